Source: an optimization exercise on an open RTL-to-GDS flow (aim: small area). Production flows keep margins and buffers that such runs may drop.
At most, simulation tests tie the RTL to the original design; equivalence was not proved.
Order is by start time. A run may have started before the one above it ended, and the first run may already hold edits.
Not every run is shown, and edits may drop behaviour that the tests do not exercise.
For run 7, only the layout was checked, not whether the RTL still works.

$ cat config.mk
export PLATFORM = sky130hd
export DESIGN_NAME = ds_frame_rx
export DESIGN_NICKNAME = ds_frame_rx
export VERILOG_FILES = /design/flow/design.v
export SDC_FILE = /design/flow/constraint.sdc
export NUM_CORES = 4
export LEC_CHECK = 0
export CAP_MARGIN = 20
export CORE_MARGIN = 2
export CORE_UTILIZATION = 40
export PLACE_DENSITY = 0.6
export SLEW_MARGIN = 20
$ cat constraint.sdc
create_clock -name core_clock -period 50.0 [get_ports {clk}]
set_input_delay 10.0000 -clock core_clock [delete_from_list [all_inputs] [get_ports {clk}]]
set_output_delay 10.0000 -clock core_clock [all_outputs]
set_load 0.01 [all_outputs]
$ cat design.v
module ds_frame_rx (
    input  wire         clk,
    input  wire         rst,         
    input  wire         lock,        
    input  wire         in_valid,    
    input  wire         in_hdr,      
    input  wire [255:0] in_body,     
    output reg          out_valid,
    output reg  [1:0]   out_type,    
    output reg  [255:0] out_body,
    output reg  [31:0]  out_fn,
    output wire [1:0]   state,       
    output reg          ev_sync_gained,
    output reg          ev_oof_entered,
    output reg          ev_hdr_bad,
    output reg          ev_hdr_invalid,
    output reg          ev_faw_bad,
    output reg          ev_fn_jump,
    output reg          ev_false_cand,
    output reg          ev_cand_ovf,
    output reg          ev_err_block,
    output reg          ev_bip_err,
    output reg  [4:0]   bip_bits
);
    localparam [1:0] ST_HUNT = 2'd0, ST_PRESYNC = 2'd1, ST_SYNC = 2'd2, ST_OOF = 2'd3;
    localparam [1:0] T_DATA = 2'd0, T_OAM = 2'd1, T_GMAP = 2'd2, T_HDR = 2'd3;
    localparam [12:0] FRAME_LAST = 13'd7999;
    localparam [31:0] FN_LAST    = 32'd4292607999;
    localparam [55:0] TYPE_FAW   = 56'h1E5B3C96E1A47D;
    reg  [1:0]  st;
    reg  [12:0] bc;             
    reg  [3:0]  cand_v;
    reg  [12:0] cand_p [0:3];
    reg  [31:0] cand_n [0:3];
    reg  [12:0] vpos;           
    reg  [12:0] fidx;           
    reg  [31:0] cur_fn;         
    reg  [6:0]  cur_g;          
    reg  [6:0]  last_g;         
    reg         cur_hv;         
    reg         cur_oam;        
    reg  [1:0]  faw_cnt;        
    reg  [30:0] scr;            
    reg  [15:0] bip_acc;        
    reg         vp_prev_valid;  
    reg  [31:0] vp_prev_fn;
    wire [7:0]  rx_type = in_body[255:248];
    wire [47:0] rx_faw  = in_body[247:200];
    wire [31:0] rx_fn   = in_body[199:168];
    wire        rx_es   = in_body[165];
    wire        rx_oam  = in_body[166];
    wire [6:0]  rx_g    = in_body[163:157];
    wire [15:0] rx_bip  = in_body[156:141];
    wire [14:0] rx_ptr  = in_body[140:126];
    wire [15:0] rx_hcrc = in_body[15:0];
    localparam [15:0] HCRC_ZERO = 16'h2a45;
    localparam [16*240-1:0] HCRC_MASKS = {
        240'h90ff642865822cc6d61b6ccbff8845253e82c0ab96a7c2cd82058e2c0c88,   
        240'hc87fb21432c116636b0db665ffc422929f416055cb53e166c102c7160644,   
        240'h643fd90a19608b31b586db32ffe211494fa0b02ae5a9f0b36081638b0322,   
        240'h321fec850cb04598dac36d997ff108a4a7d0581572d4f859b040b1c58191,   
        240'h89f0926ae3da0e0abb7ada074070c1776d6aeca12fcdbee15a25d6cecc40,   
        240'hc4f8493571ed07055dbd6d03a03860bbb6b5765097e6df70ad12eb676620,   
        240'he27c249ab8f68382aedeb681d01c305ddb5abb284bf36fb8568975b3b310,   
        240'hf13e124d5c7b41c1576f5b40e80e182eedad5d9425f9b7dc2b44bad9d988,   
        240'h789f0926ae3da0e0abb7ada074070c1776d6aeca12fcdbee15a25d6cecc4,   
        240'h3c4f8493571ed07055dbd6d03a03860bbb6b5765097e6df70ad12eb67662,   
        240'h1e27c249ab8f68382aedeb681d01c305ddb5abb284bf36fb8568975b3b31,   
        240'h1fec850cb04598dac36d997ff108a4a7d0581572d4f859b040b1c5819110,   
        240'h0ff642865822cc6d61b6ccbff8845253e82c0ab96a7c2cd82058e2c0c888,   
        240'h87fb21432c116636b0db665ffc422929f416055cb53e166c102c71606444,   
        240'h43fd90a19608b31b586db32ffe211494fa0b02ae5a9f0b36081638b03222,   
        240'h21fec850cb04598dac36d997ff108a4a7d0581572d4f859b040b1c581911    
    };
    integer i;
    wire [15:0] crc;
    genvar gi;
    generate
        for (gi = 0; gi < 16; gi = gi + 1) begin : g_crc
            assign crc[gi] = HCRC_ZERO[gi] ^ (^(in_body[255:16] & HCRC_MASKS[240*gi +: 240]));
        end
    endgenerate
    wire crc_ok = (crc == rx_hcrc);
    reg [5:0] faw_errs;
    always @* begin
        faw_errs = 6'd0;
        for (i = 0; i < 56; i = i + 1)
            faw_errs = faw_errs + {5'd0, in_body[200 + i] ^ TYPE_FAW[i]};
    end
    wire faw_good = (faw_errs <= 6'd2);
    wire [15:0] d_words = 16'd31988 - {7'd0, rx_g, 2'b00};    
    wire        fn_ok   = (rx_fn <= FN_LAST);
    wire        es_ok   = (rx_es == ((rx_fn % 32'd100) == 32'd0));
    wire        g_ok    = (rx_g <= 7'd64);
    wire        ptr_ok  = (rx_ptr == 15'h7FFF) || ({1'b0, rx_ptr} < d_words);
    wire        hv      = in_hdr && (rx_type == 8'h1E) && (rx_faw == TYPE_FAW[47:0]) &&
                          crc_ok && g_ok && fn_ok && es_ok && ptr_ok;
    wire [31:0] cur_fn_inc = (cur_fn == FN_LAST) ? 32'd0 : cur_fn + 32'd1;
    wire [31:0] vp_fn_inc  = (vp_prev_fn == FN_LAST) ? 32'd0 : vp_prev_fn + 32'd1;
    reg  [31:0] cand_inc [0:3];
    always @* begin
        for (i = 0; i < 4; i = i + 1)
            cand_inc[i] = (cand_n[i] == FN_LAST) ? 32'd0 : cand_n[i] + 32'd1;
    end
    wire [286:0] seq;
    wire [255:0] ks;
    wire [30:0]  scr_adv;
    generate
        for (gi = 0; gi < 31; gi = gi + 1) begin : g_seq_init
            assign seq[gi] = scr[30 - gi];
            assign scr_adv[gi] = seq[286 - gi];
        end
        for (gi = 31; gi < 287; gi = gi + 1) begin : g_seq
            assign seq[gi] = seq[gi - 31] ^ seq[gi - 28];
            assign ks[255 - (gi - 31)] = seq[gi];
        end
    endgenerate
    wire [30:0] seed_rx_x  = rx_fn[30:0] ^ 31'h55555555;
    wire [30:0] seed_rx    = (seed_rx_x == 31'd0) ? 31'h7FFFFFFF : seed_rx_x;
    wire [30:0] seed_inc_x = cur_fn_inc[30:0] ^ 31'h55555555;
    wire [30:0] seed_inc   = (seed_inc_x == 31'd0) ? 31'h7FFFFFFF : seed_inc_x;
    reg [15:0] fold;
    always @* begin
        fold = 16'd0;
        for (i = 0; i < 16; i = i + 1)
            fold = fold ^ in_body[16*i +: 16];
    end
    wire [15:0] bip_diff = rx_bip ^ bip_acc;
    reg  [4:0]  bip_pop;
    always @* begin
        bip_pop = 5'd0;
        for (i = 0; i < 16; i = i + 1)
            bip_pop = bip_pop + {4'd0, bip_diff[i]};
    end
    wire        blk       = lock && in_valid;
    wire        at_vpos   = (st == ST_SYNC || st == ST_OOF) && (bc == vpos);
    wire [12:0] bc_next   = (bc == FRAME_LAST) ? 13'd0 : bc + 13'd1;
    reg        cm_hit;
    reg [1:0]  cm_idx;
    reg        cm_ok;
    always @* begin
        cm_hit = 1'b0;
        cm_idx = 2'd0;
        for (i = 3; i >= 0; i = i - 1)
            if (cand_v[i] && cand_p[i] == bc) begin
                cm_hit = 1'b1;
                cm_idx = i[1:0];
            end
        cm_ok = cm_hit && hv && (rx_fn == cand_inc[cm_idx]);
    end
    wire vp_ok = (st == ST_OOF) && at_vpos && hv && vp_prev_valid && (rx_fn == vp_fn_inc);
    reg  [3:0] v_after;
    reg        free_hit;
    reg [1:0]  free_idx;
    always @* begin
        v_after = cand_v;
        if (cm_hit) v_after[cm_idx] = 1'b0;
        free_hit = 1'b0;
        free_idx = 2'd0;
        for (i = 3; i >= 0; i = i - 1)
            if (!v_after[i]) begin
                free_hit = 1'b1;
                free_idx = i[1:0];
            end
    end
    always @(posedge clk) begin
        out_valid      <= 1'b0;
        ev_sync_gained <= 1'b0;
        ev_oof_entered <= 1'b0;
        ev_hdr_bad     <= 1'b0;
        ev_hdr_invalid <= 1'b0;
        ev_faw_bad     <= 1'b0;
        ev_fn_jump     <= 1'b0;
        ev_false_cand  <= 1'b0;
        ev_cand_ovf    <= 1'b0;
        ev_err_block   <= 1'b0;
        ev_bip_err     <= 1'b0;
        bip_bits       <= 5'd0;
        if (rst || !lock) begin
            st            <= ST_HUNT;
            bc            <= 13'd0;
            cand_v        <= 4'd0;
            vpos          <= 13'd0;
            fidx          <= 13'd0;
            cur_fn        <= 32'd0;
            cur_g         <= 7'd0;
            last_g        <= 7'd0;
            cur_hv        <= 1'b0;
            cur_oam       <= 1'b0;
            faw_cnt       <= 2'd0;
            scr           <= 31'd0;
            bip_acc       <= 16'd0;
            vp_prev_valid <= 1'b0;
            vp_prev_fn    <= 32'd0;
            if (rst) begin
                out_type <= 2'd0;
                out_body <= 256'd0;
                out_fn   <= 32'd0;
            end
        end else if (blk) begin
            bc <= bc_next;
            if (st == ST_SYNC) begin
                if (at_vpos) begin
                    ev_err_block <= !in_hdr;
                    fidx    <= 13'd1;
                    bip_acc <= 16'd0;
                    if (!hv) begin
                        ev_hdr_bad     <= 1'b1;
                        ev_hdr_invalid <= crc_ok;
                    end
                    if (!faw_good && faw_cnt == 2'd3) begin
                        st             <= ST_OOF;
                        ev_oof_entered <= 1'b1;
                        cur_hv         <= 1'b0;
                        cur_oam        <= 1'b0;
                        vp_prev_valid  <= 1'b0;
                        faw_cnt        <= 2'd0;
                    end else begin
                        if (faw_good) begin
                            faw_cnt <= 2'd0;
                        end else begin
                            faw_cnt    <= faw_cnt + 2'd1;
                            ev_faw_bad <= 1'b1;
                        end
                        if (hv) begin
                            if (rx_fn != cur_fn_inc) ev_fn_jump <= 1'b1;
                            if (cur_hv && bip_diff != 16'd0) begin
                                ev_bip_err <= 1'b1;
                                bip_bits   <= bip_pop;
                            end
                            cur_fn    <= rx_fn;
                            cur_g     <= rx_g;
                            last_g    <= rx_g;
                            cur_hv    <= 1'b1;
                            cur_oam   <= rx_oam;
                            scr       <= seed_rx;
                            out_valid <= 1'b1;
                            out_type  <= T_HDR;
                            out_body  <= in_body;
                            out_fn    <= rx_fn;
                        end else begin
                            cur_fn  <= cur_fn_inc;
                            cur_g   <= last_g;
                            cur_hv  <= 1'b0;
                            cur_oam <= 1'b0;
                            scr     <= seed_inc;
                        end
                    end
                end else begin
                    fidx <= fidx + 13'd1;
                    if (fidx <= 13'd2) begin
                        ev_err_block <= !in_hdr;
                        if (cur_oam) begin
                            out_valid <= 1'b1;
                            out_type  <= T_OAM;
                            out_body  <= in_body;
                            out_fn    <= cur_fn;
                        end
                    end else if (fidx <= 13'd2 + {6'd0, cur_g}) begin
                        ev_err_block <= !in_hdr;
                        if (cur_hv) begin
                            out_valid <= 1'b1;
                            out_type  <= T_GMAP;
                            out_body  <= in_body;
                            out_fn    <= cur_fn;
                        end
                    end else begin
                        ev_err_block <= in_hdr;
                        out_valid <= 1'b1;
                        out_type  <= T_DATA;
                        out_body  <= in_body ^ ks;
                        out_fn    <= cur_fn;
                        scr       <= scr_adv;
                        bip_acc   <= bip_acc ^ fold;
                    end
                end
            end else begin
                if (st == ST_OOF && at_vpos) begin
                    if (!hv) begin
                        ev_hdr_bad     <= 1'b1;
                        ev_hdr_invalid <= crc_ok;
                    end
                    vp_prev_valid <= hv;
                    vp_prev_fn    <= rx_fn;
                end
                if (vp_ok || cm_ok) begin
                    st             <= ST_SYNC;
                    ev_sync_gained <= 1'b1;
                    cand_v         <= 4'd0;
                    vpos           <= bc;
                    fidx           <= 13'd1;
                    faw_cnt        <= 2'd0;
                    bip_acc        <= 16'd0;
                    cur_fn         <= rx_fn;
                    cur_g          <= rx_g;
                    last_g         <= rx_g;
                    cur_hv         <= 1'b1;
                    cur_oam        <= rx_oam;
                    scr            <= seed_rx;
                    out_valid      <= 1'b1;
                    out_type       <= T_HDR;
                    out_body       <= in_body;
                    out_fn         <= rx_fn;
                end else begin
                    if (cm_hit) ev_false_cand <= 1'b1;
                    if (hv) begin
                        if (free_hit) begin
                            cand_v         <= v_after | (4'd1 << free_idx);
                            cand_p[free_idx] <= bc;
                            cand_n[free_idx] <= rx_fn;
                        end else begin
                            cand_v      <= v_after;
                            ev_cand_ovf <= 1'b1;
                        end
                    end else begin
                        cand_v <= v_after;
                    end
                    if (st != ST_OOF) begin
                        if (hv || (v_after != 4'd0)) st <= ST_PRESYNC;
                        else                         st <= ST_HUNT;
                    end
                end
            end
        end
    end
    assign state = st;
endmodule
$ cat run.sh
#!/bin/bash
# synth_recipe.tcl (not shown) runs the flow's synth.tcl, then flattens the netlist and writes it again
# the make line also repeats each setting of config.mk as NAME=value (left out here)
make -C /OpenROAD-flow-scripts/flow DESIGN_CONFIG=/design/flow/config.mk WORK_HOME=/design/flow/orfs CLKGATE_MAP_FILE= SYNTH_SCRIPT=/design/flow/synth_recipe.tcl finish
==> results.cfg, run 1 <==
[detailed_routing]
dr.pass1.iters = 7
drt-initial-drc-count = 11100
wire_per_inst_um = 32.2
drt-vias-per-instance = 6.39
via_count = 86100
drt-total-wl_mm = 434
drc_errors = 0
ant_nets = 0

[cells_and_area]
fillCellCount = 20700
fin_nets = 11100
multi_input_area_um2 = 61300
regArea_um2 = 17800
postLayoutCoreUtil = 0.463
drive_above_1_share = 0.162
area_growth_pct = 15.2
stdcell_area_um2 = 96900

[global_route]
grt_antenna_before_repair = 22
grt_first_pass_wirelength_mm = 603
grt_usage = 0.385
grt_max_degree = 153
grt_pass1_vias = 80100
grt-ovfl-total = 0

[yosys]
netlist_top_cells_area = xnor2_1 17%, edfxtp_1 17%, xor2_1 4.5%, dfxtp_1 4.4%, a21oi_1 3.6%
synth_comb_area_leader = XOR/XNOR gates
synth-edff-count = 470
synth_compound_area_frac = 0.212
synthesis.nets = 10300
synth.top_cell.area_share = 0.175
synth_fa_ha_area_frac = 0.0365
yosys.cell_count.top_type = xnor2_1
netlist_area_um2 = 84100
synthFlopType = edfxtp_1
postSynthAreaPerCell_um2 = 8.52
synth.cells.most_frequent = 1678 x xnor2_1, 679 x nor2_1, 611 x nand2_1
yosysTopAreaCell = xnor2_1
yosys.area_share.simple = 0.218
synth_cells = 9873
yosysSeqAreaShare = 0.212
ys_seq_elements = 654
ys_types = 209
synth_mux_area_frac = 0.0255
synth_async_sr_flop_share = 0
synthXorXnorAreaFrac = 0.228
yosys_warnings = 2

[floorplanning]
core_area_um2 = 209000
dieHeight_um = 463
start_util = 0.402
num_rows = 168
io_pins = 569
dieArea_um2 = 214000
die_w_um = 463

[setup_path]
crit_path_start_kind = input pin
path_class = in -> reg
end_kind = register
crit_required_ns = 50.37
path_common_cell = buf_4
critical_path_peak_fanout = 36
max_stage_delay_ns = 0.81
crit_arrival_ns = 48.81
cp_slowest_cell = nor3_1

[timing]
max_slew_margin = 0.146
slew_violations = 0
min_period_ns = 48.44
tightest_slew_ns = 1.27
period_share = 0.969
clock_skew_ns = 0.0399
fmaxAchievable_mhz = 20.6
setup_violations = 0
finalSetupTns_ns = 0
hold_viol = 0

[place]
dp_hpwl_mm = 346
routabilityCongestion = 1.08
dpl-instance-area_um2 = 93900
numPortBuffers = 568

[cts]
numCtsBuffers = 69
cts_max_level = 3
ctsLongestPathBuffers = 3
cts.clk_slew.worst_paths_ns = 0.07
ctsHoldBuffers = 0
cts_sinks = 654
insertion_delay_ns = 0.71
cts_tree = done
clockRootBuffer = clkbuf_16

[outcome]
status = complete, no violations

[min_path]
hold_path_class = reg -> reg

[flow_run]
cap_violations = 0
==> placed cells by master (no fill, tap or decap), drive strengths merged, types with 88 or more instances in the layout <==
master,n
xnor2,1694
nand3,354
or3,317
and3,146
nor3,293
and2,101
inv,239
xor2,442
buf,717
edfxtp,470
nor4,128
dfxtp,184
mux2i,140
nand4,192
ha,154
a21oi,671
clkdlybuf4s50,546
o21ai,588
nand2,637
a211oi,112
o22ai,88
a31oi,152
nor2,717
==> layer usage <==
metal / up-vias / GRT usage / share of wire
li1: 37600 / - / -
met1: 42000 / 0.487 / 0.39
met2: 5275 / 0.608 / 0.44
met3: 1204 / 0.0641 / 0.092
met4: 8 / 0.249 / 0.080
met5: - / 0 / 0.00013
==> layout make-up <==
cell class              count  area share
well taps                2805      0.0362
diodes                     10    0.000258
inverters                 243     0.00945
clock buffers              73      0.0183
clock inverters            52     0.00510
multi-input cells        8366       0.633
repair buffers           1263       0.114
flip-flops and latches    654       0.184
==> cell families after synthesis <==
logic type / Yosys count
flip-flops: 654
AO/OA/AOI/OAI: 2494
XOR/XNOR: 2146
AND/OR/NAND/NOR: 3315
adder cells (fa/ha/maj): 212
buffers and inverters: 854
multiplexers: 198
==> final timing paths <==
check                                        startpoint                    endpoint  slack [ns]  cells after the start
worst min-delay path            faw_cnt[1]$_SDFFE_PN0P_     faw_cnt[1]$_SDFFE_PN0P_        0.47                      2
worst max-delay path                       in_body[185]  out_body[56]$_SDFFCE_PN0P_        1.56                    127
worst min register to register  faw_cnt[1]$_SDFFE_PN0P_     faw_cnt[1]$_SDFFE_PN0P_        0.47                      2
worst max register to register       bc[8]$_SDFFE_PN0P_  out_body[56]$_SDFFCE_PN0P_       42.34                     21
==> sequential cells by signal, indices dropped and copies added, names as in the netlist, 4 cells and up <==
name / count
cand_p: 52
cur_fn: 32
scr: 31
bc: 13
out_fn: 32
cur_g: 7
out_body: 256
bip_bits: 5
vpos: 13
vp_prev_fn: 32
cand_n: 128
bip_acc: 16
fidx: 13
cand_v: 4
==> stage by stage <==
| stage | std cells | hold slack (ns) | setup WS [ns] |
|---|---|---|---|
| global placement | 13300 | 0.449 | -0.261 |
| floorplan | 9873 | 0.440 | 0.0780 |
| detailed placement | 13300 | 0.460 | 0.0708 |
| global route | 13500 | 0.501 | -0.00915 |
| CTS | 13400 | 0.469 | 0.672 |
| finish | 13500 | 0.471 | 1.56 |
==> timing repair <==
action                     CTS  global route
setup buffers                0            22
setup endpoints to repair    0           606
gates resized for setup      0            81
==> worst max-delay path, delay by kind of cell <==
| kind | cells | cell delay [ns] |
|---|---|---|
| AND/OR/NAND/NOR | 43 | 13.56 |
| XOR/XNOR | 4 | 0.95 |
| buffers and inverters | 20 | 4.78 |
| multiplexers | 5 | 1.40 |
| AO/OA/AOI/OAI | 54 | 17.59 |
| adder cells (fa/ha/maj) | 1 | 0.39 |
Power of run 1 is not shown: default switching activity piles up to over one toggle a cycle in this logic, so the estimate is an artifact.
==> run 2: changes to the inputs <==
==> design.v (replaced) <==
module ds_frame_rx (
    input  wire         clk,
    input  wire         rst,         
    input  wire         lock,        
    input  wire         in_valid,    
    input  wire         in_hdr,      
    input  wire [255:0] in_body,     
    output reg          out_valid,
    output reg  [1:0]   out_type,    
    output reg  [255:0] out_body,
    output wire [31:0]  out_fn,
    output wire [1:0]   state,       
    output reg          ev_sync_gained,
    output reg          ev_oof_entered,
    output reg          ev_hdr_bad,
    output reg          ev_hdr_invalid,
    output reg          ev_faw_bad,
    output reg          ev_fn_jump,
    output reg          ev_false_cand,
    output reg          ev_cand_ovf,
    output reg          ev_err_block,
    output reg          ev_bip_err,
    output reg  [4:0]   bip_bits
);
    localparam [1:0] ST_HUNT = 2'd0, ST_PRESYNC = 2'd1, ST_SYNC = 2'd2, ST_OOF = 2'd3;
    localparam [12:0] FRAME_LAST = 13'd7999;
    localparam [31:0] FN_LAST    = 32'd4292607999;
    localparam [55:0] TYPE_FAW   = 56'h1E5B3C96E1A47D;
    reg  [1:0]  st;
    reg  [12:0] bc;             
    reg  [12:0] cq_p [0:3];     
    reg  [31:0] cq_n [0:3];     
    reg  [1:0]  cq_rd;          
    reg  [2:0]  cq_n_used;      
    reg  [31:0] cur_fn;         
    reg  [6:0]  cur_g;          
    reg         cur_hv;         
    reg         cur_oam;        
    reg  [1:0]  faw_cnt;        
    reg  [30:0] scr;            
    reg  [15:0] bip_acc;        
    wire [7:0]  rx_type = in_body[255:248];
    wire [47:0] rx_faw  = in_body[247:200];
    wire [31:0] rx_fn   = in_body[199:168];
    wire        rx_es   = in_body[165];
    wire        rx_oam  = in_body[166];
    wire [6:0]  rx_g    = in_body[163:157];
    wire [15:0] rx_bip  = in_body[156:141];
    wire [14:0] rx_ptr  = in_body[140:126];
    wire [15:0] rx_hcrc = in_body[15:0];
    integer i;
    genvar gi;
    reg [15:0] crc;
    always @* begin
        crc = 16'hFFFF;
        for (i = 255; i >= 16; i = i - 1)
            crc = {crc[14:0], 1'b0} ^ ((crc[15] ^ in_body[i]) ? 16'h1021 : 16'h0000);
    end
    wire crc_ok = (crc == rx_hcrc);
    reg [1:0] faw_sat;   
    reg [2:0] faw_sum;
    always @* begin
        faw_sat = 2'd0;
        for (i = 0; i < 56; i = i + 1) begin
            faw_sum = {1'b0, faw_sat} + {2'd0, in_body[200 + i] ^ TYPE_FAW[i]};
            faw_sat = faw_sum[2] ? 2'd3 : faw_sum[1:0];
        end
    end
    wire faw_good = (faw_sat != 2'd3);
    wire [29:0] q    = rx_fn[31:2];
    wire [11:0] m1   = {2'd0, q[9:0]} + {2'd0, q[29:20]} + {2'd0, ~q[19:10]};  
    wire [10:0] m2   = {1'b0, m1[9:0]} + 11'd25 - {9'd0, m1[11:10]};           
    reg         m2_hit;
    always @* begin
        m2_hit = 1'b0;
        for (i = 23; i <= 1048; i = i + 25)
            if (m2 == i) m2_hit = 1'b1;
    end
    wire        fn_div100 = (rx_fn[1:0] == 2'd0) && m2_hit;
    wire        fn_ok   = (rx_fn <= FN_LAST);
    wire        es_ok   = (rx_es == fn_div100);
    wire        g_ok    = (rx_g <= 7'd64);
    wire [13:0] ptr_sum = {1'b0, rx_ptr[14:2]} + {7'd0, rx_g};
    wire        ptr_ok  = (&rx_ptr) || (ptr_sum < 14'd7997);
    wire        hv      = in_hdr && ({rx_type, rx_faw} == TYPE_FAW) &&
                          crc_ok && g_ok && fn_ok && es_ok && ptr_ok;
    wire        blk      = lock && in_valid;
    wire        in_sync  = (st == ST_SYNC);
    wire        in_oof   = (st == ST_OOF);
    wire        bc0      = (bc == 13'd0);
    wire        is_data  = in_sync && ({6'd0, cur_g} + 13'd2 < bc);
    wire        is_pre   = in_sync && !bc0 && !is_data;    
    wire [12:0] hd_p     = cq_p[cq_rd];
    wire [31:0] hd_n     = cq_n[cq_rd];
    wire        due      = (cq_n_used != 3'd0) && (hd_p == bc);
    wire        use_cur  = in_sync || (in_oof && bc0);
    wire [31:0] ref_fn   = use_cur ? cur_fn : hd_n;
    wire [31:0] ref_inc  = (ref_fn == FN_LAST) ? 32'd0 : ref_fn + 32'd1;
    wire        fn_match = (rx_fn == ref_inc);
    wire        oof_go   = in_sync && bc0 && !faw_good && (faw_cnt == 2'd3);
    wire        enter    = !in_sync && hv && fn_match && (due || (in_oof && bc0 && cur_hv));
    wire        pop      = due;
    wire        full     = (cq_n_used == 3'd4) && !pop;
    wire        push     = hv && !full;
    wire [1:0]  cq_wr    = cq_rd + cq_n_used[1:0];
    wire [31:0] fn_new   = hv ? rx_fn : ref_inc;
    wire [30:0] seed_x   = fn_new[30:0] ^ 31'h55555555;
    wire [30:0] seed     = seed_x | {31{seed_x == 31'd0}};
    wire [30:0] scr_m = scr & {31{is_data}};
    wire [286:0] seq;
    wire [255:0] ks;
    wire [30:0]  scr_adv;
    generate
        for (gi = 0; gi < 31; gi = gi + 1) begin : g_seq_init
            assign seq[gi] = scr_m[30 - gi];
            assign scr_adv[gi] = seq[286 - gi];
        end
        for (gi = 31; gi < 287; gi = gi + 1) begin : g_seq
            assign seq[gi] = seq[gi - 31] ^ seq[gi - 28];
            assign ks[255 - (gi - 31)] = seq[gi];
        end
    endgenerate
    reg [15:0] fold;
    always @* begin
        fold = 16'd0;
        for (i = 0; i < 16; i = i + 1)
            fold = fold ^ in_body[16*i +: 16];
    end
    wire [15:0] bip_diff = rx_bip ^ bip_acc;
    reg  [4:0]  bip_pop;
    always @* begin
        bip_pop = 5'd0;
        for (i = 0; i < 16; i = i + 1)
            bip_pop = bip_pop + {4'd0, bip_diff[i]};
    end
    wire hdr_chk  = blk && st[1] && bc0;              
    wire sync_hdr = blk && in_sync && bc0;
    wire bip_chk  = sync_hdr && hv && cur_hv;
    always @(posedge clk) begin
        out_body       <= in_body ^ ks;
        out_valid      <= !rst && blk && (enter || (in_sync && (bc0 ? hv :
                                          is_data || (bc < 13'd3 ? cur_oam : cur_hv))));
        out_type       <= (enter || bc0) ? 2'd3 : is_data ? 2'd0 : (bc < 13'd3) ? 2'd1 : 2'd2;
        ev_sync_gained <= !rst && blk && enter;
        ev_oof_entered <= !rst && blk && oof_go;
        ev_hdr_bad     <= !rst && hdr_chk && !hv;
        ev_hdr_invalid <= !rst && hdr_chk && !hv && crc_ok;
        ev_faw_bad     <= !rst && sync_hdr && !faw_good && (faw_cnt != 2'd3);
        ev_fn_jump     <= !rst && sync_hdr && hv && !fn_match;
        ev_false_cand  <= !rst && blk && !in_sync && due && !enter;
        ev_cand_ovf    <= !rst && blk && !in_sync && !enter && hv && full;
        ev_err_block   <= !rst && blk && in_sync && (in_hdr == is_data);
        bip_bits       <= (!rst && bip_chk) ? bip_pop : 5'd0;
        ev_bip_err     <= !rst && bip_chk && (bip_diff != 16'd0);
    end
    always @(posedge clk) begin
        if (rst || !lock) begin
            st        <= ST_HUNT;
            bc        <= 13'd0;
            cq_n_used <= 3'd0;
            cq_rd     <= 2'd0;
        end else if (blk) begin
            bc <= enter ? 13'd1 : (bc == FRAME_LAST) ? 13'd0 : bc + 13'd1;
            if (in_sync) begin
                if (oof_go) st <= ST_OOF;
            end else if (enter) begin
                st        <= ST_SYNC;
                cq_n_used <= 3'd0;
            end else begin
                cq_rd     <= cq_rd + {1'b0, pop};
                cq_n_used <= cq_n_used - {2'd0, pop} + {2'd0, push};
                if (!in_oof)
                    st <= (hv || (cq_n_used != {2'd0, pop})) ? ST_PRESYNC : ST_HUNT;
            end
        end
    end
    always @(posedge clk) begin
        if (blk && push) begin
            cq_p[cq_wr] <= bc;
            cq_n[cq_wr] <= rx_fn;
        end
    end
    wire ld_hdr = blk && ((st[1] && bc0) || enter);
    always @(posedge clk) begin
        if (ld_hdr) begin
            cur_fn  <= fn_new;
            cur_hv  <= hv && !oof_go;
            cur_oam <= hv && rx_oam;
            if (hv) cur_g <= rx_g;
        end
        if (blk && (ld_hdr || is_data))
            scr <= is_data ? scr_adv : seed;
        if (blk && !is_pre)
            bip_acc <= (bip_acc ^ fold) & {16{is_data}};
        if (blk && (!in_sync || bc0))
            faw_cnt <= (in_sync && !faw_good) ? faw_cnt + 2'd1 : 2'd0;
    end
    assign out_fn = cur_fn;
    assign state  = st;
endmodule
==> results.cfg, run 2 <==
[detailed_routing]
drc_errors = 0
drt-initial-drc-count = 3782
wire_per_inst_um = 34.0
drt-vias-per-instance = 5.55
dr.pass1.iters = 6
ant_nets = 0
drt-total-wl_mm = 199
via_count = 32500

[global_route]
grt_pass1_vias = 31600
grt_antenna_before_repair = 6
grt_first_pass_wirelength_mm = 266
grt_max_degree = 76
grt-ovfl-total = 0
grt_usage = 0.346

[timing]
finalSetupTns_ns = 0
hold_viol = 0
period_share = 0.695
tightest_slew_ns = 1.34
clock_skew_ns = 0.0489
rsz0062_at_grt = false
max_slew_margin = 0.106
min_period_ns = 34.76
setup_violations = 0
slew_violations = 0
fmaxAchievable_mhz = 28.8
hold_ws_ns = 0.527

[floorplanning]
io_pins = 569
num_rows = 122
dieHeight_um = 337
dieArea_um2 = 113000
start_util = 0.402
die_w_um = 337
core_area_um2 = 110000

[cells_and_area]
area_growth_pct = 22.6
final_cell_mix = 980 x xnor2_1, 568 x clkdlybuf4s50_1, 353 x xor2_1
top_register = out_body
drive_above_1_share = 0.0839
top_regs = out_body x256, cq_n x128, cq_p x52
final_common_cell = xnor2_1
postLayoutCoreUtil = 0.492
fin_nets = 4696
largest_reg_flops = 256

[setup_path]
max_stage_delay_ns = 0.73
cp_slowest_cell = or4b_2
path_common_cell = ha_1
critical_path_peak_fanout = 4
crit_required_ns = 50.57
crit_path_start_kind = input pin
end_kind = register
crit_arrival_ns = 35.33
path_class = in -> reg

[cts]
ctsHoldBuffers = 0
cts_max_level = 3
cts-resized-gates = 0
cts_sinks = 566
insertion_delay_ns = 0.69
post_cts_buffers = 0
numCtsBuffers = 70
cts.clk_slew.worst_paths_ns = 0.06
ctsLongestPathBuffers = 3
cts_tree = done
clockRootBuffer = clkbuf_16

[yosys]
postSynthAreaPerCell_um2 = 11.8
yosysSeqAreaShare = 0.317
synth.cells.most_frequent = 980 x xnor2_1, 354 x xor2_1, 296 x dfxtp_1
synth-edff-count = 270
synthesis.nets = 4141
yosys.cell_count.top_type = xnor2_1
ys_seq_elements = 566
synth_async_sr_flop_share = 0
ys_types = 79
yosys_warnings = 1
netlist_top_cells_area = xnor2_1 19%, edfxtp_1 18%, xnor3_1 15%, dfxtp_1 13%, xor2_1 7.0%
synth_cells = 3752
yosysTopAreaCell = xnor2_1
netlist_area_um2 = 44300
synth.top_cell.area_share = 0.194
synthFlopType = dfxtp_1

[outcome]
status = complete, no violations

[place]
dp_hpwl_mm = 161
numPortBuffers = 568
routabilityCongestion = 1.02

[flow_run]
cap_violations = 0

[min_path]
hold_path_class = reg -> reg
[run 2: cell types whose count changed after synthesis, moves of 122 or more]
cell and change:
xnor2_1 -698, a21oi_1 -558, nor2_1 -548, o21ai_0 -451, nand2_1 -376, xnor3_1 +285
nand3_1 -279, or3_1 -263, nor3_1 -218, edfxtp_1 -200, nand4_1 -151, buf_6 -142
clkbuf_1 -122
[run 2: final timing paths]
| path | end | slack (ns) | depth (start not counted) | startpoint |
|---|---|---|---|---|
| setup / recovery | st[0]$_SDFFE_PP0P_ | 15.24 | 106 | in_body[201] |
| setup reg to reg | cur_g[2]$_DFFE_PP_ | 42.52 | 25 | bc[9]$_SDFFE_PP0P_ |
| hold reg to reg | cq_n_used[0]$_SDFFE_PP0P_ | 0.53 | 2 | cq_n_used[0]$_SDFFE_PP0P_ |
| hold / removal | cq_n_used[0]$_SDFFE_PP0P_ | 0.53 | 2 | cq_n_used[0]$_SDFFE_PP0P_ |
[run 2: metrics by stage]
| step | cell area [um^2] | worst slack, ns | std cells |
|---|---|---|---|
| 4_1_cts | 54200 | 15.23 | 5850 |
| 3_5_place_dp | 51800 | 14.64 | 5722 |
| 3_3_place_gp | 51800 | 14.94 | 5722 |
| 2_1_floorplan | 44300 | 16.90 | 3752 |
| 5_1_grt | 54200 | 13.96 | 5851 |
| 6_report | 54300 | 15.24 | 5855 |
[run 2: area by class of cell]
cell class	count	area, um^2
Antenna cell	4	10.0
Clock buffer	96	1980
Clock inverter	32	417
Fill cell	10100	56000
Inverter	116	435
Multi-Input combinational cell	2899	29200
Sequential cell	566	14000
Tap cell	1488	1860
Timing Repair Buffer	654	6330
[run 2: per-layer routing]
layer	vias to the layer above	global-route usage	wire (um)
met5	-	0	30
met2	1903	0.535	89000
met3	401	0.0763	18800
met4	4	0.183	11900
met1	16300	0.453	79500
li1	13900	-	-
[run 2: logic make-up (layout without fill, tap and decap cells)]
family | count (synthesis) | after routing | synth area share
xor gates and xnor gates | 1733 | 1733 | 0.467
DFF | 566 | 566 | 0.317
other | 0 | 4 | 0
and+or+nand+nor | 689 | 689 | 0.0760
adders and majority gates | 128 | 128 | 0.0404
muxes | 96 | 96 | 0.0356
AOI/OAI and AO/OA | 253 | 253 | 0.0383
buffers and inverters | 287 | 898 | 0.0258
[run 2: critical path: cells and delay by family]
kind,cells,cell delay (ns)
AOI/OAI and AO/OA,31,5.46
and+or+nand+nor,27,7.56
buffers and inverters,3,0.72
adders and majority gates,45,11.61
Power of run 2 is left out for the same reason.
==> run 3: changes to the inputs <==
--- a/design.v
+++ b/design.v
@@ -30,4 +30,4 @@
     reg  [12:0] bc;             
-    reg  [12:0] cq_p [0:3];     
-    reg  [31:0] cq_n [0:3];     
+    reg  [51:0] cq_p;           
+    reg  [127:0] cq_n;          
     reg  [1:0]  cq_rd;          
@@ -59,12 +59,15 @@
     wire crc_ok = (crc == rx_hcrc);
-    reg [1:0] faw_sat;   
-    reg [2:0] faw_sum;
-    always @* begin
-        faw_sat = 2'd0;
-        for (i = 0; i < 56; i = i + 1) begin
-            faw_sum = {1'b0, faw_sat} + {2'd0, in_body[200 + i] ^ TYPE_FAW[i]};
-            faw_sat = faw_sum[2] ? 2'd3 : faw_sum[1:0];
-        end
-    end
-    wire faw_good = (faw_sat != 2'd3);
+    integer n;
+    reg [63:0] f1, f2, f3;
+    always @* begin
+        f1 = 64'd0; f2 = 64'd0; f3 = 64'd0;
+        for (i = 0; i < 56; i = i + 1) f1[i] = in_body[200 + i] ^ TYPE_FAW[i];
+        for (n = 32; n >= 1; n = n / 2)
+            for (i = 0; i < n; i = i + 1) begin
+                f3[i] = f3[2*i] | f3[2*i+1] | (f2[2*i] & f1[2*i+1]) | (f1[2*i] & f2[2*i+1]);
+                f2[i] = f2[2*i] | f2[2*i+1] | (f1[2*i] & f1[2*i+1]);
+                f1[i] = f1[2*i] | f1[2*i+1];
+            end
+    end
+    wire faw_good = !f3[0];
     wire [29:0] q    = rx_fn[31:2];
@@ -92,4 +95,4 @@
     wire        is_pre   = in_sync && !bc0 && !is_data;    
-    wire [12:0] hd_p     = cq_p[cq_rd];
-    wire [31:0] hd_n     = cq_n[cq_rd];
+    wire [12:0] hd_p     = cq_p[13*cq_rd +: 13];
+    wire [31:0] hd_n     = cq_n[32*cq_rd +: 32];
     wire        due      = (cq_n_used != 3'd0) && (hd_p == bc);
@@ -177,6 +180,7 @@
     always @(posedge clk) begin
-        if (blk && push) begin
-            cq_p[cq_wr] <= bc;
-            cq_n[cq_wr] <= rx_fn;
-        end
+        for (i = 0; i < 4; i = i + 1)
+            if (blk && push && cq_wr == i) begin
+                cq_p[13*i +: 13] <= bc;
+                cq_n[32*i +: 32] <= rx_fn;
+            end
     end
==> flow/run.sh (new file) <==
#!/bin/bash
# Own layout flow: the standard flow (standard.sh) with
#  - synthesis through flow/my_synth.tcl (synth_recipe.tcl with an
#    area-oriented ABC mapping script, flow/area.script);
#  - the port buffers made from the smallest buffer, buf_1.
set -euo pipefail
export MY_WORK_DIR=$PWD
export MY_FLOW_DIR=$PWD/flow
bash standard.sh SYNTH_SCRIPT=$PWD/flow/my_synth.tcl \
  "BUFFER_PORTS_ARGS=-buffer_cell sky130_fd_sc_hd__buf_1" finish > $PWD/flow.log 2>&1
==> flow/area.script (new file) <==
&get -n
&st
&dch
&nf -R 1000 -p
&put
==> flow/my_synth.tcl (new file) <==
# The standard synthesis (synth_recipe.tcl), with ABC's technology mapping
# run by an area-oriented script that keeps the XOR structure of the RTL,
# and without the 3-input XOR cells. Registers are mapped before ABC runs,
# so they are the standard synthesis's.
proc abc {args} {
  set i [lsearch $args -script]
  if {$i >= 0} { lset args [expr {$i + 1}] [file join $::env(MY_FLOW_DIR) area.script] }
  foreach c {xor3_1 xor3_2 xor3_4 xnor3_1 xnor3_2 xnor3_4} {
    lappend args -dont_use sky130_fd_sc_hd__$c
  }
  puts "abc (own flow): $args"
  yosys abc {*}$args
}
source [file join $::env(MY_WORK_DIR) synth_recipe.tcl]
==> standard.sh (new file) <==
#!/bin/bash
# synth_recipe.tcl (not shown) runs the flow's synth.tcl, then flattens the netlist and writes it again
# the make line also repeats each setting of config.mk as NAME=value (left out here)
make -C /OpenROAD-flow-scripts/flow DESIGN_CONFIG=/design/flow/config.mk WORK_HOME=/design/flow/orfs CLKGATE_MAP_FILE= SYNTH_SCRIPT=/design/flow/synth_recipe.tcl "${@:-finish}"
removed: run.sh
==> results.cfg, run 3 <==
[outcome]
status = complete, no violations

[detailed_routing]
via_count = 28200
drt-total-wl_mm = 160
wire_per_inst_um = 30.9
dr.pass1.iters = 5
drt-vias-per-instance = 5.44
drt-initial-drc-count = 3157
drc_errors = 0
ant_nets = 0

[flow_run]
cap_violations = 0

[cells_and_area]
top_regs = out_body x256, cq_n x128, cq_p x52
final_common_cell = xnor2_1
final_cell_mix = 1143 x xnor2_1, 568 x buf_1, 443 x xor2_1
largest_reg_flops = 256
stdcell_area_um2 = 41800
fin_nets = 4303
postLayoutCoreUtil = 0.480
drive_above_1_share = 0.0669
area_growth_pct = 18.6
top_register = out_body

[yosys]
yosys_warnings = 1
netlist_area_um2 = 35200
ys_types = 60
netlist_top_cells_area = xnor2_1 28%, edfxtp_1 23%, dfxtp_1 17%, xor2_1 11%, mux4_2 2.9%
yosys.cell_count.top_type = xnor2_1
postSynthAreaPerCell_um2 = 10.9
synthFlopType = dfxtp_1
synth-edff-count = 270
synthesis.nets = 3556
synth.top_cell.area_share = 0.285
synth.cells.most_frequent = 1145 x xnor2_1, 445 x xor2_1, 294 x dfxtp_1
yosysTopAreaCell = xnor2_1
yosysSeqAreaShare = 0.397
ys_seq_elements = 564
synth_cells = 3222
synth_async_sr_flop_share = 0

[setup_path]
crit_required_ns = 50.49
max_stage_delay_ns = 0.92
path_delay_family = XOR/XNOR gates
path_common_cell = xnor2_1
crit_arrival_ns = 36.17
path_buf_inv = 2
end_kind = register
critical_path_peak_fanout = 32
path_class = in -> reg
crit_path_start_kind = input pin
cp_slowest_cell = or4_1

[timing]
min_period_ns = 35.69
slew_violations = 0
setup_violations = 0
hold_viol = 0
clock_skew_ns = 0.0324
max_slew_margin = 0.168
tightest_slew_ns = 1.24
rsz0062_at_grt = false
finalSetupTns_ns = 0
period_share = 0.714
worst_slack_ns = 14.31
fmaxAchievable_mhz = 28.0

[cts]
cts_sinks = 564
insertion_delay_ns = 0.67
cts.clk_slew.worst_paths_ns = 0.06
clockRootBuffer = clkbuf_16
ctsLongestPathBuffers = 3
post_cts_buffers = 0
cts-resized-gates = 0
cts_max_level = 2
numCtsBuffers = 61
cts_tree = done
ctsHoldBuffers = 0

[min_path]
hold_path_class = reg -> reg

[place]
dp_hpwl_mm = 129
place_ws_ns = 13.90
routabilityCongestion = 1.03
numPortBuffers = 568
dpl-instance-area_um2 = 39800

[floorplanning]
core_area_um2 = 87000
die_w_um = 301
dieHeight_um = 301
start_util = 0.405
num_rows = 108
dieArea_um2 = 90500
io_pins = 569

[global_route]
grt_pass1_vias = 27400
grt-ovfl-total = 0
grt_first_pass_wirelength_mm = 215
grt_usage = 0.343
grt_antenna_before_repair = 5
grt_max_degree = 79
==> run 3: cell count changes after synthesis, moves of 27 or more <==
cell,before,now
xor2_1,354,445
o211ai_1,30,3
xor3_1,53,0
nand2_1,235,144
or3_1,34,5
ha_1,103,49
xnor2_1,980,1145
a22oi_1,1,48
mux2_2,39,0
clkinv_1,1,72
xnor3_1,294,0
clkbuf_1,135,0
nor2_1,131,165
inv_1,114,0
==> run 3: layer usage <==
layer | up-vias | global-route usage | wire (um)
li1 | 12400 | - | -
met1 | 13800 | 0.451 | 63800
met2 | 1592 | 0.534 | 71100
met3 | 373 | 0.0702 | 15200
met4 | 2 | 0.176 | 9660
met5 | - | 0 | 13
==> run 3: cell type report <==
class                   instances  area, um^2
diodes                          1        2.50
clock inverters                30         337
multi-input cells            2586       21100
fillers                      8315       45200
repair buffers                684        3000
inverters                      72         270
flip-flops and latches        564       14000
clock buffers                  84        1670
well taps                    1155        1450
==> run 3: worst paths after layout <==
| check | endpoint | slack (ns) | cells past startpoint | from |
|---|---|---|---|---|
| worst min register to register | faw_cnt[0]$_SDFFCE_PN0P_ | 0.56 | 1 | faw_cnt[0]$_SDFFCE_PN0P_ |
| worst max-delay path | scr[6]$_DFFE_PP_ | 14.31 | 77 | in_body[250] |
| worst min-delay path | faw_cnt[0]$_SDFFCE_PN0P_ | 0.56 | 1 | faw_cnt[0]$_SDFFCE_PN0P_ |
| worst max register to register | cur_fn[6]$_DFFE_PP_ | 40.06 | 28 | bc[9]$_SDFFE_PP0P_ |
==> run 3: per-stage QoR <==
stage          std cells  hold slack [ns]
3_3_place_gp        5061            0.551
5_1_grt             5175            0.577
2_1_floorplan       3222            0.507
3_5_place_dp        5061            0.557
6_report            5176            0.561
4_1_cts             5175            0.566
==> run 3: cell families (layout without fill, tap and decap cells) <==
family          count (synthesis)  in the layout  share of synthesized area
fa+ha+maj                      74             74                     0.0313
buf+inv                        72            870                    0.00767
mux                            85             85                     0.0403
compound gates                231            231                     0.0434
simple gates                  606            606                     0.0851
flops                         564            564                      0.397
xor+xnor                     1590           1590                      0.395
other cells                     0              1                          0
Power of run 3 is left out for the same reason.
==> run 4: changes to the inputs <==
--- a/config.mk
+++ b/config.mk
@@ -9,4 +9,4 @@
 export CORE_MARGIN = 2
-export CORE_UTILIZATION = 40
-export PLACE_DENSITY = 0.6
+export CORE_UTILIZATION = 65
+export PLACE_DENSITY = 0.8
 export SLEW_MARGIN = 20
==> results.cfg, run 4 <==
[global_route]
grt-ovfl-total = 0
grt_max_degree = 79
grt_usage = 0.517
grt_pass1_vias = 28600
grt_first_pass_wirelength_mm = 204
grt_antenna_before_repair = 4

[yosys]
synth_mux_area_frac = 0.0403
synthFlopType = dfxtp_1
yosys_warnings = 1
yosys.area_share.simple = 0.0851
synthXorXnorAreaFrac = 0.395
synth_cells = 3222
netlist_area_um2 = 35200
synth_compound_area_frac = 0.0434
netlist_top_cells_area = xnor2_1 28%, edfxtp_1 23%, dfxtp_1 17%, xor2_1 11%, mux4_2 2.9%
ys_types = 60
yosysSeqAreaShare = 0.397
synth-edff-count = 270
yosysTopAreaCell = xnor2_1
synth_fa_ha_area_frac = 0.0313
synth_async_sr_flop_share = 0
synth_comb_area_leader = XOR/XNOR gates
synth.cells.most_frequent = 1145 x xnor2_1, 445 x xor2_1, 294 x dfxtp_1
synth.top_cell.area_share = 0.285
synthesis.nets = 3556
postSynthAreaPerCell_um2 = 10.9
ys_seq_elements = 564
yosys.cell_count.top_type = xnor2_1

[floorplanning]
dieArea_um2 = 56100
start_util = 0.656
num_rows = 85
core_area_um2 = 53700
io_pins = 569
die_w_um = 237
dieHeight_um = 237

[cells_and_area]
final_cell_mix = 1143 x xnor2_1, 568 x buf_1, 443 x xor2_1
postLayoutCoreUtil = 0.765
top_register = out_body
top_regs = out_body x256, cq_n x128, cq_p x52
drive_above_1_share = 0.0641
final_common_cell = xnor2_1
largest_reg_flops = 256
area_growth_pct = 16.5
fin_nets = 4282
diodes = 0
fillCellCount = 3638

[detailed_routing]
drt-initial-drc-count = 4648
ant_nets = 0
drt-total-wl_mm = 148
drc_errors = 0
drt-vias-per-instance = 6.36
via_count = 29800
wire_per_inst_um = 31.6
dr.pass1.iters = 7

[place]
numPortBuffers = 568
routabilityCongestion = 1.14
dp_hpwl_mm = 116
place_ws_ns = 14.55

[timing]
hold_ws_ns = 0.578
period_share = 0.711
fmaxAchievable_mhz = 28.1
hold_viol = 0
rsz0062_at_grt = false
setup_violations = 0
worst_slack_ns = 14.44
finalSetupTns_ns = 0
min_period_ns = 35.56
tightest_slew_ns = 1.30
clock_skew_ns = 0.0393
max_slew_margin = 0.132
slew_violations = 0

[outcome]
status = complete, no violations

[setup_path]
path_buf_inv = 2
path_delay_family = XOR/XNOR gates
crit_arrival_ns = 36.05
path_common_cell = xnor2_1
crit_required_ns = 50.48
cp_slowest_cell = or4_1
critical_path_peak_fanout = 32
max_stage_delay_ns = 0.98
crit_path_start_kind = input pin
path_class = in -> reg
end_kind = register

[cts]
cts_sinks = 564
ctsHoldBuffers = 0
cts_max_level = 2
clockRootBuffer = clkbuf_16
insertion_delay_ns = 0.66
cts.clk_slew.worst_paths_ns = 0.06
post_cts_buffers = 0
cts_tree = done
cts-resized-gates = 0
numCtsBuffers = 56
ctsLongestPathBuffers = 3

[flow_run]
cap_violations = 0

[min_path]
hold_path_class = reg -> reg
-- run 4: cell counts after synthesis --
Identical to the previous run, type by type.
-- run 4: kinds of logic (layout without fill, tap and decap cells) --
| group | after synthesis | after routing |
|---|---|---|
| AO/OA/AOI/OAI | 231 | 231 |
| XOR/XNOR | 1590 | 1590 |
| adder cells (fa/ha/maj) | 74 | 74 |
| buffers and inverters | 72 | 844 |
| flip-flops | 564 | 564 |
| multiplexers | 85 | 85 |
| AND/OR/NAND/NOR | 606 | 606 |
-- run 4: worst reg2reg max path: cells and delay by family, from the launching register on --
family	cells	cell delay, ns
buffers and inverters	3	0.86
DFF	1	0.46
muxes	1	0.38
adders and majority gates	1	0.20
AOI/OAI and AO/OA	5	0.75
and+or+nand+nor	18	7.09
-- run 4: final cells by class --
cell class	count	area [um^2]	share of cell area
well taps	696	871	0.0212
repair buffers	668	2880	0.0702
clock buffers	69	1530	0.0373
flip-flops and latches	564	14000	0.341
clock inverters	35	429	0.0105
multi-input cells	2586	21100	0.513
inverters	72	270	0.00658
-- run 4: layer usage --
layer	vias to the layer above	wire [um]	track usage
met2	2682	61100	0.740
met4	4	14400	0.397
met5	-	27	0
met1	14100	49500	0.637
met3	735	23300	0.183
li1	12300	-	-
-- run 4: metrics by stage --
stage | instances | area [um^2]
4_1_cts | 4690 | 41000
6_report | 4690 | 41100
3_3_place_gp | 4586 | 39100
5_1_grt | 4690 | 41100
2_1_floorplan | 3222 | 35200
3_5_place_dp | 4586 | 39100
-- run 4: final timing paths --
kind                                 start  depth (start not counted)  slack, ns                  endpoint
setup reg to reg        bc[9]$_SDFFE_PP0P_                         28      39.87      cur_fn[23]$_DFFE_PP_
hold reg to reg   faw_cnt[0]$_SDFFCE_PN0P_                          1       0.58  faw_cnt[0]$_SDFFCE_PN0P_
setup / recovery              in_body[254]                         77      14.44         scr[24]$_DFFE_PP_
hold / removal    faw_cnt[0]$_SDFFCE_PN0P_                          1       0.58  faw_cnt[0]$_SDFFCE_PN0P_
Power of run 4 is left out for the same reason.
==> run 5: changes to the inputs <==
--- a/config.mk
+++ b/config.mk
@@ -7,6 +7,7 @@
 export LEC_CHECK = 0
-export CAP_MARGIN = 20
+export CAP_MARGIN = 0
 export CORE_MARGIN = 2
 export CORE_UTILIZATION = 65
+export CTS_BUF_LIST = sky130_fd_sc_hd__clkbuf_4
 export PLACE_DENSITY = 0.8
-export SLEW_MARGIN = 20
+export SLEW_MARGIN = 0
==> results.cfg, run 5 <==
[detailed_routing]
wire_per_inst_um = 30.5
drt-total-wl_mm = 148
drc_errors = 0
drt-vias-per-instance = 6.22
dr.pass1.iters = 8
ant_nets = 0
via_count = 30100
drt-initial-drc-count = 4763

[setup_path]
crit_required_ns = 50.88
r2r_start = bc[9]$_SDFFE_PP0P_
path_common_cell = xnor2_1
crit_arrival_ns = 36.07
critical_path_peak_fanout = 32
end_kind = register
rr_endpoint = cur_fn[8]$_DFFE_PP_
r2r_cells = 28
max_stage_delay_ns = 0.97
ff2ff_setup_slack_ns = 39.91
crit_path_start_kind = input pin
path_class = in -> reg
cp_slowest_cell = or4_1

[outcome]
failed_checks = capacitance limit, slew limit
status = complete, but fails checks

[min_path]
worstHoldStart = faw_cnt[0]$_SDFFCE_PN0P_
holdPathStages = 1
min_to = faw_cnt[0]$_SDFFCE_PN0P_
hold_path_class = reg -> reg

[place]
routabilityCongestion = 1.14
dpl-instance-area_um2 = 39100
dp_hpwl_mm = 116
numPortBuffers = 568

[yosys]
synth.top_cell.area_share = 0.285
yosys.cell_count.top_type = xnor2_1
ys_seq_elements = 564
synthFlopType = dfxtp_1
yosysTopAreaCell = xnor2_1
synth.cells.most_frequent = 1145 x xnor2_1, 445 x xor2_1, 294 x dfxtp_1
ys_types = 60
netlist_area_um2 = 35200
postSynthAreaPerCell_um2 = 10.9
yosysSeqAreaShare = 0.397
synth_cells = 3222
synthesis.nets = 3556
netlist_top_cells_area = xnor2_1 28%, edfxtp_1 23%, dfxtp_1 17%, xor2_1 11%, mux4_2 2.9%
synth_async_sr_flop_share = 0
yosys_warnings = 1
synth-edff-count = 270

[cts]
cts_max_level = 4
post_cts_buffers = 0
ctsHoldBuffers = 0
cts_sinks = 564
numCtsBuffers = 144
cts-resized-gates = 0
clockRootBuffer = clkbuf_4
ctsLongestPathBuffers = 3
cts_tree = done
cts.clk_slew.worst_paths_ns = 0.07
insertion_delay_ns = 1.07

[cells_and_area]
stdcell_area_um2 = 40900
area_growth_pct = 16.1
top_regs = out_body x256, cq_n x128, cq_p x52
final_common_cell = xnor2_1
top_register = out_body
drive_above_1_share = 0.0927
largest_reg_flops = 256
final_cell_mix = 1144 x xnor2_1, 568 x buf_1, 444 x xor2_1
fin_nets = 4370
postLayoutCoreUtil = 0.762

[floorplanning]
dieHeight_um = 237
die_w_um = 237
dieArea_um2 = 56100
num_rows = 85
start_util = 0.656
core_area_um2 = 53700
io_pins = 569

[timing]
period_share = 0.704
clock_skew_ns = 0.0756
rsz0062_at_grt = false
slew_violations = 1
finalSetupTns_ns = 0
min_period_ns = 35.19
fmaxAchievable_mhz = 28.4
max_slew_margin = -0.00205
setup_violations = 0
hold_ws_ns = 0.571
hold_viol = 0
tightest_slew_ns = 1.50

[global_route]
grt_usage = 0.519
grt_antenna_before_repair = 4
grt-ovfl-total = 0
grt_first_pass_wirelength_mm = 204
grt_max_degree = 79
grt_pass1_vias = 29200

[flow_run]
cap_violations = 1
-- run 5: changes by cell type in the layout (fill, tap and decap cells not counted), sizes merged --
cell      change
clkinvlp      +1
clkbuf      +124
bufinv        -4
clkinv       +21
inv           +7
diode         +3
-- run 5: logic make-up (layout without fill, tap and decap cells) --
| logic type | after synthesis | in the layout | synth area share |
|---|---|---|---|
| compound gates | 231 | 231 | 0.0434 |
| xor+xnor | 1590 | 1590 | 0.395 |
| fa+ha+maj | 74 | 74 | 0.0313 |
| buf+inv | 72 | 993 | 0.00767 |
| flops | 564 | 564 | 0.397 |
| mux | 85 | 85 | 0.0403 |
| other cells | 0 | 3 | 0 |
| simple gates | 606 | 606 | 0.0851 |
-- run 5: worst max-delay path by stage --
| stage | cells after the start | startpoint | to | slack, ns |
|---|---|---|---|---|
| 2_1_floorplan | 68 | in_body[248] | cq_n[100]$_DFFE_PP_ | 14.12 |
| 3_3_place_gp | 77 | in_body[254] | scr[20]$_DFFE_PP_ | 14.84 |
| 3_5_place_dp | 77 | in_body[254] | scr[24]$_DFFE_PP_ | 14.64 |
| 4_1_cts | 77 | in_body[254] | scr[20]$_DFFE_PP_ | 15.61 |
| 5_1_grt | 77 | in_body[254] | scr[24]$_DFFE_PP_ | 13.55 |
| 6_report | 77 | in_body[254] | scr[20]$_DFFE_PP_ | 14.81 |
-- run 5: worst max-delay path: cells and delay by family --
| kind | cells | cell delay (ns) |
|---|---|---|
| AO/OA/AOI/OAI | 2 | 0.47 |
| XOR/XNOR | 61 | 21.08 |
| buffers and inverters | 2 | 0.52 |
| AND/OR/NAND/NOR | 12 | 3.97 |
-- run 5: final cells by class --
type / instances / area (um^2)
Inverter: 72 / 270
Multi-Input combinational cell: 2586 / 21000
Sequential cell: 564 / 14000
Clock inverter: 60 / 388
Fill cell: 3715 / 12800
Clock buffer: 193 / 1450
Tap cell: 696 / 871
Timing Repair Buffer: 668 / 2880
Antenna cell: 3 / 7.51
-- run 5: per-stage QoR --
stage                     setup slack, ns  instances
after global routing                13.55       4840
final                               14.81       4842
after CTS                           15.61       4839
after floorplan                     14.12       3222
after detailed placement            14.64       4586
after global placement              14.84       4586
-- run 5: layer usage --
metal / vias up / track usage / share of wire
li1: 12600 / - / -
met1: 14100 / 0.638 / 0.34
met2: 2713 / 0.755 / 0.42
met3: 699 / 0.185 / 0.15
met4: 6 / 0.376 / 0.088
met5: - / 0.0165 / 0.0010
Power of run 5 is left out for the same reason.
==> run 6: changes to the inputs <==
--- a/config.mk
+++ b/config.mk
@@ -10,3 +10,4 @@
 export CORE_UTILIZATION = 65
-export CTS_BUF_LIST = sky130_fd_sc_hd__clkbuf_4
+export CTS_BUF_LIST = sky130_fd_sc_hd__clkbuf_8
+export GPL_TIMING_DRIVEN = 0
 export PLACE_DENSITY = 0.8
==> results.cfg, run 6 <==
[outcome]
status = complete, but fails checks
failed_checks = capacitance limit, slew limit

[timing]
slew_violations = 50
hold_viol = 0
fmaxAchievable_mhz = 26.7
setup_violations = 0
clock_skew_ns = 0.0417
period_share = 0.748
min_period_ns = 37.40
max_slew_margin = -0.0846
tightest_slew_ns = 1.62
rsz0062_at_grt = false
hold_ws_ns = 0.568
worst_slack_ns = 12.60
finalSetupTns_ns = 0

[cells_and_area]
area_growth_pct = 15.4
top_regs = out_body x256, cq_n x128, cq_p x52
largest_reg_flops = 256
final_common_cell = xnor2_1
postLayoutCoreUtil = 0.757
fillCellCount = 3715
final_cell_mix = 1143 x xnor2_1, 568 x buf_1, 443 x xor2_1
top_register = out_body
drive_above_1_share = 0.0585
fin_nets = 4243

[yosys]
ys_seq_elements = 564
netlist_top_cells_area = xnor2_1 28%, edfxtp_1 23%, dfxtp_1 17%, xor2_1 11%, mux4_2 2.9%
synth-edff-count = 270
synth_async_sr_flop_share = 0
synth.cells.most_frequent = 1145 x xnor2_1, 445 x xor2_1, 294 x dfxtp_1
yosysTopAreaCell = xnor2_1
synthFlopType = dfxtp_1
yosys.cell_count.top_type = xnor2_1
synth.top_cell.area_share = 0.285
yosysSeqAreaShare = 0.397
postSynthAreaPerCell_um2 = 10.9
synth_cells = 3222
yosys_warnings = 1
synthesis.nets = 3556
ys_types = 60
netlist_area_um2 = 35200

[global_route]
grt-ovfl-total = 0
grt_pass1_vias = 28300
grt_first_pass_wirelength_mm = 199
grt_max_degree = 41
grt_antenna_before_repair = 8
grt_usage = 0.508

[floorplanning]
num_rows = 85
dieArea_um2 = 56100
io_pins = 569
die_w_um = 237
core_area_um2 = 53700
dieHeight_um = 237
start_util = 0.656

[cts]
ctsLongestPathBuffers = 3
numCtsBuffers = 90
cts-resized-gates = 0
ctsHoldBuffers = 0
insertion_delay_ns = 0.76
cts.clk_slew.worst_paths_ns = 0.07
post_cts_buffers = 0
cts_max_level = 3
cts_sinks = 564
cts_tree = done
clockRootBuffer = clkbuf_8

[detailed_routing]
via_count = 29400
ant_nets = 0
drt-initial-drc-count = 4086
drc_errors = 0
drt-total-wl_mm = 145
drt-vias-per-instance = 6.27
dr.pass1.iters = 7
wire_per_inst_um = 31.0

[setup_path]
crit_start = in_body[252]
path_class = in -> reg
path_common_cell = xnor2_1
cp_slowest_cell = or4_1
crit_arrival_ns = 37.99
crit_required_ns = 50.59
r2r_start = bc[9]$_SDFFE_PP0P_
crit_path_start_kind = input pin
critical_path_peak_fanout = 31
end_kind = register
max_stage_delay_ns = 1.02

[flow_run]
cap_violations = 7

[place]
dp_hpwl_mm = 115
routabilityCongestion = 1.10
numPortBuffers = 568
place_ws_ns = 12.54

[min_path]
worstHoldStart = faw_cnt[0]$_SDFFCE_PN0P_
hold_path_class = reg -> reg
[run 6: cell counts after synthesis]
Identical to the previous run, type by type.
[run 6: final timing paths]
kind,endpoint,slack (ns),cells after the start
worst min-delay path,faw_cnt[0]$_SDFFCE_PN0P_,0.57,1
worst max-delay path,scr[24]$_DFFE_PP_,12.60,77
worst min register to register,faw_cnt[0]$_SDFFCE_PN0P_,0.57,1
worst max register to register,cur_fn[8]$_DFFE_PP_,39.94,26
[run 6: through the flow]
stage,instances,instance area (um^2)
finish,4685,40700
global route,4683,40700
CTS,4679,40600
detailed placement,4512,38600
global placement,4486,38200
floorplan,3222,35200
[run 6: worst max-delay path, delay by kind of cell]
kind / cells / cell delay (ns)
buffers and inverters: 2 / 0.90
XOR/XNOR: 60 / 21.87
AND/OR/NAND/NOR: 13 / 4.68
AO/OA/AOI/OAI: 2 / 0.48
[run 6: layout make-up]
cell class              count  area (um^2)  area share
inverters                  72          270     0.00664
diodes                      5         12.5    0.000308
repair buffers            595         2460      0.0604
clock buffers             106         1460      0.0359
flip-flops and latches    564        14000       0.344
clock inverters            61          539      0.0133
multi-input cells        2586        21100       0.518
well taps                 696          871      0.0214
[run 6: kinds of logic (layout without fill, tap and decap cells)]
| family | after synthesis | after routing | synth area share |
|---|---|---|---|
| compound gates | 231 | 231 | 0.0434 |
| xor+xnor | 1590 | 1590 | 0.395 |
| fa+ha+maj | 74 | 74 | 0.0313 |
| buf+inv | 72 | 834 | 0.00767 |
| flops | 564 | 564 | 0.397 |
| mux | 85 | 85 | 0.0403 |
| other cells | 0 | 5 | 0 |
| simple gates | 606 | 606 | 0.0851 |
[run 6: metal layers]
layer  GRT usage  share of wire  routed length (um)
met5           0        0.00038                  55
met2       0.732           0.41               60000
met4       0.386          0.092               13400
met1       0.624           0.35               50400
met3       0.184           0.15               21500
Power of run 6 is left out for the same reason.
==> run 7: changes to the inputs <==
--- a/design.v
+++ b/design.v
@@ -35,8 +35,8 @@
     reg  [31:0] cur_fn;         
-    reg  [6:0]  cur_g;          
     reg         cur_hv;         
-    reg         cur_oam;        
-    reg  [1:0]  faw_cnt;        
-    reg  [30:0] scr;            
-    reg  [15:0] bip_acc;        
+    wire [6:0]  cur_g   = cq_p[6:0];     
+    wire [1:0]  faw_cnt = cq_p[8:7];     
+    wire        cur_oam = cq_p[9];       
+    wire [30:0] scr     = cq_n[30:0];    
+    wire [15:0] bip_acc = cq_n[47:32];   
     wire [7:0]  rx_type = in_body[255:248];
@@ -179,10 +179,4 @@
     end
-    always @(posedge clk) begin
-        for (i = 0; i < 4; i = i + 1)
-            if (blk && push && cq_wr == i) begin
-                cq_p[13*i +: 13] <= bc;
-                cq_n[32*i +: 32] <= rx_fn;
-            end
-    end
-    wire ld_hdr = blk && ((st[1] && bc0) || enter);
+    wire ld_hdr  = blk && ((st[1] && bc0) || enter);
+    wire sync_bk = blk && (in_sync || enter);    
     always @(posedge clk) begin
@@ -191,11 +185,22 @@
             cur_hv  <= hv && !oof_go;
-            cur_oam <= hv && rx_oam;
-            if (hv) cur_g <= rx_g;
-        end
-        if (blk && (ld_hdr || is_data))
-            scr <= is_data ? scr_adv : seed;
-        if (blk && !is_pre)
-            bip_acc <= (bip_acc ^ fold) & {16{is_data}};
-        if (blk && (!in_sync || bc0))
-            faw_cnt <= (in_sync && !faw_good) ? faw_cnt + 2'd1 : 2'd0;
+        end
+    end
+    always @(posedge clk) begin
+        for (i = 0; i < 4; i = i + 1)
+            if (blk && !in_sync && push && cq_wr == i) begin
+                cq_p[13*i +: 13] <= bc;
+                cq_n[32*i +: 32] <= rx_fn;
+            end
+        if (sync_bk) begin
+            if (bc0 || enter) begin
+                cq_p[9] <= hv && rx_oam;                      
+                if (hv) cq_p[6:0] <= rx_g;                    
+            end
+            if (bc0 || enter || is_data)
+                cq_n[30:0] <= is_data ? scr_adv : seed;       
+            if (!is_pre)
+                cq_n[47:32] <= (bip_acc ^ fold) & {16{is_data}};   
+            if (bc0 || enter)
+                cq_p[8:7] <= (in_sync && !faw_good) ? faw_cnt + 2'd1 : 2'd0;   
+        end
     end
==> flow/run.sh (replaced) <==
#!/bin/bash
# Own layout flow: the standard flow (standard.sh) with
#  - synthesis through flow/my_synth.tcl (synth_recipe.tcl with an
#    area-oriented ABC mapping script, flow/area.script);
#  - the port buffers made from the smallest buffer, buf_1;
#  - clock tree synthesis with larger sink clusters and no dummy loads.
set -euo pipefail
export MY_WORK_DIR=$PWD
export MY_FLOW_DIR=$PWD/flow
bash standard.sh SYNTH_SCRIPT=$PWD/flow/my_synth.tcl \
  "BUFFER_PORTS_ARGS=-buffer_cell sky130_fd_sc_hd__buf_1" \
  "CTS_ARGS=-sink_clustering_enable -repair_clock_nets -dont_use_dummy_load -sink_clustering_size 30 -sink_clustering_max_diameter 100 -buf_list sky130_fd_sc_hd__clkbuf_16" \
  finish > $PWD/flow.log 2>&1
--- a/config.mk
+++ b/config.mk
@@ -7,8 +7,6 @@
 export LEC_CHECK = 0
-export CAP_MARGIN = 0
+export CAP_MARGIN = 10
 export CORE_MARGIN = 2
 export CORE_UTILIZATION = 65
-export CTS_BUF_LIST = sky130_fd_sc_hd__clkbuf_8
-export GPL_TIMING_DRIVEN = 0
 export PLACE_DENSITY = 0.8
-export SLEW_MARGIN = 0
+export SLEW_MARGIN = 10
==> results.cfg, run 7 <==
[setup_path]
crit_path_start_kind = input pin
crit_required_ns = 50.56
cp_slowest_cell = nand2_1
max_stage_delay_ns = 0.71
ff2ff_setup_slack_ns = 39.47
end_kind = register
rr_endpoint = cq_p[4]$_DFF_P_
critical_path_peak_fanout = 31
path_common_cell = xnor2_1
r2r_start = bc[9]$_SDFFE_PP0P_
path_class = in -> reg
r2r_cells = 33
crit_arrival_ns = 37.12

[cells_and_area]
postLayoutCoreUtil = 0.741
final_cell_mix = 1096 x xnor2_1, 568 x buf_1, 500 x xor2_1
fillCellCount = 3713
final_common_cell = xnor2_1
drive_above_1_share = 0.0382
area_growth_pct = 12.3
largest_reg_flops = 256
fin_nets = 4338
top_regs = out_body x256, cq_n x128, cq_p x52
top_register = out_body

[timing]
max_slew_margin = -0.0556
slew_violations = 3
tightest_slew_ns = 1.57
rsz0062_at_grt = false
fmaxAchievable_mhz = 27.4
min_period_ns = 36.56
hold_ws_ns = 0.548
setup_violations = 0
clock_skew_ns = 0.0577
hold_viol = 0
finalSetupTns_ns = 0
period_share = 0.731

[cts]
insertion_delay_ns = 0.63
clockRootBuffer = clkbuf_16
cts_max_level = 1
post_cts_buffers = 0
cts.clk_slew.worst_paths_ns = 0.12
ctsHoldBuffers = 0
ctsLongestPathBuffers = 3
cts-resized-gates = 0
numCtsBuffers = 22
cts_tree = done
cts_sinks = 507

[outcome]
failed_checks = capacitance limit, slew limit
status = complete, but fails checks

[place]
numPortBuffers = 568
dp_hpwl_mm = 122
routabilityCongestion = 1.13

[detailed_routing]
dr.pass1.iters = 8
via_count = 30600
ant_nets = 0
drt-total-wl_mm = 153
wire_per_inst_um = 32.7
drt-initial-drc-count = 4968
drc_errors = 0
drt-vias-per-instance = 6.53

[yosys]
postSynthAreaPerCell_um2 = 10.2
yosys.cell_count.top_type = xnor2_1
synth_cells = 3340
synth-edff-count = 156
synthFlopType = dfxtp_1
synthesis.nets = 3674
netlist_top_cells_area = xnor2_1 28%, dfxtp_1 21%, edfxtp_1 14%, xor2_1 13%, mux4_2 3.0%
yosys_warnings = 1
synth_async_sr_flop_share = 0
synth.cells.most_frequent = 1099 x xnor2_1, 500 x xor2_1, 351 x dfxtp_1
ys_types = 53
yosysTopAreaCell = xnor2_1
netlist_area_um2 = 34000
synth.top_cell.area_share = 0.283
yosysSeqAreaShare = 0.345
ys_seq_elements = 507

[global_route]
grt_pass1_vias = 29000
grt_antenna_before_repair = 12
grt_max_degree = 79
grt-ovfl-total = 0
grt_usage = 0.555
grt_first_pass_wirelength_mm = 210

[min_path]
hold_path_class = reg -> reg
holdPathStages = 2
min_to = cq_p[7]$_DFF_P_
worstHoldStart = cq_p[7]$_DFF_P_

[floorplanning]
io_pins = 569
dieHeight_um = 233
dieArea_um2 = 54100
start_util = 0.660
die_w_um = 233
core_area_um2 = 51500
num_rows = 83

[flow_run]
cap_violations = 1
[run 7: metal layers]
metal  track usage  share of wire
met4         0.445           0.10
met5             0        0.00037
met2         0.774           0.40
met1         0.658           0.33
met3         0.246           0.16
[run 7: cell type report]
class | instances | area (um^2) | area share
Timing Repair Buffer | 640 | 2670 | 0.0700
Multi-Input combinational cell | 2752 | 22000 | 0.578
Clock buffer | 22 | 551 | 0.0144
Sequential cell | 507 | 11700 | 0.307
Inverter | 81 | 304 | 0.00797
Tap cell | 680 | 851 | 0.0223
Antenna cell | 8 | 20.0 | 0.000525
[run 7: how the worst max path moves through the flow]
stage / start / to / slack (ns) / depth (start not counted)
after global placement: in_body[251] / cq_n[27]$_DFF_P_ / 14.09 / 77
after global routing: in_body[251] / cq_n[44]$_DFF_P_ / 12.43 / 77
final: in_body[251] / cq_n[18]$_DFF_P_ / 13.44 / 77
after CTS: in_body[251] / cq_n[18]$_DFF_P_ / 14.49 / 77
after floorplan: in_body[249] / cq_n[64]$_DFFE_PP_ / 12.64 / 69
after detailed placement: in_body[251] / cq_n[27]$_DFF_P_ / 13.99 / 77
[run 7: cell families (layout without fill, tap and decap cells)]
logic type,Yosys count,after routing,synth area share
AO/OA/AOI/OAI,336,336,0.0584
XOR/XNOR,1599,1599,0.412
adder cells (fa/ha/maj),73,73,0.0322
buffers and inverters,81,743,0.00895
flip-flops,507,507,0.345
multiplexers,122,122,0.0530
other,0,8,0
AND/OR/NAND/NOR,622,622,0.0905
[run 7: per-stage QoR]
step                instances  worst slack [ns]  instance area [um^2]
floorplan                3340             12.64                 34000
global placement         4660             14.09                 37600
detailed placement       4660             13.99                 37600
CTS                      4682             14.49                 38100
global route             4684             12.43                 38100
finish                   4690             13.44                 38200
[run 7: critical path: cells and delay by family]
family / cells / cell delay [ns]
AND/OR/NAND/NOR: 10 / 3.04
buffers and inverters: 2 / 0.63
XOR/XNOR: 62 / 22.58
AO/OA/AOI/OAI: 3 / 0.79
Power of run 7 is left out for the same reason.
==> run 8: changes to the inputs <==
--- a/design.v
+++ b/design.v
@@ -187,19 +187,40 @@
     end
-    always @(posedge clk) begin
-        for (i = 0; i < 4; i = i + 1)
-            if (blk && !in_sync && push && cq_wr == i) begin
-                cq_p[13*i +: 13] <= bc;
-                cq_n[32*i +: 32] <= rx_fn;
-            end
-        if (sync_bk) begin
-            if (bc0 || enter) begin
-                cq_p[9] <= hv && rx_oam;                      
-                if (hv) cq_p[6:0] <= rx_g;                    
-            end
-            if (bc0 || enter || is_data)
-                cq_n[30:0] <= is_data ? scr_adv : seed;       
-            if (!is_pre)
-                cq_n[47:32] <= (bip_acc ^ fold) & {16{is_data}};   
-            if (bc0 || enter)
-                cq_p[8:7] <= (in_sync && !faw_good) ? faw_cnt + 2'd1 : 2'd0;   
+    wire [3:0] cq_we;
+    genvar gk;
+    generate
+        for (gk = 0; gk < 4; gk = gk + 1) begin : g_we
+            assign cq_we[gk] = blk && !in_sync && push && (cq_wr == gk);
+        end
+    endgenerate
+    wire        oam_d    = sync_bk ? (hv && rx_oam) : bc[9];
+    wire        oam_en   = sync_bk ? (bc0 || enter) : cq_we[0];
+    wire [6:0]  g_d      = sync_bk ? rx_g : bc[6:0];
+    wire        g_en     = sync_bk ? ((bc0 || enter) && hv) : cq_we[0];
+    wire [1:0]  faw_d    = sync_bk ? ((in_sync && !faw_good) ? faw_cnt + 2'd1 : 2'd0) : bc[8:7];
+    wire        faw_en   = sync_bk ? (bc0 || enter) : cq_we[0];
+    wire [30:0] scr_d    = sync_bk ? (is_data ? scr_adv : seed) : rx_fn[30:0];
+    wire        scr_en   = sync_bk ? (bc0 || enter || is_data) : cq_we[0];
+    wire [15:0] bip_d    = sync_bk ? ((bip_acc ^ fold) & {16{is_data}}) : rx_fn[15:0];
+    wire        bip_en   = sync_bk ? !is_pre : cq_we[1];
+    always @(posedge clk) begin
+        if (cq_we[0]) begin
+            cq_p[12:10] <= bc[12:10];
+            cq_n[31]    <= rx_fn[31];
+        end
+        if (oam_en) cq_p[9]      <= oam_d;
+        if (faw_en) cq_p[8:7]    <= faw_d;
+        if (g_en)   cq_p[6:0]    <= g_d;
+        if (scr_en) cq_n[30:0]   <= scr_d;
+        if (cq_we[1]) begin
+            cq_p[25:13] <= bc;
+            cq_n[63:48] <= rx_fn[31:16];
+        end
+        if (bip_en) cq_n[47:32]  <= bip_d;
+        if (cq_we[2]) begin
+            cq_p[38:26] <= bc;
+            cq_n[95:64] <= rx_fn;
+        end
+        if (cq_we[3]) begin
+            cq_p[51:39] <= bc;
+            cq_n[127:96] <= rx_fn;
         end
--- a/flow/run.sh
+++ b/flow/run.sh
@@ -11,3 +11,3 @@
   "BUFFER_PORTS_ARGS=-buffer_cell sky130_fd_sc_hd__buf_1" \
-  "CTS_ARGS=-sink_clustering_enable -repair_clock_nets -dont_use_dummy_load -sink_clustering_size 30 -sink_clustering_max_diameter 100 -buf_list sky130_fd_sc_hd__clkbuf_16" \
+  "CTS_ARGS=-sink_clustering_enable -repair_clock_nets -dont_use_dummy_load -sink_clustering_size ${CTS_SINKS:-20} -sink_clustering_max_diameter 100 -buf_list sky130_fd_sc_hd__clkbuf_16" \
   finish > $PWD/flow.log 2>&1
==> flow/area.script (replaced) <==
&get -n
&st
&dch
&nf -R 1000 -p
&st
&dch
&nf -R 1000 -p
&put
--- a/config.mk
+++ b/config.mk
@@ -7,3 +7,3 @@
 export LEC_CHECK = 0
-export CAP_MARGIN = 10
+export CAP_MARGIN = 20
 export CORE_MARGIN = 2
@@ -11,2 +11,2 @@
 export PLACE_DENSITY = 0.8
-export SLEW_MARGIN = 10
+export SLEW_MARGIN = 20
==> results.cfg, run 8 <==
[outcome]
status = complete, no violations

[detailed_routing]
ant_nets = 0
drc_errors = 0
drt-initial-drc-count = 4688
via_count = 30600
drt-vias-per-instance = 6.52
drt-total-wl_mm = 147
wire_per_inst_um = 31.3
dr.pass1.iters = 8

[timing]
hold_viol = 0
fmaxAchievable_mhz = 27.9
min_period_ns = 35.88
slew_violations = 0
setup_violations = 0
period_share = 0.718
rsz0062_at_grt = false
finalSetupTns_ns = 0
max_slew_margin = 0.0807
worst_slack_ns = 14.12
tightest_slew_ns = 1.37
clock_skew_ns = 0.0689

[cells_and_area]
area_growth_pct = 13.6
top_regs = out_body x256, cq_n x128, cq_p x52
fin_nets = 4352
final_cell_mix = 1078 x xnor2_1, 568 x buf_1, 462 x xor2_1
final_common_cell = xnor2_1
postLayoutCoreUtil = 0.751
drive_above_1_share = 0.0500
top_register = out_body
largest_reg_flops = 256

[yosys]
yosysSeqAreaShare = 0.361
synth_compound_area_frac = 0.0640
synth_mux_area_frac = 0.0437
netlist_top_cells_area = xnor2_1 28%, edfxtp_1 19%, dfxtp_1 17%, xor2_1 12%, mux4_2 3.0%
synthFlopType = dfxtp_1
ys_types = 60
yosys.area_share.simple = 0.0928
yosys_warnings = 1
ys_seq_elements = 507
synth_async_sr_flop_share = 0
synthesis.nets = 3645
synth.cells.most_frequent = 1082 x xnor2_1, 462 x xor2_1, 294 x dfxtp_1
yosys.cell_count.top_type = xnor2_1
postSynthAreaPerCell_um2 = 10.3
synth-edff-count = 213
netlist_area_um2 = 34000
synthXorXnorAreaFrac = 0.397
synth_comb_area_leader = XOR/XNOR gates
yosysTopAreaCell = xnor2_1
synth.top_cell.area_share = 0.278
synth_cells = 3311
synth_fa_ha_area_frac = 0.0321

[flow_run]
cap_violations = 0

[cts]
post_cts_buffers = 0
ctsLongestPathBuffers = 3
clockRootBuffer = clkbuf_16
ctsHoldBuffers = 0
cts_max_level = 1
cts_sinks = 507
insertion_delay_ns = 0.65
cts-resized-gates = 0
cts_tree = done
numCtsBuffers = 29
cts.clk_slew.worst_paths_ns = 0.08

[floorplanning]
dieArea_um2 = 54200
io_pins = 569
num_rows = 83
dieHeight_um = 233
start_util = 0.661
core_area_um2 = 51500
die_w_um = 233

[global_route]
gr-usage-met1 = 0.649
grt_usage = 0.533
grt_first_pass_wirelength_mm = 203
grt_antenna_before_repair = 2
use_met3 = 0.205
use_met2 = 0.764
busiest_layer = met2
grt_max_degree = 61
grt-ovfl-total = 0
grt_pass1_vias = 28600

[setup_path]
crit_path_start_kind = input pin
end_kind = register
path_class = in -> reg
path_common_cell = xnor2_1
crit_arrival_ns = 36.32
critical_path_peak_fanout = 15
cp_slowest_cell = xnor2_1
crit_required_ns = 50.44
max_stage_delay_ns = 0.76

[place]
routabilityCongestion = 1.15
place_ws_ns = 13.83
dp_hpwl_mm = 118
numPortBuffers = 568

[min_path]
hold_path_class = reg -> reg
## run 8: changes by cell type after synthesis, moves of 17 or more
cell and delta:
o21ai_0 +58, dfxtp_1 -57, edfxtp_1 +57, xor2_1 -38, a21oi_1 -34, nand3_1 +27, mux2i_1 -20, a22oi_1 -18
nand2_1 +18, xnor2_1 -17
## run 8: path summary, 6_finish.rpt
check	cells after the start	slack (ns)	startpoint	end
hold reg to reg	2	0.53	cq_n_used[0]$_SDFFE_PP0P_	cq_n_used[0]$_SDFFE_PP0P_
hold / removal	2	0.53	cq_n_used[0]$_SDFFE_PP0P_	cq_n_used[0]$_SDFFE_PP0P_
setup / recovery	72	14.12	in_body[253]	cq_n[5]$_DFFE_PP_
setup reg to reg	32	39.57	bc[11]$_SDFFE_PP0P_	cq_p[0]$_DFFE_PP_
## run 8: worst max-delay path: cells and delay by family
family / cells / cell delay [ns]
AND/OR/NAND/NOR: 6 / 2.41
AO/OA/AOI/OAI: 5 / 1.15
XOR/XNOR: 58 / 21.66
buffers and inverters: 3 / 1.08
## run 8: final cells by class
type,count,area [um^2]
flip-flops and latches,507,12300
diodes,2,5.00
well taps,680,851
inverters,83,312
clock buffers,29,726
multi-input cells,2721,21600
fillers,3815,12800
repair buffers,676,2940
## run 8: kinds of logic after synthesis
group / Yosys count
fa+ha+maj: 73
simple gates: 645
flops: 507
xor+xnor: 1544
buf+inv: 83
mux: 92
compound gates: 367
## run 8: stage by stage
step | cell area (um^2) | std cells | hold slack (ns)
floorplan | 34000 | 3311 | 0.491
global placement | 37900 | 4667 | 0.516
detailed placement | 37900 | 4667 | 0.518
CTS | 38600 | 4696 | 0.530
global route | 38700 | 4696 | 0.576
finish | 38700 | 4698 | 0.532
## run 8: routing by layer
layer | part of all wire | wire (um)
met1 | 0.34 | 49400
met2 | 0.40 | 58600
met3 | 0.16 | 24000
met4 | 0.10 | 15000
met5 | 0.00010 | 15
Power of run 8 is left out for the same reason.
==> run 9: changes to the inputs <==
--- a/design.v
+++ b/design.v
@@ -30,4 +30,6 @@
     reg  [12:0] bc;             
-    reg  [51:0] cq_p;           
-    reg  [127:0] cq_n;          
+    reg  [25:0] cq_p01;
+    reg  [63:0] cq_n01;
+    wire [51:0] cq_p = {out_body[25:13], out_body[12:0], cq_p01};
+    wire [127:0] cq_n = {out_body[199:168], out_body[231:200], cq_n01};
     reg  [1:0]  cq_rd;          
@@ -142,3 +144,2 @@
     always @(posedge clk) begin
-        out_body       <= in_body ^ ks;
         out_valid      <= !rst && blk && (enter || (in_sync && (bc0 ? hv :
@@ -206,21 +207,27 @@
         if (cq_we[0]) begin
-            cq_p[12:10] <= bc[12:10];
-            cq_n[31]    <= rx_fn[31];
-        end
-        if (oam_en) cq_p[9]      <= oam_d;
-        if (faw_en) cq_p[8:7]    <= faw_d;
-        if (g_en)   cq_p[6:0]    <= g_d;
-        if (scr_en) cq_n[30:0]   <= scr_d;
+            cq_p01[12:10] <= bc[12:10];
+            cq_n01[31]    <= rx_fn[31];
+        end
+        if (oam_en) cq_p01[9]      <= oam_d;
+        if (faw_en) cq_p01[8:7]    <= faw_d;
+        if (g_en)   cq_p01[6:0]    <= g_d;
+        if (scr_en) cq_n01[30:0]   <= scr_d;
         if (cq_we[1]) begin
-            cq_p[25:13] <= bc;
-            cq_n[63:48] <= rx_fn[31:16];
-        end
-        if (bip_en) cq_n[47:32]  <= bip_d;
-        if (cq_we[2]) begin
-            cq_p[38:26] <= bc;
-            cq_n[95:64] <= rx_fn;
-        end
-        if (cq_we[3]) begin
-            cq_p[51:39] <= bc;
-            cq_n[127:96] <= rx_fn;
+            cq_p01[25:13] <= bc;
+            cq_n01[63:48] <= rx_fn[31:16];
+        end
+        if (bip_en) cq_n01[47:32]  <= bip_d;
+    end
+    wire [255:0] ob_d    = in_body ^ ks;
+    wire         ob_load = in_sync || (blk && enter);
+    always @(posedge clk) begin
+        out_body[255:232] <= ob_d[255:232];
+        out_body[167:26]  <= ob_d[167:26];
+        if (ob_load || cq_we[2]) begin
+            out_body[231:200] <= ob_load ? ob_d[231:200] : rx_fn;
+            out_body[12:0]    <= ob_load ? ob_d[12:0]    : bc;
+        end
+        if (ob_load || cq_we[3]) begin
+            out_body[199:168] <= ob_d[199:168];
+            out_body[25:13]   <= ob_load ? ob_d[25:13]   : bc;
         end
==> results.cfg, run 9 <==
[outcome]
status = complete, no violations

[yosys]
synth_comb_area_leader = XOR/XNOR gates
synth-edff-count = 213
yosys_warnings = 1
synthesis.nets = 3704
netlist_area_um2 = 33200
synthFlopType = edfxtp_1
synth_compound_area_frac = 0.0746
yosysTopAreaCell = xnor2_1
synth.cells.most_frequent = 1095 x xnor2_1, 449 x xor2_1, 219 x nand2_1
synth_cells = 3370
synth_fa_ha_area_frac = 0.0330
ys_types = 64
yosysSeqAreaShare = 0.316
yosys.area_share.simple = 0.0880
netlist_top_cells_area = xnor2_1 29%, edfxtp_1 19%, dfxtp_1 12%, xor2_1 12%, mux4_2 3.1%
synthXorXnorAreaFrac = 0.408
synth.top_cell.area_share = 0.289
postSynthAreaPerCell_um2 = 9.84
synth_async_sr_flop_share = 0
ys_seq_elements = 417
yosys.cell_count.top_type = xnor2_1
synth_mux_area_frac = 0.0472

[detailed_routing]
drt-vias-per-instance = 6.76
drt-initial-drc-count = 5574
via_count = 31300
wire_per_inst_um = 33.8
drt-total-wl_mm = 156
dr.pass1.iters = 14
ant_nets = 0
drc_errors = 0

[timing]
setup_violations = 0
clock_skew_ns = 0.102
slew_violations = 0
rsz0062_at_grt = false
max_slew_margin = 0.0925
finalSetupTns_ns = 0
min_period_ns = 34.29
worst_slack_ns = 15.71
hold_viol = 0
tightest_slew_ns = 1.36
fmaxAchievable_mhz = 29.2
period_share = 0.686

[cts]
ctsHoldBuffers = 0
clockRootBuffer = clkbuf_16
cts_tree = done
ctsLongestPathBuffers = 3
insertion_delay_ns = 0.65
numCtsBuffers = 26
cts_sinks = 417
cts-resized-gates = 0
post_cts_buffers = 0
cts.clk_slew.worst_paths_ns = 0.09
cts_max_level = 1

[place]
dp_hpwl_mm = 123
routabilityCongestion = 1.12
dpl.cell_count = 4599
place_ws_ns = 15.97
numPortBuffers = 568

[floorplanning]
die_w_um = 230
core_area_um2 = 50300
dieArea_um2 = 52800
start_util = 0.660
num_rows = 82
dieHeight_um = 230
io_pins = 569

[cells_and_area]
top_regs = out_body x256, cq_n01 x64, cur_fn x32
area_growth_pct = 11.1
fin_cells = 4630
drive_above_1_share = 0.0422
largest_reg_flops = 256
final_common_cell = xnor2_1
final_cell_mix = 1094 x xnor2_1, 568 x buf_1, 447 x xor2_1
fin_nets = 4289
top_register = out_body

[setup_path]
crit_path_start_kind = input pin
end_kind = register
path_common_cell = xnor2_1
cp_slowest_cell = a31oi_2
path_delay_family = XOR/XNOR gates
crit_arrival_ns = 34.54
critical_path_peak_fanout = 32
max_stage_delay_ns = 0.82
path_buf_inv = 2
crit_required_ns = 50.26
path_class = in -> reg

[global_route]
grt_max_degree = 68
grt-ovfl-total = 0
grt_pass1_vias = 30100
grt_first_pass_wirelength_mm = 215
grt_antenna_before_repair = 7
grt_usage = 0.575

[flow_run]
cap_violations = 0

[min_path]
hold_path_class = reg -> reg
run 9: final timing paths:
check / end / depth (start not counted) / slack [ns] / from
min reg2reg: cq_n_used[0]$_SDFFE_PP0P_ / 2 / 0.54 / cq_n_used[0]$_SDFFE_PP0P_
min: cq_n_used[0]$_SDFFE_PP0P_ / 2 / 0.54 / cq_n_used[0]$_SDFFE_PP0P_
max: cq_n01[47]$_DFFE_PP_ / 72 / 15.71 / in_body[252]
max reg2reg: cq_n01[47]$_DFFE_PP_ / 31 / 39.51 / bc[1]$_SDFFE_PP0P_
run 9: layout make-up:
cell class / instances / area (um^2)
fillers: 3652 / 13400
diodes: 5 / 12.5
flip-flops and latches: 417 / 10500
inverters: 115 / 432
clock buffers: 26 / 651
repair buffers: 647 / 2730
multi-input cells: 2748 / 21700
well taps: 672 / 841
run 9: stage by stage:
stage / hold slack [ns] / util / area (um^2)
2_1_floorplan: 0.488 / - / 33200
3_3_place_gp: 0.511 / 0.719 / 36100
3_5_place_dp: 0.528 / 0.719 / 36100
4_1_cts: 0.539 / 0.732 / 36800
5_1_grt: 0.568 / 0.732 / 36800
6_report: 0.538 / 0.733 / 36800
run 9: worst register-to-register path: cells and delay by family, from the launching register on:
kind	cells	cell delay, ns
and+or+nand+nor	18	5.92
AOI/OAI and AO/OA	5	1.43
buffers and inverters	4	1.32
DFF	1	0.53
adders and majority gates	2	0.47
muxes	1	0.29
xor gates and xnor gates	1	0.15
run 9: kinds of logic after synthesis:
| kind of cell | count (synthesis) |
|---|---|
| adders and majority gates | 73 |
| DFF | 417 |
| AOI/OAI and AO/OA | 416 |
| buffers and inverters | 205 |
| xor gates and xnor gates | 1544 |
| muxes | 99 |
| and+or+nand+nor | 616 |
run 9: metal layers:
| metal | vias up | wire [um] | GRT usage |
|---|---|---|---|
| li1 | 12400 | - | - |
| met1 | 14300 | 49600 | 0.656 |
| met5 | - | 117 | 0.0175 |
| met4 | 2 | 17800 | 0.486 |
| met2 | 3449 | 60800 | 0.798 |
| met3 | 1119 | 28000 | 0.285 |
Power of run 9 is left out for the same reason.
==> run 10: changes to the inputs <==
--- a/design.v
+++ b/design.v
@@ -98,6 +98,9 @@
     wire [12:0] hd_p     = cq_p[13*cq_rd +: 13];
-    wire [31:0] hd_n     = cq_n[32*cq_rd +: 32];
     wire        due      = (cq_n_used != 3'd0) && (hd_p == bc);
     wire        use_cur  = in_sync || (in_oof && bc0);
-    wire [31:0] ref_fn   = use_cur ? cur_fn : hd_n;
+    wire [4:0]  ref_sel  = {!use_cur && cq_rd == 2'd3, !use_cur && cq_rd == 2'd2,
+                            !use_cur && cq_rd == 2'd1, !use_cur && cq_rd == 2'd0, use_cur};
+    wire [31:0] ref_fn   = ({32{ref_sel[0]}} & cur_fn)       | ({32{ref_sel[1]}} & cq_n[31:0]) |
+                           ({32{ref_sel[2]}} & cq_n[63:32])  | ({32{ref_sel[3]}} & cq_n[95:64]) |
+                           ({32{ref_sel[4]}} & cq_n[127:96]);
     wire [31:0] ref_inc  = (ref_fn == FN_LAST) ? 32'd0 : ref_fn + 32'd1;
--- a/config.mk
+++ b/config.mk
@@ -10,2 +10,3 @@
 export CORE_UTILIZATION = 65
+export GPL_TIMING_DRIVEN = 0
 export PLACE_DENSITY = 0.8
==> results.cfg, run 10 <==
[timing]
slew_violations = 0
fmaxAchievable_mhz = 27.4
setup_violations = 0
min_period_ns = 36.49
clock_skew_ns = 0.0576
period_share = 0.730
tightest_slew_ns = 1.36
hold_viol = 0
max_slew_margin = 0.0911
rsz0062_at_grt = false
worst_slack_ns = 13.51
finalSetupTns_ns = 0

[global_route]
grt_usage = 0.578
grt_pass1_vias = 30800
gr-usage-met1 = 0.691
grt-ovfl-total = 0
busiest_layer = met2
grt_first_pass_wirelength_mm = 217
grt_antenna_before_repair = 8
use_met3 = 0.254
use_met2 = 0.795
grt_max_degree = 40

[cts]
cts-resized-gates = 0
post_cts_buffers = 0
clockRootBuffer = clkbuf_16
ctsLongestPathBuffers = 3
cts_max_level = 1
numCtsBuffers = 26
insertion_delay_ns = 0.64
ctsHoldBuffers = 0
cts.clk_slew.worst_paths_ns = 0.08
cts_sinks = 417
cts_tree = done

[yosys]
synth_cells = 3463
postSynthAreaPerCell_um2 = 9.50
synth-edff-count = 213
synth.top_cell.area_share = 0.291
yosys.cell_count.top_type = xnor2_1
synth.cells.most_frequent = 1093 x xnor2_1, 462 x xor2_1, 283 x nand2_1
ys_types = 60
synthFlopType = edfxtp_1
synth_async_sr_flop_share = 0
netlist_top_cells_area = xnor2_1 29%, edfxtp_1 19%, dfxtp_1 12%, xor2_1 12%, nand2_1 3.2%
ys_seq_elements = 417
yosys_warnings = 1
synthesis.nets = 3797
yosysSeqAreaShare = 0.318
yosysTopAreaCell = xnor2_1
netlist_area_um2 = 32900

[detailed_routing]
via_count = 32600
ant_nets = 0
drc_errors = 0
drt-total-wl_mm = 158
drt-initial-drc-count = 6302
wire_per_inst_um = 33.0
drt-vias-per-instance = 6.84
dr.pass1.iters = 11

[cells_and_area]
fin_nets = 4428
largest_reg_flops = 256
area_growth_pct = 13.3
fillCellCount = 3652
final_cell_mix = 1084 x xnor2_1, 567 x buf_1, 458 x xor2_1
drive_above_1_share = 0.0472
top_regs = out_body x256, cq_n01 x64, cur_fn x32
top_register = out_body
final_common_cell = xnor2_1

[place]
dp_hpwl_mm = 126
routabilityCongestion = 1.13
numPortBuffers = 568
place_ws_ns = 13.98

[outcome]
status = complete, no violations

[floorplanning]
die_w_um = 229
core_area_um2 = 50100
num_rows = 82
dieArea_um2 = 52500
io_pins = 569
start_util = 0.657
dieHeight_um = 229

[min_path]
hold_path_class = reg -> reg

[setup_path]
crit_required_ns = 50.22
path_common_cell = xnor2_1
end_kind = register
crit_arrival_ns = 36.70
crit_path_start_kind = input pin
max_stage_delay_ns = 1.00
critical_path_peak_fanout = 31
cp_slowest_cell = nor4b_1
path_class = in -> reg

[flow_run]
cap_violations = 0
[run 10: cell types whose count changed in the layout (fill, tap and decap cells not counted), sizes merged, moves of 13 or more]
cell	change
nor2	+22
nand2	+64
clkinv	-33
and3	+16
mux4	-45
a222oi	+44
buf	+44
a22oi	+30
o21ai	+26
mux2i	-35
xor2	+13
[run 10: path summary, 6_finish.rpt]
check | start | endpoint | slack (ns) | depth (start not counted)
worst max-delay path | in_body[253] | cq_n01[5]$_DFFE_PP_ | 13.51 | 71
worst min-delay path | st[1]$_SDFFE_PP0P_ | st[1]$_SDFFE_PP0P_ | 0.54 | 2
worst max register to register | bc[0]$_SDFFE_PP0P_ | cq_n01[5]$_DFFE_PP_ | 37.03 | 33
worst min register to register | st[1]$_SDFFE_PP0P_ | st[1]$_SDFFE_PP0P_ | 0.54 | 2
[run 10: worst max-delay path, delay by kind of cell]
kind,cells,cell delay (ns)
buf+inv,3,1.50
simple gates,7,3.50
compound gates,3,0.64
xor+xnor,58,20.97
[run 10: per-stage QoR]
stage / utilization / std cells / hold WS, ns / instance area (um^2)
finish: 0.745 / 4772 / 0.537 / 37300
global route: 0.745 / 4768 / 0.541 / 37300
CTS: 0.742 / 4761 / 0.526 / 37200
detailed placement: 0.729 / 4735 / 0.512 / 36500
global placement: 0.717 / 4703 / 0.505 / 35900
floorplan: - / 3463 / 0.488 / 32900
[run 10: cells by family (layout without fill, tap and decap cells)]
group,count (synthesis),after routing,synth area share
xor gates and xnor gates,1555,1555,0.414
and+or+nand+nor,723,723,0.103
AOI/OAI and AO/OA,512,512,0.0987
DFF,417,417,0.318
buffers and inverters,172,801,0.0299
adders and majority gates,74,74,0.0335
muxes,10,10,0.00308
other,0,8,0
[run 10: layer usage]
metal | vias to the layer above | part of all wire
met2 | 3631 | 0.39
met4 | 8 | 0.11
li1 | 13000 | -
met5 | - | 0.0017
met3 | 1150 | 0.18
met1 | 14800 | 0.32
[run 10: area by class of cell]
cell class                      instances  area, um^2  share of cell area
Antenna cell                            8        20.0            0.000537
Buffer                                 90         676              0.0181
Clock buffer                           26         651              0.0174
Inverter                               82         308             0.00826
Multi-Input combinational cell       2874       21700               0.582
Sequential cell                       417       10500               0.281
Tap cell                              672         841              0.0226
Timing Repair Buffer                  603        2610              0.0699
Power of run 10 is left out for the same reason.
==> run 11: changes to the inputs <==
--- a/design.v
+++ b/design.v
@@ -97,3 +97,5 @@
     wire        is_pre   = in_sync && !bc0 && !is_data;    
-    wire [12:0] hd_p     = cq_p[13*cq_rd +: 13];
+    wire [3:0]  hd_sel   = {cq_rd == 2'd3, cq_rd == 2'd2, cq_rd == 2'd1, cq_rd == 2'd0};
+    wire [12:0] hd_p     = ({13{hd_sel[0]}} & cq_p[12:0])  | ({13{hd_sel[1]}} & cq_p[25:13]) |
+                           ({13{hd_sel[2]}} & cq_p[38:26]) | ({13{hd_sel[3]}} & cq_p[51:39]);
     wire        due      = (cq_n_used != 3'd0) && (hd_p == bc);
--- a/config.mk
+++ b/config.mk
@@ -10,3 +10,2 @@
 export CORE_UTILIZATION = 65
-export GPL_TIMING_DRIVEN = 0
 export PLACE_DENSITY = 0.8
==> results.cfg, run 11 <==
[detailed_routing]
wl_met1_mm = 49.8
drc_errors = 0
ant_nets = 0
wire_per_inst_um = 33.1
drt-total-wl_mm = 155
topRoutingLayerUsed = met5
dr.pass1.iters = 12
via_count = 31200
drt-initial-drc-count = 6181
drt-vias-per-instance = 6.69
wl_met2_mm = 60.5
met3_length_mm = 26.7

[cts]
cts_tree = done
ctsLongestPathBuffers = 3
post_cts_buffers = 0
cts.clk_slew.worst_paths_ns = 0.09
clockRootBuffer = clkbuf_16
cts_max_level = 1
cts_sinks = 417
ctsHoldBuffers = 0
numCtsBuffers = 26
cts-resized-gates = 0
insertion_delay_ns = 0.62

[cells_and_area]
fin_nets = 4324
final_common_cell = xnor2_1
drive_above_1_share = 0.0351
multi_input_area_um2 = 21300
area_growth_pct = 11.7
top_register = out_body
regArea_um2 = 10500
final_cell_mix = 1068 x xnor2_1, 568 x buf_1, 459 x xor2_1
fillCellCount = 3737
largest_reg_flops = 256
top_regs = out_body x256, cq_n01 x64, cur_fn x32

[timing]
fmaxAchievable_mhz = 29.6
tightest_slew_ns = 1.40
min_period_ns = 33.73
setup_violations = 0
hold_viol = 0
rsz0062_at_grt = false
max_slew_margin = 0.0585
slew_violations = 0
clock_skew_ns = 0.0426
period_share = 0.675
finalSetupTns_ns = 0

[outcome]
status = complete, no violations

[floorplanning]
dieArea_um2 = 52000
dieHeight_um = 228
core_area_um2 = 49900
start_util = 0.655
die_w_um = 228
num_rows = 82
io_pins = 569

[setup_path]
path_class = in -> reg
crit_arrival_ns = 34.16
path_common_cell = xnor2_1
end_kind = register
crit_required_ns = 50.43
critical_path_peak_fanout = 47
max_stage_delay_ns = 0.71
ff2ff_setup_slack_ns = 39.00
cp_slowest_cell = nor4_1
crit_path_start_kind = input pin

[yosys]
yosysSeqAreaShare = 0.321
ys_seq_elements = 417
synth_cells = 3388
synthFlopType = edfxtp_1
synth-edff-count = 213
netlist_top_cells_area = xnor2_1 29%, edfxtp_1 20%, dfxtp_1 13%, xor2_1 12%, nand2_1 2.7%
yosys.cell_count.top_type = xnor2_1
synthesis.nets = 3722
yosys_warnings = 1
synth.top_cell.area_share = 0.288
synth.cells.most_frequent = 1072 x xnor2_1, 459 x xor2_1, 238 x nand2_1
ys_types = 59
postSynthAreaPerCell_um2 = 9.64
synth_async_sr_flop_share = 0
netlist_area_um2 = 32700
yosysTopAreaCell = xnor2_1

[global_route]
grt-ovfl-total = 0
grt_antenna_before_repair = 8
grt_pass1_vias = 29500
grt_usage = 0.575
grt_max_degree = 67
grt_first_pass_wirelength_mm = 213

[min_path]
hold_path_class = reg -> reg

[place]
dp_hpwl_mm = 123
numPortBuffers = 568
routabilityCongestion = 1.15

[flow_run]
cap_violations = 0
-- run 11: cell count changes after synthesis, moves of 6 or more --
cell	before	now
nand2_1	283	238
nor2_1	159	127
xnor2_1	1093	1072
mux2_1	1	13
o211ai_1	15	4
o21ai_0	160	149
nor3_1	43	51
a22oi_1	34	40
or4_1	6	0
-- run 11: critical path: cells and delay by family --
kind                   cells  cell delay, ns
XOR/XNOR                  59           18.96
AND/OR/NAND/NOR            8            2.81
buffers and inverters      3            1.17
AO/OA/AOI/OAI              3            0.73
multiplexers               1            0.44
-- run 11: layout make-up --
| type | count | share of cell area |
|---|---|---|
| flip-flops and latches | 417 | 0.287 |
| inverters | 85 | 0.00875 |
| clock buffers | 26 | 0.0178 |
| diodes | 7 | 0.000480 |
| well taps | 672 | 0.0231 |
| repair buffers | 664 | 0.0782 |
| multi-input cells | 2796 | 0.584 |
-- run 11: worst paths after layout --
path | startpoint | end | depth (start not counted)
max | in_body[255] | cq_n01[13]$_DFFE_PP_ | 74
min | st[1]$_SDFFE_PP0P_ | st[1]$_SDFFE_PP0P_ | 2
min reg2reg | st[1]$_SDFFE_PP0P_ | st[1]$_SDFFE_PP0P_ | 2
max reg2reg | bc[8]$_SDFFE_PP0P_ | cq_n01[24]$_DFFE_PP_ | 36
-- run 11: per-stage QoR --
step / setup WS, ns / utilization / area [um^2] / hold WS (ns) / cells
2_1_floorplan: 14.19 / - / 32700 / 0.521 / 3388
3_3_place_gp: 17.39 / 0.717 / 35800 / 0.516 / 4634
3_5_place_dp: 16.28 / 0.717 / 35800 / 0.521 / 4634
4_1_cts: 16.85 / 0.730 / 36400 / 0.533 / 4660
5_1_grt: 14.68 / 0.731 / 36500 / 0.582 / 4662
6_report: 16.27 / 0.731 / 36500 / 0.539 / 4667
-- run 11: routing by layer --
layer,GRT usage,vias to the layer above
li1,-,12700
met3,0.260,976
met1,0.667,14300
met4,0.489,2
met2,0.805,3205
met5,0,-
-- run 11: kinds of logic after synthesis --
logic type | count (synthesis) | share of synthesized area
XOR/XNOR | 1531 | 0.411
AO/OA/AOI/OAI | 512 | 0.100
adder cells (fa/ha/maj) | 74 | 0.0338
AND/OR/NAND/NOR | 656 | 0.0963
multiplexers | 23 | 0.00755
flip-flops | 417 | 0.321
buffers and inverters | 175 | 0.0305
Power of run 11 is left out for the same reason.

[what the ideal ports hide]
The results above use ideal ports. As a check the final layouts listed here were re-extracted and re-timed, cells and wires unchanged. Step 1 assumes that a clkbuf_16 drives the clock port and a buf_2 every other input. Step 2 times the ports against the registers' clock, not the clock port: input delays grow and output delays shrink by t, the midpoint of the rising clock arrivals with the driver on. Three values: ideal ports, drivers, drivers and shift; two values: the first two.
| run | t (ns) | setup slack, ns | hold slack, ns | worst slew at a driven data input, ns |
|---|---|---|---|---|
| run 1 | 0.778 | 1.562 / 1.613 / 0.835 | 0.471 / 0.471 / 0.471 | 0.17 |
| run 2 | 0.744 | 15.242 / 15.277 / 14.532 | 0.527 / 0.527 / 0.527 | 0.12 |
| run 3 | 0.722 | 14.315 / 14.348 / 13.626 | 0.561 / 0.561 / 0.561 | 0.10 |
| run 4 | 0.712 | 14.436 / 14.470 / 13.758 | 0.578 / 0.578 / 0.578 | 0.14 |
| run 5 | 1.099 | 14.806 / 14.838 / 13.739 | 0.571 / 0.571 / 0.571 | 0.14 |
| run 6 | 0.810 | 12.601 / 12.637 / 11.827 | 0.568 / 0.568 / 0.568 | 0.14 |
| run 7 | 0.664 | 13.438 / 13.470 / 12.806 | 0.548 / 0.548 / 0.548 | 0.13 |
| run 8 | 0.679 | 14.119 / 14.160 / 13.481 | 0.532 / 0.532 / 0.532 | 0.12 |
| run 9 | 0.663 | 15.715 / 15.748 / 15.085 | 0.538 / 0.538 / 0.538 | 0.08 |
| run 10 | 0.669 | 13.510 / 13.543 / 12.874 | 0.537 / 0.537 / 0.537 | 0.09 |
| run 11 | 0.670 | 16.269 / 16.302 / 15.632 | 0.539 / 0.539 / 0.539 | 0.11 |
For run 5, which loses most, drivers alone change the setup slack by +0.032 ns; drivers and shift together by -1.067 ns.
